What follows belongs to an exercise in optimizing a design on an open flow for small area; a production flow would make more cautious choices.
Where RTL was checked, it was by simulation tests only, not by an equivalence proof against the original.
The runs stand in the order in which they began. Some may have run side by side, so a run need not build on the results above it, and the first need not be the original design.
The series may have gaps, and a smaller design here may also do less where the tests do not look.
No functional check of the RTL was part of runs 1 to 5.
Power figures rest on the tool's default switching activity, not on a simulated workload.

`flow/config.mk`:
```
export PLATFORM = sky130hd
export DESIGN_NAME = dz_coarse_chain
export DESIGN_NICKNAME = dz_coarse_chain
export VERILOG_FILES = /design/flow/design.v
export SDC_FILE = /design/flow/constraint.sdc
export NUM_CORES = 4
export LEC_CHECK = 0
export CAP_MARGIN = 20
export CORE_MARGIN = 2
export CORE_UTILIZATION = 40
export SLEW_MARGIN = 20
```
`flow/run.sh`:
```
#!/bin/bash
# synth_recipe.tcl (not shown) runs the flow's synth.tcl, then flattens the netlist and writes it again
# the make line also repeats each setting of config.mk as NAME=value (left out here)
make -C /OpenROAD-flow-scripts/flow DESIGN_CONFIG=/design/flow/config.mk WORK_HOME=/design/flow/orfs CLKGATE_MAP_FILE= SYNTH_SCRIPT=/design/flow/synth_recipe.tcl finish
```
`flow/constraint.sdc`:
```
create_clock -name core_clock -period 14.0 [get_ports {clk}]
set_input_delay 2.8000 -clock core_clock [delete_from_list [all_inputs] [get_ports {clk}]]
set_output_delay 2.8000 -clock core_clock [all_outputs]
set_load 0.01 [all_outputs]
```
`flow/design.v`:
```
module dz_round_sat #(
    parameter OUT_W = 24
) (
    input  wire signed [51:0]      v,
    input  wire        [4:0]       sh,
    output reg  signed [OUT_W-1:0] y,
    output reg                     clamped
);
    localparam signed [51:0] MAXV = (52'sd1 <<< (OUT_W - 1)) - 52'sd1;
    localparam signed [51:0] MINV = -(52'sd1 <<< (OUT_W - 1));
    reg signed [51:0] q;
    reg        [51:0] rem;
    reg        [51:0] half;
    reg        [51:0] mask;
    reg signed [51:0] r;
    always @* begin
        q    = v >>> sh;
        mask = (52'd1 << sh) - 52'd1;
        rem  = v & mask;
        half = (sh == 5'd0) ? 52'd0 : (52'd1 << (sh - 5'd1));
        r    = q;
        if (sh != 5'd0 && (rem > half || (rem == half && q[0])))
            r = q + 52'sd1;
        if (r > MAXV) begin
            y       = MAXV[OUT_W-1:0];
            clamped = 1'b1;
        end else if (r < MINV) begin
            y       = MINV[OUT_W-1:0];
            clamped = 1'b1;
        end else begin
            y       = r[OUT_W-1:0];
            clamped = 1'b0;
        end
    end
endmodule
module dz_coarse_chain (
    input  wire        clk,
    input  wire        rst_n,
    input  wire        start,
    input  wire        stop,
    input  wire [2:0]  cfg_order,
    input  wire [6:0]  cfg_ratio_m1,
    input  wire [4:0]  cfg_taps_m1,
    input  wire [4:0]  cfg_sh_cic,
    input  wire [4:0]  cfg_sh_comp,
    input  wire [4:0]  cfg_sh_fast,
    input  wire        coef_we,
    input  wire [4:0]  coef_addr,
    input  wire [19:0] coef_data,
    input  wire        pdm_valid,
    input  wire        pdm_bit,
    output reg         running,
    output reg         cfg_err,
    output reg         out_valid,
    output reg  [23:0] out_main,
    output reg  [1:0]  out_main_sat,
    output reg  [15:0] out_fast,
    output reg         out_fast_valid,
    output reg         out_fast_sat
);
    integer k;
    wire cfg_ok = (cfg_order >= 3'd3) && (cfg_order <= 3'd5) && (cfg_ratio_m1 >= 7'd7);
    wire do_start = start && !running;
    wire accept = pdm_valid && running && !stop;
    always @(posedge clk) begin
        if (!rst_n) begin
            running <= 1'b0;
            cfg_err <= 1'b0;
        end else if (do_start) begin
            running <= cfg_ok;
            cfg_err <= !cfg_ok;
        end else if (stop) begin
            running <= 1'b0;
        end
    end
    reg signed [19:0] coef [0:31];
    always @(posedge clk) begin
        if (coef_we)
            coef[coef_addr] <= coef_data;
    end
    reg signed [39:0] integ [1:5];
    reg signed [39:0] fint1, fint2;
    reg [6:0] bit_cnt;
    reg       pair_phase;       
    reg       tick_cic;         
    reg       tick_pair;        
    wire signed [39:0] x_in = pdm_bit ? 40'sd1 : -40'sd1;
    reg  signed [39:0] i_new [1:5];
    always @* begin
        i_new[1] = integ[1] + x_in;
        for (k = 2; k <= 5; k = k + 1)
            i_new[k] = integ[k] + i_new[k-1];
    end
    wire signed [39:0] fi1_new = fint1 + x_in;
    wire signed [39:0] fi2_new = fint2 + fi1_new;
    always @(posedge clk) begin
        if (do_start && cfg_ok) begin
            for (k = 1; k <= 5; k = k + 1)
                integ[k] <= 40'sd0;
            fint1 <= 40'sd0;
            fint2 <= 40'sd0;
        end else if (accept) begin
            for (k = 1; k <= 5; k = k + 1)
                integ[k] <= i_new[k];
            fint1 <= fi1_new;
            fint2 <= fi2_new;
        end
    end
    always @(posedge clk) begin
        if (!rst_n) begin
            bit_cnt    <= 7'd0;
            pair_phase <= 1'b0;
            tick_cic   <= 1'b0;
            tick_pair  <= 1'b0;
        end else begin
            tick_cic <= 1'b0;
            if (do_start && cfg_ok) begin
                bit_cnt    <= 7'd0;
                pair_phase <= 1'b0;
            end else if (accept) begin
                if (bit_cnt == cfg_ratio_m1) begin
                    bit_cnt    <= 7'd0;
                    tick_cic   <= 1'b1;
                    tick_pair  <= pair_phase;
                    pair_phase <= !pair_phase;
                end else begin
                    bit_cnt <= bit_cnt + 7'd1;
                end
            end
        end
    end
    reg signed [39:0] cdly [1:5];
    reg signed [39:0] fdly1, fdly2;
    reg signed [39:0] cic_raw;
    reg signed [39:0] fast_raw;
    reg               tick_rs;
    reg               rs_pair;
    reg signed [39:0] c [0:5];
    always @* begin
        case (cfg_order)
            3'd3:    c[0] = integ[3];
            3'd4:    c[0] = integ[4];
            default: c[0] = integ[5];
        endcase
        for (k = 1; k <= 5; k = k + 1)
            c[k] = c[k-1] - cdly[k];
    end
    wire signed [39:0] fc1 = fint2 - fdly1;
    wire signed [39:0] fc2 = fc1 - fdly2;
    always @(posedge clk) begin
        if (do_start && cfg_ok) begin
            for (k = 1; k <= 5; k = k + 1)
                cdly[k] <= 40'sd0;
            fdly1 <= 40'sd0;
            fdly2 <= 40'sd0;
        end else if (tick_cic) begin
            for (k = 1; k <= 5; k = k + 1)
                if (k <= cfg_order)
                    cdly[k] <= c[k-1];
            case (cfg_order)
                3'd3:    cic_raw <= c[3];
                3'd4:    cic_raw <= c[4];
                default: cic_raw <= c[5];
            endcase
            if (tick_pair) begin
                fdly1    <= fint2;
                fdly2    <= fc1;
                fast_raw <= fc2;
            end
        end
    end
    always @(posedge clk) begin
        if (!rst_n) begin
            tick_rs <= 1'b0;
            rs_pair <= 1'b0;
        end else begin
            tick_rs <= tick_cic;
            if (tick_cic)
                rs_pair <= tick_pair;
        end
    end
    wire signed [23:0] cic_y;
    wire               cic_clamped;
    wire signed [15:0] fast_y;
    wire               fast_clamped;
    dz_round_sat #(.OUT_W(24)) u_rs_cic (
        .v       ({{12{cic_raw[39]}}, cic_raw}),
        .sh      (cfg_sh_cic),
        .y       (cic_y),
        .clamped (cic_clamped)
    );
    dz_round_sat #(.OUT_W(16)) u_rs_fast (
        .v       ({{12{fast_raw[39]}}, fast_raw}),
        .sh      (cfg_sh_fast),
        .y       (fast_y),
        .clamped (fast_clamped)
    );
    reg signed [23:0] xs [0:31];    
    reg               sat_even;     
    reg               fast_first;
    reg        [15:0] fast_hold;
    reg               fast_valid_hold;
    reg               fast_sat_hold;
    reg        [1:0]  main_sat_hold;
    always @(posedge clk) begin
        if (do_start && cfg_ok) begin
            for (k = 0; k < 32; k = k + 1)
                xs[k] <= 24'sd0;
        end else if (tick_rs) begin
            xs[0] <= cic_y;
            for (k = 1; k < 32; k = k + 1)
                xs[k] <= xs[k-1];
        end
    end
    always @(posedge clk) begin
        if (!rst_n) begin
            fast_first <= 1'b1;
        end else if (do_start && cfg_ok) begin
            fast_first <= 1'b1;
        end else if (tick_rs && rs_pair) begin
            fast_first <= 1'b0;
        end
    end
    always @(posedge clk) begin
        if (tick_rs) begin
            if (!rs_pair) begin
                sat_even <= cic_clamped;
            end else begin
                main_sat_hold   <= {1'b0, sat_even} + {1'b0, cic_clamped};
                fast_hold       <= fast_first ? 16'd0 : fast_y;
                fast_sat_hold   <= fast_first ? 1'b0 : fast_clamped;
                fast_valid_hold <= !fast_first;
            end
        end
    end
    reg               mac_busy;
    reg               mac_fin;
    reg        [4:0]  tap;
    reg signed [51:0] acc;
    wire signed [43:0] prod = coef[tap] * xs[tap];
    always @(posedge clk) begin
        if (!rst_n) begin
            mac_busy <= 1'b0;
            mac_fin  <= 1'b0;
        end else begin
            mac_fin <= 1'b0;
            if (tick_rs && rs_pair) begin
                mac_busy <= 1'b1;
                tap      <= 5'd0;
                acc      <= 52'sd0;
            end else if (mac_busy) begin
                acc <= acc + {{8{prod[43]}}, prod};
                tap <= tap + 5'd1;
                if (tap == cfg_taps_m1) begin
                    mac_busy <= 1'b0;
                    mac_fin  <= 1'b1;
                end
            end
        end
    end
    wire signed [23:0] comp_y;
    wire               comp_clamped;
    dz_round_sat #(.OUT_W(24)) u_rs_comp (
        .v       (acc),
        .sh      (cfg_sh_comp),
        .y       (comp_y),
        .clamped (comp_clamped)
    );
    always @(posedge clk) begin
        if (!rst_n) begin
            out_valid      <= 1'b0;
            out_main       <= 24'd0;
            out_main_sat   <= 2'd0;
            out_fast       <= 16'd0;
            out_fast_valid <= 1'b0;
            out_fast_sat   <= 1'b0;
        end else begin
            out_valid <= mac_fin;
            if (mac_fin) begin
                out_main       <= comp_y;
                out_main_sat   <= main_sat_hold + {1'b0, comp_clamped};
                out_fast       <= fast_hold;
                out_fast_valid <= fast_valid_hold;
                out_fast_sat   <= fast_sat_hold;
            end
        end
    end
endmodule
```
==> results of run 1 <==
==> cells in the final DEF (no fill, tap or decap), types with 47 or more instances in the layout <==
cell type and n:
nor2b_1 224, nor2_1 1450, mux2_2 91, or3_1 54
ha_1 818, and3_1 94, and2_1 131, clkbuf_16 247
a211oi_1 101, a22oi_1 175, clkinv_2 47, o21a_1 102
a221oi_1 119, o211ai_1 50, edfxtp_1 798, nand2_1 1894
o21bai_1 115, xnor2_1 512, a21oi_1 1088, a21o_1 263
xor2_1 194, nand4_1 133, a22o_1 142, o21ai_0 402
nor3_1 169, dfxtp_1 1389, mux2i_1 884, nand3_1 270
clkdlybuf4s50_1 79, a31oi_1 70, fa_1 508, inv_1 997
nand2b_1 125, mux4_2 344, buf_4 587
==> kinds of logic (layout without fill, tap and decap cells) <==
family,count (synthesis),count (layout)
simple gates,4810,4810
compound gates,3053,3053
flops,2193,2193
buf+inv,1797,2176
mux,1334,1334
fa+ha+maj,1328,1328
xor+xnor,709,709
other cells,2,14
==> critical path: cells and delay by family, from the launching register on <==
| family | cells | cell delay, ns |
|---|---|---|
| and+or+nand+nor | 7 | 1.37 |
| xor gates and xnor gates | 1 | 0.14 |
| adders and majority gates | 9 | 4.27 |
| AOI/OAI and AO/OA | 24 | 5.25 |
| buffers and inverters | 7 | 1.05 |
| DFF | 1 | 0.79 |
| muxes | 1 | 0.06 |
==> final timing paths <==
kind,from,cells past startpoint,slack (ns),endpoint
worst min-delay path,cfg_err,2,0.45,cfg_err
worst max-delay path,tap[2],49,0.80,acc[51]
worst min register to register,cfg_err,2,0.45,cfg_err
worst max register to register,tap[2],49,0.80,acc[51]
==> state kept, by name, summed over array words and instances, names as in the netlist, 2 cells and up, named ones only <==
| signal | cells |
|---|---|
| fint2 | 40 |
| fdly2 | 40 |
| acc | 52 |
| coef | 640 |
| fint1 | 40 |
| out_main_sat | 2 |
| fdly1 | 40 |
| xs | 768 |
| integ | 200 |
| main_sat_hold | 2 |
| cdly | 200 |
| tap | 5 |
| out_main | 24 |
| bit_cnt | 7 |
| fast_raw | 40 |
| fast_hold | 16 |
| out_fast | 16 |
| cic_raw | 40 |
==> metrics by stage <==
step	setup WS, ns	utilization (%)
after global placement	-0.1540	42.76
after detailed placement	-0.09481	42.76
after CTS	0.5925	45.07
final	0.7991	45.12
after global routing	-0.02652	45.11
after floorplan	0.5871	-
==> layer usage <==
metal	share of wire [%]	up-vias	routed length, microns	global-route usage [%]
met5	0.0033	-	13	0
met4	2.6	2	10320	5.637
met3	5.6	542	22320	2.615
met2	46	2882	183800	35.05
met1	45	54217	180200	29.26
li1	-	54206	-	-
==> final cells by class <==
class	instances	area [sq um]	area share, %
Tap cell	4773	5972	3.682
Sequential cell	2193	51910	32.00
Antenna cell	8	20.02	0.01234
Clock inverter	122	1505	0.9280
Multi-Input combinational cell	11240	86290	53.20
Timing Repair Buffer	723	5913	3.646
Inverter	1006	3777	2.329
Clock buffer	325	6804	4.195
==> timing repair <==
| action | in CTS | in global routing |
|---|---|---|
| endpoints found under the setup margin | 0 | 4 |
| setup buffers | 0 | 19 |
| hold buffers | 0 | 0 |
| gates resized for setup | 0 | 7 |
==> summary.txt, run 1 <==
Outcome
  • Status: no timing/DRC/antenna violations

Logic synthesis
  • Simple-gate area share of the yosys netlist: 14.70%
  • Compound-Gate Fraction of Synth Area: 13.80%
  • Main combinational cell family by area after synthesis: simple AND/OR/NAND/NOR gates
  • Synth Flop Type: dfxtp_1
  • Synth area leaders: dfxtp_1, edfxtp_1, ha_1
  • Distinct cells, synth: 110
  • Average size of a mapped cell: 9.499 sq um
  • Xor/xnor share of the synthesized area: 4.323%
  • Number of flops mapped to enable cells by yosys: 798
  • Largest area contributor in the synthesized netlist: dfxtp_1
  • Synth cell count leaders: nand2_1, nor2_1, dfxtp_1
  • Post-synth ARST share: 0%
  • Seq/Total Area, Yosys: 35.88%
  • Synthesized area: 144600 sq um
  • #FFs+latches synth: around 2200
  • Yosys top cell area share: 19.31%
  • Multiplexer area fraction after synthesis: 12.40%
  • Most frequent cell after synthesis: nand2_1
  • Gate Count Post-Synth: 15226
  • YS warnings: 8
  • Adder and majority cell fraction of the synthesized area: 14.13%

Critical path
  • Worst EP arrival: 13.85 ns
  • CP max stage cell: edfxtp_1
  • Critical path's largest stage delay: 0.79 ns
  • Crit path capture type: flop
  • CP Class: reg2reg
  • Startpoint Class: flop
  • Cell mode on critical path: fa_1
  • Worst-path maximum fanout: 17
  • Critical Path RT: 14.65 ns

Clocking
  • Num Clock Sinks: 2193
  • TritonCTS Buffers: 241
  • Worst-Skew Late Latency: 0.98 ns
  • CTS tree: built
  • CTS root buffer: clkbuf_16
  • Htree depth: 4
  • Clock-pin transition on the worst setup and hold timing paths: 0.06 ns
  • Worst-case clock buffer depth: 4

Detailed routing
  • WL/cell: 19.45 microns
  • Iter 0 DRT Violations: 9079
  • Post-DRT Antenna Nets: 0
  • DRC Markers: 0
  • Drt total wl: 396.6 mm
  • DRT Pass-1 Iters: 6
  • Vias per cell: 5.485
  • DR vias: ~110k

Job
  • Max-Cap Viols: 0

Cells and area
  • Fillers: 34453
  • Design Area, Final: 162200 sq um
  • Share of layout cells above drive strength 1: 10.66%
  • Area Overhead vs Synth: 12.15%
  • Layout Nets: 16795
  • Final std cells w/o fill: about 20000

Die
  • Core ar.: 359500 sq um
  • Die height: 605.3 microns
  • Starting density of the core: 40.23%
  • DIE AREA: 366400 sq um
  • Die W: 605.3 microns
  • IO Pins: roughly 110
  • # rows: between 200 and 250

Place
  • I/O Buffers: 108
  • Area post-placement: 153700 sq um
  • Routability Congestion: ~0.89
  • Dpl cells: 19914
  • HPWL after DPL: 281.4 mm

GRT
  • Gr ovfl total: 0
  • First-pass GRT wire length: 623.7 mm
  • Antenna violations before repair: 10
  • Vias in the first global route: ~110k
  • Tot GR Track Use: 21.21%
  • Largest net degree at the start of global routing: 230

Worst hold path
  • Hold Crit Class: reg2reg

Timing
  • Final Hold Fails: 0
  • Final min period: between 10 and 15 ns
  • Max Clock Skew: 0.1031 ns
  • Worst Tran Pin Value: approximately 1.1 ns
  • TNS Setup: 0 ns
  • Final period util: a little over nine tenths
  • Slew Limit Fails: 0
  • Hold slack: 0.4474 ns
  • Relative slew slack: 24.91%
  • Final setup fails: 0
  • FMAX: 75.75 MHz
Power of run 1 is left out: the tool's default activity adds up to more than one toggle a clock period on the data nets, which glitch-free logic cannot reach.
==> run 2, diff against run 1 <==
==> flow/design.v (replaced) <==
module dz_round_sat (
    input  wire [48:0] v,
    input  wire [4:0]  sh,
    input  wire        w16,
    output wire [23:0] y,
    output wire        clamped
);
    wire [49:0] u  = $signed({v, 1'b0}) >>> sh;
    wire [48:0] q  = u[49:1];
    wire        rb = u[0];
    reg sticky;
    integer i;
    always @* begin
        sticky = 1'b0;
        for (i = 0; i < 30; i = i + 1)
            if (i + 2 <= sh && v[i])
                sticky = 1'b1;
    end
    wire [48:0] r = q + {48'd0, rb & (sticky | q[0])};
    wire hi24_same = (&r[48:23]) | ~(|r[48:23]);
    wire hi16_same = (&r[48:15]) | ~(|r[48:15]);
    wire ovf = w16 ? ~hi16_same : ~hi24_same;
    wire [23:0] sat24 = r[48] ? 24'h800000 : 24'h7fffff;
    wire [23:0] sat16 = r[48] ? 24'h008000 : 24'h007fff;
    assign clamped = ovf;
    assign y = !ovf ? r[23:0] : (w16 ? sat16 : sat24);
endmodule
module dz_coarse_chain (
    input  wire        clk,
    input  wire        rst_n,
    input  wire        start,
    input  wire        stop,
    input  wire [2:0]  cfg_order,
    input  wire [6:0]  cfg_ratio_m1,
    input  wire [4:0]  cfg_taps_m1,
    input  wire [4:0]  cfg_sh_cic,
    input  wire [4:0]  cfg_sh_comp,
    input  wire [4:0]  cfg_sh_fast,
    input  wire        coef_we,
    input  wire [4:0]  coef_addr,
    input  wire [19:0] coef_data,
    input  wire        pdm_valid,
    input  wire        pdm_bit,
    output reg         running,
    output reg         cfg_err,
    output reg         out_valid,
    output wire [23:0] out_main,
    output wire [1:0]  out_main_sat,
    output wire [15:0] out_fast,
    output wire        out_fast_valid,
    output wire        out_fast_sat
);
    integer i;
    wire cfg_ok   = (cfg_order >= 3'd3) && (cfg_order <= 3'd5) && (cfg_ratio_m1 >= 7'd7);
    wire do_start = start && !running;
    wire go       = do_start && cfg_ok;
    wire accept   = pdm_valid && running && !stop;
    always @(posedge clk) begin
        if (!rst_n) begin
            running <= 1'b0;
            cfg_err <= 1'b0;
        end else if (do_start) begin
            running <= cfg_ok;
            cfg_err <= !cfg_ok;
        end else if (stop) begin
            running <= 1'b0;
        end
    end
    reg [4:0] cnt;      
    reg [2:0] ip;       
    always @(posedge clk) begin
        if (!rst_n) begin
            cnt <= 5'd0;
            ip  <= 3'd0;
        end else begin
            cnt <= cnt + 5'd1;
            ip  <= (ip >= 3'd4) ? 3'd0 : ip + 3'd1;
        end
    end
    reg [6:0] bit_cnt;
    reg       pair_phase;
    reg       pend, pbit, pbnd, pwbnd;
    always @(posedge clk) begin
        if (!rst_n) begin
            bit_cnt    <= 7'd0;
            pair_phase <= 1'b0;
        end else if (go) begin
            bit_cnt    <= 7'd0;
            pair_phase <= 1'b0;
        end else if (accept) begin
            if (bit_cnt == cfg_ratio_m1) begin
                bit_cnt    <= 7'd0;
                pair_phase <= !pair_phase;
            end else begin
                bit_cnt <= bit_cnt + 7'd1;
            end
        end
    end
    reg [184:0] irf;
    wire [36:0] ir4 = irf[184:148];
    wire [36:0] ir0 = irf[36:0];
    reg sw, swb, swwb;      
    reg clrp, clr;          
    wire swk1    = (ip == 3'd0) && pend;
    wire swon    = swk1 || sw;
    wire clr_now = ((ip == 3'd0) && clrp) || clr;
    wire [36:0] ir4m = clr_now ? 37'd0 : ir4;
    wire [36:0] iop  = !swon ? 37'd0 : (swk1 ? {37{~pbit}} : ir0);
    wire        icin = swk1 & pbit;
    wire [37:0] isum = {ir4m, 1'b1} + {iop, icin};
    always @(posedge clk) begin
        irf <= {irf[147:0], isum[37:1]};
    end
    always @(posedge clk) begin
        if (!rst_n) begin
            pend <= 1'b0;
            sw   <= 1'b0;
            clrp <= 1'b0;
            clr  <= 1'b0;
        end else begin
            if (accept) begin
                pend  <= 1'b1;
                pbit  <= pdm_bit;
                pbnd  <= (bit_cnt == cfg_ratio_m1);
                pwbnd <= (bit_cnt == cfg_ratio_m1) && pair_phase;
            end else if (swk1) begin
                pend <= 1'b0;
            end
            if (swk1) begin
                sw   <= 1'b1;
                swb  <= pbnd;
                swwb <= pwbnd;
            end else if (ip >= 3'd4) begin
                sw <= 1'b0;
            end
            if (go)
                clrp <= 1'b1;
            else if (ip == 3'd0)
                clrp <= 1'b0;
            if ((ip == 3'd0) && clrp)
                clr <= 1'b1;
            else if (ip >= 3'd4)
                clr <= 1'b0;
        end
    end
    reg [184:0] drf;
    wire [36:0] dr4 = drf[184:148];
    reg  [36:0] cc;         
    reg  [2:0]  ck;         
    reg         cv;         
    wire        cstep = (ck != 3'd0);
    wire [36:0] ca    = (ck == 3'd1) ? ir0 : cc;
    wire [36:0] cdif  = ca - dr4;
    wire [36:0] dnew  = clr_now ? 37'd0 : (cstep ? ca : dr4);
    always @(posedge clk) begin
        drf <= {drf[147:0], dnew};
        if (cstep)
            cc <= cdif;
    end
    reg  [17:0] fe1, fe2, fraw;
    reg         fp;         
    wire        fast_go = sw && (ip == 3'd2) && swwb;
    wire [17:0] fg  = ir0[17:0];
    wire [17:0] fd1 = fg - fe1;
    wire [17:0] fd2 = fd1 - fe2;
    always @(posedge clk) begin
        if (go) begin
            fe1 <= 18'd0;
            fe2 <= 18'd0;
        end else if (fast_go) begin
            fe1  <= fg;
            fe2  <= fd1;
            fraw <= fd2;
        end
    end
    reg  [48:0] acc;
    reg  [23:0] xq;         
    reg         xq_v, xq_c, xq_odd;
    reg         xpar;       
    wire use_comp = out_valid;
    wire use_cic  = !out_valid && cv && !xq_v;
    wire use_fast = !out_valid && !use_cic && fp;
    wire [48:0] ru_v  = use_comp ? acc :
                        use_cic  ? {{12{cc[36]}}, cc} :
                                   {{31{fraw[17]}}, fraw};
    wire [4:0]  ru_sh = use_comp ? cfg_sh_comp : (use_cic ? cfg_sh_cic : cfg_sh_fast);
    wire        ru_w16 = !use_comp && !use_cic;
    wire [23:0] ru_y;
    wire        ru_c;
    dz_round_sat u_rs (
        .v       (ru_v),
        .sh      (ru_sh),
        .w16     (ru_w16),
        .y       (ru_y),
        .clamped (ru_c)
    );
    reg        fast_first;
    reg [15:0] fast_hold;
    reg        fast_val_h, fast_sat_h;
    always @(posedge clk) begin
        if (!rst_n) begin
            ck <= 3'd0;
            cv <= 1'b0;
            fp <= 1'b0;
        end else begin
            if (cstep)
                ck <= (ck == cfg_order) ? 3'd0 : ck + 3'd1;
            else if (sw && swb && (ip == cfg_order - 3'd1))
                ck <= 3'd1;
            if (cstep && (ck == cfg_order))
                cv <= 1'b1;
            else if (use_cic)
                cv <= 1'b0;
            if (fast_go)
                fp <= 1'b1;
            else if (use_fast)
                fp <= 1'b0;
        end
    end
    always @(posedge clk) begin
        if (!rst_n) begin
            fast_first <= 1'b1;
        end else if (go) begin
            fast_first <= 1'b1;
        end else if (use_fast) begin
            fast_first <= 1'b0;
        end
        if (use_fast) begin
            fast_hold  <= fast_first ? 16'd0 : ru_y[15:0];
            fast_sat_h <= fast_first ? 1'b0 : ru_c;
            fast_val_h <= !fast_first;
        end
    end
    reg  [639:0] cwf;
    wire [4:0]   wslot = cnt - coef_addr;
    reg  [639:0] cw_n;
    always @* begin
        for (i = 0; i < 32; i = i + 1)
            cw_n[20*i +: 20] = (coef_we && wslot == i) ? coef_data :
                               cwf[20*((i + 31) % 32) +: 20];
    end
    always @(posedge clk)
        cwf <= cw_n;
    wire [19:0] coef_cur = cwf[639:620];
    reg  [767:0] xrf;
    reg  [23:0]  xe;
    reg          ins_frame;     
    reg          p1, p2;        
    wire [23:0]  xr31 = xrf[767:744];
    wire         f0   = (cnt == 5'd0);
    wire [23:0]  xin  = ins_frame ? (f0 ? xq : xe) : xr31;
    always @(posedge clk) begin
        xrf <= {xrf[743:0], xin};
        xe  <= xr31;
    end
    wire xq_v_n   = use_cic ? 1'b1 : xq_v;
    wire xq_odd_n = use_cic ? xpar : xq_odd;
    reg       sat_e;
    reg [1:0] pair_sat;
    reg [3:0] nidx;             
    always @(posedge clk) begin
        if (!rst_n) begin
            ins_frame <= 1'b0;
            p1        <= 1'b0;
            p2        <= 1'b0;
            xq_v      <= 1'b0;
            out_valid <= 1'b0;
        end else begin
            if (cnt == 5'd31) begin
                ins_frame <= !p1 && xq_v_n;
                p1        <= !p1 && xq_v_n && xq_odd_n;
                p2        <= p1;
            end
            if (use_cic)
                xq_v <= 1'b1;
            else if (f0 && ins_frame)
                xq_v <= 1'b0;
            out_valid <= (cnt == 5'd31) && p2;
        end
    end
    always @(posedge clk) begin
        if (go) begin
            xpar <= 1'b0;
            nidx <= 4'd0;
        end else begin
            if (use_cic)
                xpar <= !xpar;
            if ((cnt == 5'd31) && p2 && (nidx != 4'd15))
                nidx <= nidx + 4'd1;
        end
        if (use_cic) begin
            xq     <= ru_y;
            xq_c   <= ru_c;
            xq_odd <= xpar;
        end
        if (f0 && ins_frame) begin
            if (xq_odd)
                pair_sat <= {1'b0, sat_e} + {1'b0, xq_c};
            else
                sat_e <= xq_c;
        end
    end
    wire        kval = (cnt <= cfg_taps_m1) && (cnt <= {nidx, 1'b1});
    wire [10:0] dg   = p1 ? {coef_cur[19], coef_cur[19:10]} : {1'b0, coef_cur[9:0]};
    wire [10:0] dgm  = kval ? dg : 11'd0;
    wire signed [34:0] pp = $signed(xin) * $signed(dgm);
    wire [48:0] abase = !f0 ? acc : (p2 ? {acc[38:0], 10'd0} : 49'd0);
    always @(posedge clk) begin
        if (p1 || p2)
            acc <= abase + {{14{pp[34]}}, pp};
    end
    assign out_main       = ru_y;
    assign out_main_sat   = pair_sat + {1'b0, ru_c};
    assign out_fast       = fast_hold;
    assign out_fast_valid = fast_val_h;
    assign out_fast_sat   = fast_sat_h;
endmodule
==> summary.txt, run 2 <==
Outcome
  • Status: no timing/DRC/antenna violations (unchanged)

Cells and area
  • Fillers: 17844 (was 34453)
  • Layout Nets: 7729 (was 16795)
  • Share of layout cells above drive strength 1: 19.38% (was 10.66%)
  • Area Overhead vs Synth: 15.27% (was 12.15%)
  • Final std cells w/o fill: 9881 (was 20390)
  • Register area: 42240 sq um (was 51910 sq um)
  • Commonest cells after routing, fill and taps aside: dfxtp_1, mux2_2, nor2_1 (was nand2_1, nor2_1, dfxtp_1)
  • Max reg flops: 768 (unchanged)
  • Commonest non-fill, non-tap cell in the layout: dfxtp_1 (was nand2_1)
  • Largest regs: xrf x768, cwf x640 (was xs x768, coef x640)
  • Final Util: 46.36% (was 45.12%)
  • Top reg by flops: xrf (was xs)
  • Multi-input combinational cell area: 32700 sq um (was 86290 sq um)

Place
  • Dpl cells: 9517 (was 19914)
  • HPWL after DPL: 137.3 mm (was 281.4 mm)
  • Routability Congestion: 0.9388 (was 0.8926)
  • I/O Buffers: 108 (unchanged)

Pwr
  • Leakage: roughly 0.038 uW
  • Switching share of power: 25.35%
  • Max VDD drop: 128.9 uV
  • Sw Pwr: 3948 uW
  • Combinational share of power: 17.5%
  • Reg power frac: approximately 48%
  • Int Pwr: 11620 uW
  • Pwr per Cell Area: 172.6 nW/um^2
  • Clock share of power: 34.8%

Clocking
  • Worst-Skew Late Latency: 0.85 ns (was 0.98 ns)
  • Num Clock Sinks: 2032 (was 2193)
  • CTS root buffer: clkbuf_16 (unchanged)
  • CTS tree: built (unchanged)
  • Worst-case clock buffer depth: 3 (was 4)
  • Hold-fix buffer count after cts: 0 (unchanged)
  • Clock-pin transition on the worst setup and hold timing paths: 0.06 ns (about the same)
  • TritonCTS Buffers: 195 (was 241)
  • Htree depth: 4 (unchanged)

Detailed routing
  • Post-DRT Antenna Nets: 0 (unchanged)
  • Drt total wl: 187.2 mm (was 396.6 mm)
  • Iter 0 DRT Violations: 3038 (was 9079)
  • DRT Pass-1 Iters: 6 (unchanged)
  • DRC Markers: 0 (unchanged)
  • DR vias: 49077 (was 111849)
  • WL/cell: 18.95 microns (was 19.45 microns)
  • Vias per cell: 4.967 (was 5.485)

Timing
  • Final min period: 13.52 ns (was 13.20 ns)
  • Worst Tran Pin Value: 1.076 ns (was 1.123 ns)
  • Slew Limit Fails: 0 (unchanged)
  • Max Clock Skew: 0.06096 ns (was 0.1031 ns)
  • Final Hold Fails: 0 (unchanged)
  • Relative slew slack: 28.02% (was 24.91%)
  • Final period util: 96.58% (was 94.29%)
  • RSZ-0062 raised after global routing: yes
  • Final setup fails: 0 (unchanged)
  • FMAX: 73.96 MHz (was 75.75 MHz)

Die
  • Starting density of the core: 40.22% (was 40.23%)
  • DIE AREA: 199200 sq um (was 366400 sq um)
  • IO Pins: 109 (unchanged)
  • # rows: 162 (was 220)
  • Die W: 446.3 microns (was 605.3 microns)
  • Core ar.: 194600 sq um (was 359500 sq um)
  • Die height: 446.3 microns (was 605.3 microns)

Logic synthesis
  • Adder and majority cell fraction of the synthesized area: 10.20% (was 14.13%)
  • Distinct cells, synth: 114 (was 110)
  • Seq/Total Area, Yosys: 53.96% (was 35.88%)
  • Number of flops mapped to enable cells by yosys: 155 (was 798)
  • Synthesized area: 78260 sq um (was 144600 sq um)
  • Simple-gate area share of the yosys netlist: 9.573% (was 14.70%)
  • Post-synth ARST share: 0% (unchanged)
  • Main combinational cell family by area after synthesis: multiplexers (was simple AND/OR/NAND/NOR gates)
  • Most frequent cell after synthesis: dfxtp_1 (was nand2_1)
  • #FFs+latches synth: 2032 (was 2193)
  • Average size of a mapped cell: 11.37 sq um (was 9.499 sq um)
  • Synth area leaders: dfxtp_1, mux2_2, fa_1 (was dfxtp_1, edfxtp_1, ha_1)
  • Synth Flop Type: dfxtp_1 (unchanged)
  • Compound-Gate Fraction of Synth Area: 8.173% (was 13.80%)
  • Multiplexer area fraction after synthesis: 11.10% (was 12.40%)
  • Gate Count Post-Synth: 6886 (was 15226)
  • Synth cell count leaders: dfxtp_1, mux2_2, nor2_1 (was nand2_1, nor2_1, dfxtp_1)
  • YS warnings: 2 (was 8)
  • Yosys top cell area share: 48.01% (was 19.31%)
  • Xor/xnor share of the synthesized area: 2.664% (was 4.323%)
  • Largest area contributor in the synthesized netlist: dfxtp_1 (unchanged)

Worst hold path
  • Hold Crit Class: reg2reg (unchanged)
  • Hold Path Origin: drf[50] (was cfg_err)
  • WHS Path Cells: 0 (was 2)

Critical path
  • Crit path from: cfg_sh_fast[1] (was tap[2])
  • R2r startpoint: cnt[0] (was tap[2])
  • Crit path capture type: primary output (was flop)
  • CP Class: in2out (was reg2reg)
  • Startpoint Class: input port (was flop)
  • Critical Path RT: 11.20 ns (was 14.65 ns)
  • Reg2Reg Depth: 44 (was 49)
  • Worst-path maximum fanout: 17 (unchanged)
  • Worst EP arrival: 10.72 ns (was 13.85 ns)

GRT
  • Vias in the first global route: 49480 (was 108292)
  • Antenna violations before repair: 3 (was 10)
  • Largest net degree at the start of global routing: 66 (was 230)
  • Tot GR Track Use: 18.73% (was 21.21%)
  • Gr ovfl total: 0 (unchanged)
  • First-pass GRT wire length: 291.7 mm (was 623.7 mm)

Job
  • Max-Cap Viols: 0 (unchanged)
[run 2: power groups by stage]
stage                     Clock [uW]  Combinational [uW]  Sequential [uW]
after floorplan                    0                2060             7400
after global placement             0                2650             7550
after detailed placement           0                2680             7560
after CTS                       5560                2720             7460
after global routing            5800                2990             7550
final                           5410                2720             7440
[run 2: final cells by class]
class | instances | share of cell area, %
timing repair buffer | 419 | 3.822
inverter | 465 | 1.935
multi-input combinational | 4060 | 36.25
sequential | 2032 | 46.82
clock inverter | 79 | 1.255
tap | 2542 | 3.526
clock buffer | 281 | 6.385
antenna | 3 | 0.008322
[run 2: kinds of logic after synthesis]
kind of cell,count (synthesis)
flip-flops,2032
AND/OR/NAND/NOR,1583
AO/OA/AOI/OAI,967
buffers and inverters,794
multiplexers,778
adder cells (fa/ha/maj),494
XOR/XNOR,238
[run 2: final timing paths]
kind                                     end  slack, ns
worst min register to register       drf[87]       0.28
worst max-delay path            out_main[18]       0.48
worst max register to register       acc[48]       2.16
worst min-delay path                 drf[87]       0.28
[run 2: through the flow]
step / area (sq um) / TNS [ns] / worst slack [ns] / power, uW / hold slack, ns
2_1_floorplan: 78260 / 0 / 1.203 / 9463 / 0.3096
3_3_place_gp: 83330 / 0 / 0.05312 / 10200 / 0.3096
3_5_place_dp: 83350 / -0.1901 / -0.06667 / 10250 / 0.3121
4_1_cts: 90240 / 0 / 0.2982 / 15740 / 0.2781
5_1_grt: 90210 / -0.005177 / -0.005177 / 16350 / 0.2860
6_report: 90210 / 0 / 0.4784 / 15570 / 0.2778
[run 2: routing by layer]
| layer | share of wire, % | wire (microns) | GRT usage [%] |
|---|---|---|---|
| met1 | 45 | 84660 | 24.62 |
| met5 | 0 | 0 | 0 |
| met2 | 47 | 88640 | 31.38 |
| met4 | 2.9 | 5389 | 6.069 |
| met3 | 4.6 | 8538 | 3.003 |
[run 2: timing repair]
action	CTS	global route
gates resized for setup	0	2
setup buffers	0	0
endpoints found under the setup margin	0	16
[run 2: worst max-delay path: stages]
cell,delay (ns)
clkdlybuf4s50_1,0.63
nor2_1,0.16
a211o_2,0.55
nor2_1,0.66
o21ai_0,0.35
o311a_1,0.28
a222oi_1,0.37
buf_4,0.18
o2111ai_1,0.10
buf_4,0.18
nor3_2,0.17
or3b_1,0.42
nor4b_4,0.28
buf_4,0.19
nand2_2,0.12
nor2_1,0.16
xnor2_1,0.07
o21ai_0,0.42
nand4_1,0.16
or4_1,0.42
or4_1,0.44
nand2b_1,0.25
buf_4,0.25
buf_4,0.14
nand2_1,0.04
o21ai_0,0.24
clkdlybuf4s50_1,0.67
==> run 3, diff against run 2 <==
--- a/flow/design.v
+++ b/flow/design.v
@@ -6,24 +6,32 @@
     output wire        clamped
 );
     wire [49:0] u  = $signed({v, 1'b0}) >>> sh;
-    wire [48:0] q  = u[49:1];
+    wire [23:0] q  = u[24:1];
     wire        rb = u[0];
-    reg sticky;
-    integer i;
+    wire        sgn = v[48];
+    reg  [31:0] po;
+    reg  [63:0] se;
+    integer j;
     always @* begin
-        sticky = 1'b0;
-        for (i = 0; i < 30; i = i + 1)
-            if (i + 2 <= sh && v[i])
-                sticky = 1'b1;
-    end
-    wire [48:0] r = q + {48'd0, rb & (sticky | q[0])};
-    wire hi24_same = (&r[48:23]) | ~(|r[48:23]);
-    wire hi16_same = (&r[48:15]) | ~(|r[48:15]);
-    wire ovf = w16 ? ~hi16_same : ~hi24_same;
-    wire [23:0] sat24 = r[48] ? 24'h800000 : 24'h7fffff;
-    wire [23:0] sat16 = r[48] ? 24'h008000 : 24'h007fff;
+        po[0] = 1'b0;
+        for (j = 1; j < 32; j = j + 1)
+            po[j] = po[j-1] | v[j-1];
+        for (j = 63; j >= 0; j = j - 1)
+            if (j >= 48)
+                se[j] = 1'b1;
+            else
+                se[j] = se[j+1] & (v[j] == sgn);
+    end
+    wire        sticky = (sh == 5'd0) ? 1'b0 : po[sh - 5'd1];
+    wire        inc    = rb & (sticky | q[0]);
+    wire [23:0] r      = q + {23'd0, inc};
+    wire hs24 = se[{1'b0, sh} + 6'd23];
+    wire hs16 = se[{1'b0, sh} + 6'd15];
+    wire ovf  = w16 ? (!hs16 || (!sgn && r[15])) : (!hs24 || (!sgn && r[23]));
+    wire [23:0] sat24 = sgn ? 24'h800000 : 24'h7fffff;
+    wire [23:0] sat16 = sgn ? 24'h008000 : 24'h007fff;
     assign clamped = ovf;
-    assign y = !ovf ? r[23:0] : (w16 ? sat16 : sat24);
+    assign y = !ovf ? r : (w16 ? sat16 : sat24);
 endmodule
 module dz_coarse_chain (
     input  wire        clk,
@@ -69,13 +77,11 @@
     reg [4:0] cnt;      
     reg [2:0] ip;       
     always @(posedge clk) begin
-        if (!rst_n) begin
-            cnt <= 5'd0;
-            ip  <= 3'd0;
-        end else begin
-            cnt <= cnt + 5'd1;
-            ip  <= (ip >= 3'd4) ? 3'd0 : ip + 3'd1;
-        end
+        cnt <= cnt + 5'd1;
+        if (!rst_n)
+            ip <= 3'd0;
+        else
+            ip <= (ip >= 3'd4) ? 3'd0 : ip + 3'd1;
     end
     reg [6:0] bit_cnt;
     reg       pair_phase;
@@ -236,77 +242,88 @@
     reg  [639:0] cw_n;
     always @* begin
         for (i = 0; i < 32; i = i + 1)
-            cw_n[20*i +: 20] = (coef_we && wslot == i) ? coef_data :
-                               cwf[20*((i + 31) % 32) +: 20];
+            cw_n[20*i +: 20] = (coef_we && wslot == i) ?
+                               ((i % 2 == 1) ? ~coef_data : coef_data) :
+                               ~cwf[20*((i + 31) % 32) +: 20];
     end
     always @(posedge clk)
         cwf <= cw_n;
-    wire [19:0] coef_cur = cwf[639:620];
     reg  [767:0] xrf;
     reg  [23:0]  xe;
-    reg          ins_frame;     
-    reg          p1, p2;        
+    reg          m33;           
+    reg          xq_used;       
+    reg          busy;          
+    reg  [5:0]   pc;            
     wire [23:0]  xr31 = xrf[767:744];
     wire         f0   = (cnt == 5'd0);
-    wire [23:0]  xin  = ins_frame ? (f0 ? xq : xe) : xr31;
+    wire         ins_now = f0 && xq_v && (!xq_odd || xq_used) && !busy;
+    wire [23:0]  xin  = ins_now ? xq : (m33 ? xe : xr31);
     always @(posedge clk) begin
         xrf <= {xrf[743:0], xin};
         xe  <= xr31;
     end
-    wire xq_v_n   = use_cic ? 1'b1 : xq_v;
-    wire xq_odd_n = use_cic ? xpar : xq_odd;
+    wire       mstart = xq_v && xq_odd && !xq_used && !busy;
+    wire       mac_on = mstart || busy;
+    wire [5:0] pcur   = mstart ? 6'd0 : pc;
     reg       sat_e;
     reg [1:0] pair_sat;
     reg [3:0] nidx;             
     always @(posedge clk) begin
         if (!rst_n) begin
-            ins_frame <= 1'b0;
-            p1        <= 1'b0;
-            p2        <= 1'b0;
+            m33       <= 1'b0;
+            busy      <= 1'b0;
             xq_v      <= 1'b0;
             out_valid <= 1'b0;
         end else begin
-            if (cnt == 5'd31) begin
-                ins_frame <= !p1 && xq_v_n;
-                p1        <= !p1 && xq_v_n && xq_odd_n;
-                p2        <= p1;
-            end
+            if (ins_now)
+                m33 <= 1'b1;
+            else if (cnt == 5'd31)
+                m33 <= 1'b0;
+            if (mac_on)
+                busy <= (pcur != 6'd63);
             if (use_cic)
                 xq_v <= 1'b1;
-            else if (f0 && ins_frame)
+            else if (ins_now)
                 xq_v <= 1'b0;
-            out_valid <= (cnt == 5'd31) && p2;
+            out_valid <= mac_on && (pcur == 6'd63);
         end
     end
     always @(posedge clk) begin
+        if (mac_on)
+            pc <= pcur + 6'd1;
         if (go) begin
             xpar <= 1'b0;
             nidx <= 4'd0;
         end else begin
             if (use_cic)
                 xpar <= !xpar;
-            if ((cnt == 5'd31) && p2 && (nidx != 4'd15))
+            if (mac_on && (pcur == 6'd63) && (nidx != 4'd15))
                 nidx <= nidx + 4'd1;
         end
         if (use_cic) begin
-            xq     <= ru_y;
-            xq_c   <= ru_c;
-            xq_odd <= xpar;
-        end
-        if (f0 && ins_frame) begin
-            if (xq_odd)
-                pair_sat <= {1'b0, sat_e} + {1'b0, xq_c};
-            else
-                sat_e <= xq_c;
-        end
-    end
-    wire        kval = (cnt <= cfg_taps_m1) && (cnt <= {nidx, 1'b1});
-    wire [10:0] dg   = p1 ? {coef_cur[19], coef_cur[19:10]} : {1'b0, coef_cur[9:0]};
+            xq      <= ru_y;
+            xq_c    <= ru_c;
+            xq_odd  <= xpar;
+            xq_used <= 1'b0;
+        end else if (mac_on && (pcur == 6'd63)) begin
+            xq_used <= 1'b1;
+        end
+        if (mstart)
+            pair_sat <= {1'b0, sat_e} + {1'b0, xq_c};
+        if (ins_now && !xq_odd)
+            sat_e <= xq_c;
+    end
+    wire [19:0] coef_nx = cwf[619:600];           
+    wire [4:0]  k      = cnt + 5'd1;
+    wire        kval   = (k <= cfg_taps_m1) && (k <= {nidx, 1'b1});
+    wire [23:0] xop    = (cnt == 5'd31) ? xq : xin;
+    wire        pass2  = pcur[5];
+    wire [10:0] dg   = !pass2 ? {coef_nx[19], coef_nx[19:10]} : {1'b0, coef_nx[9:0]};
     wire [10:0] dgm  = kval ? dg : 11'd0;
-    wire signed [34:0] pp = $signed(xin) * $signed(dgm);
-    wire [48:0] abase = !f0 ? acc : (p2 ? {acc[38:0], 10'd0} : 49'd0);
+    wire signed [34:0] pp = $signed(xop) * $signed(dgm);
+    wire [48:0] abase = (pcur[4:0] != 5'd0) ? acc : (pass2 ? {acc[38:0], 10'd0} : 49'd0);
     always @(posedge clk) begin
-        if (p1 || p2)
+        if (mac_on)
             acc <= abase + {{14{pp[34]}}, pp};
     end
     assign out_main       = ru_y;
--- a/flow/config.mk
+++ b/flow/config.mk
@@ -5,7 +5,10 @@
 export SDC_FILE = /design/flow/constraint.sdc
 export NUM_CORES = 4
 export LEC_CHECK = 0
+export ABC_AREA = 1
 export CAP_MARGIN = 20
 export CORE_MARGIN = 2
 export CORE_UTILIZATION = 40
+export CTS_BUF_LIST = sky130_fd_sc_hd__clkbuf_4 sky130_fd_sc_hd__clkbuf_8
+export CTS_CLUSTER_SIZE = 30
 export SLEW_MARGIN = 20
==> summary.txt, run 3 <==
Critical path
  • Reg-to-reg endpoint: acc[46] (was acc[48])
  • Worst-path maximum fanout: 23 (was 17)
  • R2R Setup Slk: 2.98 ns (was 2.16 ns)
  • CP max stage cell: fa_1 (was clkdlybuf4s50_1)
  • Critical Path RT: 14.84 ns (was 11.20 ns)
  • R2r startpoint: cnt[1] (was cnt[0])
  • Startpoint Class: input port (unchanged)
  • Critical path's largest stage delay: 0.56 ns (was 0.67 ns)
  • CP Class: in2reg (was in2out)
  • Crit path capture type: flop (was primary output)
  • Cell mode on critical path: nand2_1 (was buf_4)
  • Worst EP arrival: 13.02 ns (was 10.72 ns)
  • Reg2Reg Depth: 50 (was 44)

Cells and area
  • Layout Nets: 8986 (was 7729)
  • Area Overhead vs Synth: 13.98% (was 15.27%)
  • Fillers: 18052 (was 17844)
  • Largest regs: xrf x768, cwf x640 (unchanged)
  • Final std cells w/o fill: 11178 (was 9881)
  • Register area: 42420 sq um (was 42240 sq um)
  • Multi-input combinational cell area: 29690 sq um (was 32700 sq um)
  • Commonest cells after routing, fill and taps aside: dfxtp_1, nand2_1, nor2_1 (was dfxtp_1, mux2_2, nor2_1)
  • Commonest non-fill, non-tap cell in the layout: dfxtp_1 (unchanged)
  • Top reg by flops: xrf (unchanged)
  • Share of layout cells above drive strength 1: 8.771% (was 19.38%)
  • Max reg flops: 768 (unchanged)

Clocking
  • Worst-Skew Late Latency: 1.07 ns (was 0.85 ns)
  • TritonCTS Buffers: 334 (was 195)
  • Htree depth: 5 (was 4)
  • Hold-fix buffer count after cts: 0 (unchanged)
  • CTS root buffer: clkbuf_8 (was clkbuf_16)
  • Clock-pin transition on the worst setup and hold timing paths: 0.06 ns (about the same)
  • Post-CTS Resized: 0 (unchanged)
  • CTS tree: built (unchanged)
  • Worst-case clock buffer depth: 4 (was 3)
  • Post-CTS Setup Repair Bufs: 0 (unchanged)
  • Num Clock Sinks: 2038 (was 2032)

Logic synthesis
  • Average size of a mapped cell: 9.286 sq um (was 11.37 sq um)
  • Gate Count Post-Synth: 8256 (was 6886)
  • Largest area contributor in the synthesized netlist: dfxtp_1 (unchanged)
  • Seq/Total Area, Yosys: 55.33% (was 53.96%)
  • Synth cell count leaders: dfxtp_1, nand2_1, nor2_1 (was dfxtp_1, mux2_2, nor2_1)
  • Number of flops mapped to enable cells by yosys: 162 (was 155)
  • YS warnings: 2 (unchanged)
  • Synthesized area: 76660 sq um (was 78260 sq um)
  • Most frequent cell after synthesis: dfxtp_1 (unchanged)
  • Synth area leaders: dfxtp_1, edfxtp_1, a21oi_1 (was dfxtp_1, mux2_2, fa_1)
  • Post-synth ARST share: 0% (unchanged)
  • Distinct cells, synth: 61 (was 114)
  • Synth Flop Type: dfxtp_1 (unchanged)
  • #FFs+latches synth: 2038 (was 2032)
  • Yosys top cell area share: 48.99% (was 48.01%)

Die
  • # rows: 160 (was 162)
  • DIE AREA: 195200 sq um (was 199200 sq um)
  • Die W: 441.8 microns (was 446.3 microns)
  • IO Pins: 109 (unchanged)
  • Starting density of the core: 40.27% (was 40.22%)
  • Core ar.: 190400 sq um (was 194600 sq um)
  • Die height: 441.8 microns (was 446.3 microns)

Detailed routing
  • DRC Markers: 0 (unchanged)
  • DRT Pass-1 Iters: 6 (unchanged)
  • Post-DRT Antenna Nets: 0 (unchanged)
  • Iter 0 DRT Violations: 3935 (was 3038)
  • Vias per cell: 4.824 (was 4.967)
  • DR vias: 53919 (was 49077)
  • WL/cell: 17.11 microns (was 18.95 microns)
  • Drt total wl: 191.3 mm (was 187.2 mm)

GRT
  • Largest net degree at the start of global routing: 89 (was 66)
  • Tot GR Track Use: 19.50% (was 18.73%)
  • Vias in the first global route: 53971 (was 49480)
  • Gr ovfl total: 0 (unchanged)
  • First-pass GRT wire length: 302.9 mm (was 291.7 mm)
  • Antenna violations before repair: 5 (was 3)

Outcome
  • Status: no timing/DRC/antenna violations (unchanged)

Timing
  • Max Clock Skew: 0.1229 ns (was 0.06096 ns)
  • Worst Tran Pin Value: 1.083 ns (was 1.076 ns)
  • FMAX: 82.06 MHz (was 73.96 MHz)
  • Final setup fails: 0 (unchanged)
  • Relative slew slack: 27.31% (was 28.02%)
  • Final period util: 87.05% (was 96.58%)
  • Post-route setup slack: 1.813 ns (was 0.4784 ns)
  • RSZ-0062 raised after global routing: no (was yes)
  • Slew Limit Fails: 0 (unchanged)
  • Final Hold Fails: 0 (unchanged)
  • TNS Setup: 0 ns (unchanged)
  • Hold slack: 0.2524 ns (was 0.2778 ns)
  • Final min period: 12.19 ns (was 13.52 ns)

Worst hold path
  • Hold Path Origin: xrf[47] (was drf[50])
  • Hold Crit Class: reg2reg (unchanged)
  • End point of the worst hold path: xrf[71] (was drf[87])
  • WHS Path Cells: 0 (unchanged)

Place
  • Routability Congestion: 0.9233 (was 0.9388)
  • HPWL after DPL: 136.3 mm (was 137.3 mm)
  • I/O Buffers: 108 (unchanged)
  • Dpl cells: 10600 (was 9517)
  • Pre-CTS setup slack: 0.7058 ns (was -0.06667 ns)

Job
  • Max-Cap Viols: 0 (unchanged)
-- run 3: changes by cell type in the layout (fill, tap and decap cells not counted), moves of 218 or more --
cell      delta
inv_1      +362
clkbuf_8   +370
buf_4      -218
nand2_1    +667
nor2_1     +602
nand3_1    +319
a21oi_1    +687
mux2_2     -691
-- run 3: final cells by class --
type / count / share of cell area [%]
Tap cell: 2511 / 3.595
Multi-Input combinational cell: 5024 / 33.98
Antenna cell: 2 / 0.005727
Clock inverter: 72 / 1.031
Clock buffer: 503 / 7.278
Sequential cell: 2038 / 48.55
Inverter: 834 / 3.585
Timing Repair Buffer: 194 / 1.976
-- run 3: cell families (layout without fill, tap and decap cells) --
| logic type | Yosys count | after routing | share of synthesized area [%] |
|---|---|---|---|
| compound gates | 1434 | 1434 | 10.00 |
| xor+xnor | 242 | 242 | 2.765 |
| fa+ha+maj | 498 | 498 | 10.48 |
| buf+inv | 1194 | 1603 | 6.052 |
| flops | 2038 | 2038 | 55.33 |
| mux | 13 | 13 | 0.1697 |
| other cells | 0 | 2 | 0 |
| simple gates | 2837 | 2837 | 15.20 |
-- run 3: how the worst max path moves through the flow --
stage / start / to / slack, ns / cells past startpoint
floorplan: cfg_taps_m1[4] / acc[46] / 2.70 / 46
global placement: cfg_taps_m1[4] / acc[46] / 0.90 / 48
detailed placement: cfg_taps_m1[4] / acc[46] / 0.71 / 48
CTS: cfg_taps_m1[4] / acc[46] / 1.84 / 48
global route: cfg_taps_m1[4] / acc[46] / 0.78 / 48
finish: cfg_taps_m1[4] / acc[46] / 1.81 / 48
-- run 3: layer usage --
layer,routed length [microns],share of wire [%],track usage [%]
met1,87280,46,25.78
met2,88160,46,31.73
met3,9099,4.8,3.250
met4,6706,3.5,7.855
met5,13,0.0068,0
-- run 3: stage by stage --
| stage | cell area (sq um) | util, % |
|---|---|---|
| floorplan | 76660 | - |
| global placement | 80090 | 42.07 |
| detailed placement | 80100 | 42.07 |
| CTS | 87360 | 45.89 |
| global route | 87380 | 45.90 |
| finish | 87380 | 45.90 |
-- run 3: worst max-delay path, delay by kind of cell --
kind | cells | cell delay (ns)
XOR/XNOR | 1 | 0.22
adder cells (fa/ha/maj) | 8 | 3.47
AO/OA/AOI/OAI | 15 | 3.25
AND/OR/NAND/NOR | 15 | 1.95
buffers and inverters | 9 | 1.30
Power of run 3 is not shown: the default activity estimate is doubtful for this run.
==> run 4, diff against run 3 <==
==> flow/config.mk (replaced) <==
export PLATFORM = sky130hd
export DESIGN_NAME = dz_coarse_chain
export DESIGN_NICKNAME = dz_coarse_chain
export VERILOG_FILES = /design/flow/design.v
export SDC_FILE = /design/flow/constraint.sdc
export NUM_CORES = 4
export LEC_CHECK = 0
export CAP_MARGIN = 20
export CORE_MARGIN = 2
export CORE_UTILIZATION = 40
export SLEW_MARGIN = 20
==> summary.txt, run 4 <==
Logic synthesis
  • #FFs+latches synth: 2038 (unchanged)
  • Post-synth ARST share: 0% (unchanged)
  • YS warnings: 2 (unchanged)
  • Synthesized area: 76370 sq um (was 76660 sq um)
  • Most frequent cell after synthesis: dfxtp_1 (unchanged)
  • Gate Count Post-Synth: 7140 (was 8256)
  • Largest area contributor in the synthesized netlist: dfxtp_1 (unchanged)
  • Seq/Total Area, Yosys: 55.54% (was 55.33%)
  • Number of flops mapped to enable cells by yosys: 162 (unchanged)
  • Distinct cells, synth: 95 (was 61)
  • Yosys top cell area share: 49.17% (was 48.99%)
  • Average size of a mapped cell: 10.70 sq um (was 9.286 sq um)
  • Synth cell count leaders: dfxtp_1, nor2_1, a21oi_1 (was dfxtp_1, nand2_1, nor2_1)
  • Synth area leaders: dfxtp_1, edfxtp_1, fa_1 (was dfxtp_1, edfxtp_1, a21oi_1)
  • Synth Flop Type: dfxtp_1 (unchanged)

Cells and area
  • Largest regs: xrf x768, cwf x640 (unchanged)
  • Commonest non-fill, non-tap cell in the layout: dfxtp_1 (unchanged)
  • Commonest cells after routing, fill and taps aside: dfxtp_1, nor2_1, a21oi_1 (was dfxtp_1, nand2_1, nor2_1)
  • Top reg by flops: xrf (unchanged)
  • Design Area, Final: 87250 sq um (was 87380 sq um)
  • Layout Nets: 7799 (was 8986)
  • Area Overhead vs Synth: 14.24% (was 13.98%)
  • Share of layout cells above drive strength 1: 7.995% (was 8.771%)
  • Max reg flops: 768 (unchanged)

Place
  • Pre-CTS setup slack: 0.7033 ns (was 0.7058 ns)
  • Area post-placement: 80460 sq um (was 80100 sq um)
  • HPWL after DPL: 128.2 mm (was 136.3 mm)
  • Routability Congestion: 0.9259 (was 0.9233)
  • I/O Buffers: 108 (unchanged)

Clocking
  • Htree depth: 4 (was 5)
  • Hold-fix buffer count after cts: 0 (unchanged)
  • Post-CTS Resized: 0 (unchanged)
  • Worst-Skew Late Latency: 0.84 ns (was 1.07 ns)
  • CTS root buffer: clkbuf_16 (was clkbuf_8)
  • Post-CTS Setup Repair Bufs: 0 (unchanged)
  • TritonCTS Buffers: 195 (was 334)
  • Worst-case clock buffer depth: 3 (was 4)
  • Clock-pin transition on the worst setup and hold timing paths: 0.06 ns (about the same)
  • Num Clock Sinks: 2038 (unchanged)
  • CTS tree: built (unchanged)

Die
  • Die height: 441.0 microns (was 441.8 microns)
  • IO Pins: 109 (unchanged)
  • Die W: 441.0 microns (was 441.8 microns)
  • # rows: 160 (unchanged)
  • Core ar.: 190000 sq um (was 190400 sq um)
  • DIE AREA: 194400 sq um (was 195200 sq um)
  • Starting density of the core: 40.20% (was 40.27%)

Timing
  • Max Clock Skew: 0.06737 ns (was 0.1229 ns)
  • Final setup fails: 0 (unchanged)
  • Final period util: 89.57% (was 87.05%)
  • Post-route setup slack: 1.460 ns (was 1.813 ns)
  • TNS Setup: 0 ns (unchanged)
  • Slew Limit Fails: 0 (unchanged)
  • Final Hold Fails: 0 (unchanged)
  • RSZ-0062 raised after global routing: no (unchanged)
  • FMAX: 79.74 MHz (was 82.06 MHz)
  • Worst Tran Pin Value: 1.025 ns (was 1.083 ns)
  • Relative slew slack: 30.97% (was 27.31%)
  • Final min period: 12.54 ns (was 12.19 ns)

Detailed routing
  • Drt total wl: 180.2 mm (was 191.3 mm)
  • Iter 0 DRT Violations: 2936 (was 3935)
  • DRT Pass-1 Iters: 5 (was 6)
  • Post-DRT Antenna Nets: 0 (unchanged)
  • DR vias: 48923 (was 53919)
  • DRC Markers: 0 (unchanged)
  • WL/cell: 18.16 microns (was 17.11 microns)
  • Vias per cell: 4.931 (was 4.824)

Critical path
  • Worst EP arrival: 13.12 ns (was 13.02 ns)
  • Critical Path RT: 14.58 ns (was 14.84 ns)
  • Worst-path maximum fanout: 20 (was 23)
  • Critical path's largest stage delay: 0.55 ns (was 0.56 ns)
  • Crit path capture type: flop (unchanged)
  • Startpoint Class: input port (unchanged)
  • CP max stage cell: fa_1 (unchanged)
  • R2r startpoint: cnt[0] (was cnt[1])
  • Crit path from: cfg_taps_m1[1] (was cfg_taps_m1[4])
  • CP Class: in2reg (unchanged)

Worst hold path
  • Hold Crit Class: reg2reg (unchanged)
  • Hold Path Origin: drf[61] (was xrf[47])

GRT
  • Antenna violations before repair: 13 (was 5)
  • Tot GR Track Use: 18.50% (was 19.50%)
  • Largest net degree at the start of global routing: 90 (was 89)
  • First-pass GRT wire length: 282.7 mm (was 302.9 mm)
  • Gr ovfl total: 0 (unchanged)
  • Vias in the first global route: 48841 (was 53971)

Outcome
  • Status: no timing/DRC/antenna violations (unchanged)

Job
  • Max-Cap Viols: 0 (unchanged)
## run 4: path summary, 6_finish.rpt
check            end  slack [ns]  cells after the start
max reg2reg  acc[45]        2.45                     41
min reg2reg  drf[98]        0.29                      0
max          acc[45]        1.46                     45
min          drf[98]        0.29                      0
## run 4: final cells by class
| type | count | area (sq um) |
|---|---|---|
| well taps | 2511 | 3142 |
| inverters | 450 | 1689 |
| clock buffers | 286 | 5831 |
| repair buffers | 254 | 2217 |
| flip-flops and latches | 2038 | 42420 |
| clock inverters | 77 | 949.7 |
| diodes | 6 | 15.01 |
| multi-input cells | 4300 | 30980 |
| fillers | 17489 | 102700 |
## run 4: kinds of logic (layout without fill, tap and decap cells)
| family | Yosys count | after routing | synth area share, % |
|---|---|---|---|
| muxes | 475 | 475 | 6.373 |
| and+or+nand+nor | 1804 | 1804 | 10.51 |
| AOI/OAI and AO/OA | 1277 | 1277 | 10.13 |
| adders and majority gates | 498 | 498 | 10.52 |
| xor gates and xnor gates | 246 | 246 | 2.821 |
| buffers and inverters | 802 | 1067 | 4.104 |
| DFF | 2038 | 2038 | 55.54 |
| other | 0 | 6 | 0 |
## run 4: critical path: cells and delay by family
| family | cells | cell delay, ns |
|---|---|---|
| AOI/OAI and AO/OA | 21 | 4.63 |
| muxes | 1 | 0.18 |
| and+or+nand+nor | 6 | 0.89 |
| adders and majority gates | 8 | 3.20 |
| xor gates and xnor gates | 2 | 0.25 |
| buffers and inverters | 7 | 1.13 |
## run 4: stage by stage
stage	std cells	util [%]	hold WS, ns
floorplan	7140	-	0.3096
global placement	9552	42.34	0.3098
detailed placement	9553	42.35	0.3121
CTS	9916	45.92	0.2898
global route	9918	45.92	0.2875
finish	9922	45.93	0.2882
## run 4: layer usage
metal	up-vias	global-route usage, %	routed length (microns)
met5	-	0	13
met4	2	6.006	4894
met3	274	2.786	7249
met2	919	29.62	82390
met1	23612	25.60	85660
li1	24116	-	-
Power of run 4 is not shown: the default activity estimate is doubtful for this run.
==> run 5, diff against run 4 <==
--- a/flow/design.v
+++ b/flow/design.v
@@ -5,10 +5,15 @@
     output wire [23:0] y,
     output wire        clamped
 );
-    wire [49:0] u  = $signed({v, 1'b0}) >>> sh;
+    wire        sgn = v[48];
+    wire [49:0] u0 = {v, 1'b0};
+    wire [39:0] u1 = sh[4] ? {{6{sgn}}, u0[49:16]} : u0[39:0];
+    wire [31:0] u2 = sh[3] ? u1[39:8]        : u1[31:0];
+    wire [27:0] u3 = sh[2] ? u2[31:4]        : u2[27:0];
+    wire [25:0] u4 = sh[1] ? u3[27:2]        : u3[25:0];
+    wire [24:0] u  = sh[0] ? u4[25:1]        : u4[24:0];
     wire [23:0] q  = u[24:1];
     wire        rb = u[0];
-    wire        sgn = v[48];
     reg  [31:0] po;
     reg  [63:0] se;
     integer j;
@@ -33,6 +38,29 @@
     assign clamped = ovf;
     assign y = !ovf ? r : (w16 ? sat16 : sat24);
 endmodule
+module dz_add #(
+    parameter W  = 8,
+    parameter WL = 8
+) (
+    input  wire [W-1:0] a,
+    input  wire [W-1:0] b,
+    input  wire         ci,
+    output wire [W-1:0] s
+);
+    wire [WL:0] c;
+    assign c[0] = ci;
+    genvar i;
+    generate
+        for (i = 0; i < WL; i = i + 1) begin : lo
+            assign s[i]   = a[i] ^ b[i] ^ c[i];
+            assign c[i+1] = (a[i] & b[i]) | (c[i] & (a[i] ^ b[i]));
+        end
+        if (W > WL) begin : hi
+            wire [W-WL:0] t = {a[W-1:WL], 1'b1} + {b[W-1:WL], c[WL]};
+            assign s[W-1:WL] = t[W-WL:1];
+        end
+    endgenerate
+endmodule
 module dz_coarse_chain (
     input  wire        clk,
     input  wire        rst_n,
@@ -113,9 +141,10 @@
     wire [36:0] ir4m = clr_now ? 37'd0 : ir4;
     wire [36:0] iop  = !swon ? 37'd0 : (swk1 ? {37{~pbit}} : ir0);
     wire        icin = swk1 & pbit;
-    wire [37:0] isum = {ir4m, 1'b1} + {iop, icin};
+    wire [36:0] isum;
+    dz_add #(.W(37), .WL(19)) u_iadd (.a(ir4m), .b(iop), .ci(icin), .s(isum));
     always @(posedge clk) begin
-        irf <= {irf[147:0], isum[37:1]};
+        irf <= {irf[147:0], isum};
     end
     always @(posedge clk) begin
         if (!rst_n) begin
@@ -156,7 +185,8 @@
     reg         cv;         
     wire        cstep = (ck != 3'd0);
     wire [36:0] ca    = (ck == 3'd1) ? ir0 : cc;
-    wire [36:0] cdif  = ca - dr4;
+    wire [36:0] cdif;
+    dz_add #(.W(37), .WL(19)) u_csub (.a(ca), .b(~dr4), .ci(1'b1), .s(cdif));
     wire [36:0] dnew  = clr_now ? 37'd0 : (cstep ? ca : dr4);
     always @(posedge clk) begin
         drf <= {drf[147:0], dnew};
@@ -167,8 +197,9 @@
     reg         fp;         
     wire        fast_go = sw && (ip == 3'd2) && swwb;
     wire [17:0] fg  = ir0[17:0];
-    wire [17:0] fd1 = fg - fe1;
-    wire [17:0] fd2 = fd1 - fe2;
+    wire [17:0] fd1, fd2;
+    dz_add #(.W(18), .WL(18)) u_fsub1 (.a(fg), .b(~fe1), .ci(1'b1), .s(fd1));
+    dz_add #(.W(18), .WL(18)) u_fsub2 (.a(fd1), .b(~fe2), .ci(1'b1), .s(fd2));
     always @(posedge clk) begin
         if (go) begin
             fe1 <= 18'd0;
@@ -314,17 +345,53 @@
             sat_e <= xq_c;
     end
     wire [19:0] coef_nx = cwf[619:600];           
-    wire [4:0]  k      = cnt + 5'd1;
-    wire        kval   = (k <= cfg_taps_m1) && (k <= {nidx, 1'b1});
+    wire [4:0]  k2     = cnt + 5'd2;
+    reg         kval;
+    always @(posedge clk)
+        kval <= (k2 <= cfg_taps_m1) && (k2 <= {nidx, 1'b1});
     wire [23:0] xop    = (cnt == 5'd31) ? xq : xin;
     wire        pass2  = pcur[5];
-    wire [10:0] dg   = !pass2 ? {coef_nx[19], coef_nx[19:10]} : {1'b0, coef_nx[9:0]};
-    wire [10:0] dgm  = kval ? dg : 11'd0;
-    wire signed [34:0] pp = $signed(xop) * $signed(dgm);
+    wire [10:0] bs  = !pass2 ? coef_nx[19:9] : {coef_nx[9:0], 1'b0};
+    wire [25:0] xs1 = {{2{xop[23]}}, xop};
+    wire [25:0] xs2 = {xop[23], xop, 1'b0};
+    wire [25:0] brow [0:4];
+    wire [4:0]  bneg;
+    genvar m;
+    generate
+        for (m = 0; m < 5; m = m + 1) begin : bo
+            wire one = kval & (bs[2*m+1] ^ bs[2*m]);
+            wire two = kval & ((bs[2*m+2] & ~bs[2*m+1] & ~bs[2*m]) |
+                               (~bs[2*m+2] & bs[2*m+1] & bs[2*m]));
+            wire neg = kval & bs[2*m+2];
+            assign bneg[m] = neg;
+            assign brow[m] = (({26{one}} & xs1) | ({26{two}} & xs2)) ^ {26{neg}};
+        end
+    endgenerate
+    localparam [48:0] KSX = -(49'd1 << 25) - (49'd1 << 27) - (49'd1 << 29) -
+                            (49'd1 << 31) - (49'd1 << 33);
+    wire [48:0] nk = KSX | {40'd0, bneg[4], 1'b0, bneg[3], 1'b0, bneg[2], 1'b0,
+                            bneg[1], 1'b0, bneg[0]};
+    wire [48:0] q0 = {23'd0, ~brow[0][25], brow[0][24:0]};
+    wire [48:0] q1 = {21'd0, ~brow[1][25], brow[1][24:0], 2'd0};
+    wire [48:0] q2 = {19'd0, ~brow[2][25], brow[2][24:0], 4'd0};
+    wire [48:0] q3 = {17'd0, ~brow[3][25], brow[3][24:0], 6'd0};
+    wire [48:0] q4 = {15'd0, ~brow[4][25], brow[4][24:0], 8'd0};
     wire [48:0] abase = (pcur[4:0] != 5'd0) ? acc : (pass2 ? {acc[38:0], 10'd0} : 49'd0);
+    wire [48:0] s1 = abase ^ q0 ^ q1;
+    wire [48:0] c1 = {(abase & q0) | (abase & q1) | (q0 & q1), 1'b0};
+    wire [48:0] s2 = q2 ^ q3 ^ q4;
+    wire [48:0] c2 = {(q2 & q3) | (q2 & q4) | (q3 & q4), 1'b0};
+    wire [48:0] s3 = s1 ^ c1 ^ s2;
+    wire [48:0] c3 = {(s1 & c1) | (s1 & s2) | (c1 & s2), 1'b0};
+    wire [48:0] s4 = s3 ^ c3 ^ c2;
+    wire [48:0] c4 = {(s3 & c3) | (s3 & c2) | (c3 & c2), 1'b0};
+    wire [48:0] s5 = s4 ^ c4 ^ nk;
+    wire [48:0] c5 = {(s4 & c4) | (s4 & nk) | (c4 & nk), 1'b0};
+    wire [48:0] asum;
+    dz_add #(.W(49), .WL(12)) u_cpa (.a(s5), .b(c5), .ci(1'b0), .s(asum));
     always @(posedge clk) begin
         if (mac_on)
-            acc <= abase + {{14{pp[34]}}, pp};
+            acc <= asum;
     end
     assign out_main       = ru_y;
     assign out_main_sat   = pair_sat + {1'b0, ru_c};
==> summary.txt, run 5 <==
Place
  • Pre-CTS setup slack: 1.341 ns (was 0.7033 ns)
  • I/O Buffers: 108 (unchanged)
  • HPWL after DPL: 113.3 mm (was 128.2 mm)
  • Area post-placement: 75190 sq um (was 80460 sq um)
  • Routability Congestion: 0.9221 (was 0.9259)

Detailed routing
  • WL/cell: 18.57 microns (was 18.16 microns)
  • Drt total wl: 166.6 mm (was 180.2 mm)
  • Iter 0 DRT Violations: 3256 (was 2936)
  • Vias per cell: 4.983 (was 4.931)
  • Post-DRT Antenna Nets: 0 (unchanged)
  • DRC Markers: 0 (unchanged)
  • DR vias: 44685 (was 48923)
  • DRT Pass-1 Iters: 6 (was 5)

Logic synthesis
  • Largest area contributor in the synthesized netlist: dfxtp_1 (unchanged)
  • Synth cell count leaders: dfxtp_1, nor2_1, a21oi_1 (unchanged)
  • Post-synth ARST share: 0% (unchanged)
  • Distinct cells, synth: 96 (was 95)
  • Synthesized area: 71760 sq um (was 76370 sq um)
  • Synth area leaders: dfxtp_1, edfxtp_1, mux2i_1 (was dfxtp_1, edfxtp_1, fa_1)
  • Most frequent cell after synthesis: dfxtp_1 (unchanged)
  • YS warnings: 2 (unchanged)
  • Average size of a mapped cell: 11.20 sq um (was 10.70 sq um)
  • Yosys top cell area share: 52.36% (was 49.17%)
  • Gate Count Post-Synth: 6406 (was 7140)
  • Seq/Total Area, Yosys: 59.14% (was 55.54%)
  • Synth Flop Type: dfxtp_1 (unchanged)
  • #FFs+latches synth: 2039 (was 2038)
  • Number of flops mapped to enable cells by yosys: 162 (unchanged)

GRT
  • Vias in the first global route: 44391 (was 48841)
  • First-pass GRT wire length: 261.2 mm (was 282.7 mm)
  • Tot GR Track Use: 18.21% (was 18.50%)
  • Most used routing layer: met2 (unchanged)
  • Met3 Use GR: 2.794% (was 2.786%)
  • Grt met1 use: 25.60% (about the same)
  • Global-route track usage on met2: 28.27% (was 29.62%)
  • Gr ovfl total: 0 (unchanged)
  • Antenna violations before repair: 1 (was 13)
  • Largest net degree at the start of global routing: 76 (was 90)

Critical path
  • Startpoint Class: flop (was input port)
  • Cell mode on critical path: fa_1
  • Worst EP arrival: 13.24 ns (was 13.12 ns)
  • Crit path capture type: flop (unchanged)
  • Worst-path maximum fanout: 38 (was 20)
  • Critical path's largest stage delay: 0.49 ns (was 0.55 ns)
  • Critical Path RT: 14.70 ns (was 14.58 ns)
  • CP max stage cell: fa_1 (unchanged)
  • CP Class: reg2reg (was in2reg)

Clocking
  • CTS root buffer: clkbuf_16 (unchanged)
  • Num Clock Sinks: 2039 (was 2038)
  • Worst-Skew Late Latency: 0.88 ns (was 0.84 ns)
  • Post-CTS Setup Repair Bufs: 0 (unchanged)
  • CTS tree: built (unchanged)
  • TritonCTS Buffers: 195 (unchanged)
  • Worst-case clock buffer depth: 3 (unchanged)
  • Post-CTS Resized: 0 (unchanged)
  • Hold-fix buffer count after cts: 0 (unchanged)
  • Htree depth: 4 (unchanged)
  • Clock-pin transition on the worst setup and hold timing paths: 0.06 ns (about the same)

Cells and area
  • # diodes: 0 (was 6)
  • Largest regs: xrf x768, cwf x640 (unchanged)
  • Commonest non-fill, non-tap cell in the layout: dfxtp_1 (unchanged)
  • Layout Nets: 6854 (was 7799)
  • Top reg by flops: xrf (unchanged)
  • Commonest cells after routing, fill and taps aside: dfxtp_1, nor2_1, a21oi_1 (unchanged)
  • Max reg flops: 768 (unchanged)
  • Share of layout cells above drive strength 1: 8.984% (was 7.995%)
  • Area Overhead vs Synth: 14.85% (was 14.24%)
  • Design Area, Final: 82420 sq um (was 87250 sq um)

Die
  • Starting density of the core: 40.22% (was 40.20%)
  • IO Pins: 109 (unchanged)
  • Die height: 427.6 microns (was 441.0 microns)
  • # rows: 155 (was 160)
  • Core ar.: 178400 sq um (was 190000 sq um)
  • DIE AREA: 182800 sq um (was 194400 sq um)
  • Die W: 427.6 microns (was 441.0 microns)

Job
  • Max-Cap Viols: 0 (unchanged)

Timing
  • Hold slack: 0.2662 ns (was 0.2882 ns)
  • Post-route setup slack: 1.464 ns (was 1.460 ns)
  • Final setup fails: 0 (unchanged)
  • Final Hold Fails: 0 (unchanged)
  • Worst Tran Pin Value: 1.143 ns (was 1.025 ns)
  • Final period util: 89.54% (was 89.57%)
  • Max Clock Skew: 0.1116 ns (was 0.06737 ns)
  • Slew Limit Fails: 0 (unchanged)
  • Final min period: 12.54 ns (about the same)
  • Relative slew slack: 22.85% (was 30.97%)
  • TNS Setup: 0 ns (unchanged)
  • RSZ-0062 raised after global routing: no (unchanged)
  • FMAX: 79.77 MHz (was 79.74 MHz)

Worst hold path
  • Hold Crit Class: reg2reg (unchanged)

Pwr
  • Tot Pwr: 18890 uW
  • Pwr per Cell Area: 229.3 nW/um^2
  • Leakage: 0.03259 uW
  • Max VDD drop: 287.0 uV

Outcome
  • Status: no timing/DRC/antenna violations (unchanged)
## run 5: changes by cell type in the layout (fill, tap and decap cells not counted), sizes merged, moves of 61 or more
cell / change
nor2: -150
nand2: -201
o21ai: -61
ha: -92
inv: -83
a21oi: -72
a22oi: +112
## run 5: worst paths after layout
path,start,end,slack (ns),cells after the start
max reg2reg,ip[0],irf[36],1.46,40
max,ip[0],irf[36],1.46,40
min reg2reg,xrf[172],xrf[196],0.27,0
min,xrf[172],xrf[196],0.27,0
## run 5: routing by layer
metal | vias to the layer above | part of all wire [%]
met1 | 21630 | 47
li1 | 21714 | -
met5 | - | 0
met4 | 0 | 3.4
met2 | 1060 | 45
met3 | 281 | 4.6
## run 5: layout make-up
type                    instances  area [sq um]
repair buffers                212          1874
fillers                     16252         96010
multi-input cells            3635         26580
clock buffers                 266          5694
flip-flops and latches       2039         42440
clock inverters                99          1520
well taps                    2355          2947
inverters                     361          1358
## run 5: worst max-delay path: cells and delay by family, from the launching register on
kind            cells  cell delay, ns
fa+ha+maj          21            8.50
compound gates      8            1.76
simple gates        6            1.20
buf+inv             4            0.50
flops               1            0.39
xor+xnor            1            0.12
## run 5: through the flow
| stage | std cells | util [%] |
|---|---|---|
| final | 8967 | 46.19 |
| after global routing | 8967 | 46.19 |
| after CTS | 8967 | 46.19 |
| after detailed placement | 8602 | 42.14 |
| after global placement | 8602 | 42.14 |
| after floorplan | 6406 | - |
## run 5: logic make-up (layout without fill, tap and decap cells)
| group | count (synthesis) | count (layout) | synth area share (%) |
|---|---|---|---|
| compound gates | 1182 | 1182 | 10.36 |
| mux | 458 | 458 | 6.512 |
| fa+ha+maj | 348 | 348 | 7.972 |
| buf+inv | 732 | 938 | 4.049 |
| simple gates | 1387 | 1387 | 8.791 |
| xor+xnor | 260 | 260 | 3.173 |
| flops | 2039 | 2039 | 59.14 |
## run 5: power breakdown
| part | switching (uW) | internal, uW | total, uW | leakage (uW) |
|---|---|---|---|---|
| combinational | 3350 | 2420 | 5770 | 0.0120 |
| sequential | 328 | 7140 | 7470 | 0.0170 |
| clock | 2310 | 3340 | 5650 | 0.00352 |
| total | 5990 | 12900 | 18900 | 0.0326 |
==> run 6, diff against run 5 <==
--- a/flow/design.v
+++ b/flow/design.v
@@ -61,6 +61,26 @@
         end
     endgenerate
 endmodule
+module dz_rca #(
+    parameter W = 8
+) (
+    input  wire [W-1:0] a,
+    input  wire [W-1:0] b,
+    input  wire         ci,
+    output wire [W-1:0] s,
+    output wire         co
+);
+    wire [W:0] c;
+    assign c[0] = ci;
+    assign co   = c[W];
+    genvar i;
+    generate
+        for (i = 0; i < W; i = i + 1) begin : r
+            assign s[i]   = a[i] ^ b[i] ^ c[i];
+            assign c[i+1] = (a[i] & b[i]) | (c[i] & (a[i] ^ b[i]));
+        end
+    endgenerate
+endmodule
 module dz_coarse_chain (
     input  wire        clk,
     input  wire        rst_n,
@@ -130,21 +150,36 @@
             end
         end
     end
-    reg [184:0] irf;
-    wire [36:0] ir4 = irf[184:148];
-    wire [36:0] ir0 = irf[36:0];
+    reg [94:0]  irl;
+    reg [89:0]  irh;
+    wire [18:0] irl4 = irl[94:76];
+    wire [18:0] irl0 = irl[18:0];
+    wire [17:0] irh4 = irh[89:72];
+    wire [17:0] irh0 = irh[17:0];
     reg sw, swb, swwb;      
     reg clrp, clr;          
     wire swk1    = (ip == 3'd0) && pend;
     wire swon    = swk1 || sw;
     wire clr_now = ((ip == 3'd0) && clrp) || clr;
-    wire [36:0] ir4m = clr_now ? 37'd0 : ir4;
-    wire [36:0] iop  = !swon ? 37'd0 : (swk1 ? {37{~pbit}} : ir0);
-    wire        icin = swk1 & pbit;
-    wire [36:0] isum;
-    dz_add #(.W(37), .WL(19)) u_iadd (.a(ir4m), .b(iop), .ci(icin), .s(isum));
-    always @(posedge clk) begin
-        irf <= {irf[147:0], isum};
+    reg  swon_d, swk1_d, pbit_d, clr_d, icy;
+    wire [18:0] iopl = !swon ? 19'd0 : (swk1 ? {19{~pbit}} : irl0);
+    wire [18:0] isl;
+    wire        icol;
+    dz_rca #(.W(19)) u_iaddl (.a(clr_now ? 19'd0 : irl4), .b(iopl),
+                              .ci(swk1 & pbit), .s(isl), .co(icol));
+    wire [17:0] ioph = !swon_d ? 18'd0 : (swk1_d ? {18{~pbit_d}} : irh0);
+    wire [17:0] ish;
+    wire        icoh;
+    dz_rca #(.W(18)) u_iaddh (.a(clr_d ? 18'd0 : irh4), .b(ioph),
+                              .ci(icy), .s(ish), .co(icoh));
+    always @(posedge clk) begin
+        irl    <= {irl[75:0], isl};
+        irh    <= {irh[71:0], ish};
+        icy    <= icol;
+        swon_d <= swon;
+        swk1_d <= swk1;
+        pbit_d <= pbit;
+        clr_d  <= clr_now;
     end
     always @(posedge clk) begin
         if (!rst_n) begin
@@ -178,25 +213,40 @@
                 clr <= 1'b0;
         end
     end
-    reg [184:0] drf;
-    wire [36:0] dr4 = drf[184:148];
-    reg  [36:0] cc;         
+    reg  [94:0] drl;
+    reg  [89:0] drh;
+    wire [18:0] drl4 = drl[94:76];
+    wire [17:0] drh4 = drh[89:72];
+    reg  [18:0] ccl;        
+    reg  [17:0] cch;        
     reg  [2:0]  ck;         
     reg         cv;         
+    reg         cstep_d, ck1_d, cfin_d, ccy;
     wire        cstep = (ck != 3'd0);
-    wire [36:0] ca    = (ck == 3'd1) ? ir0 : cc;
-    wire [36:0] cdif;
-    dz_add #(.W(37), .WL(19)) u_csub (.a(ca), .b(~dr4), .ci(1'b1), .s(cdif));
-    wire [36:0] dnew  = clr_now ? 37'd0 : (cstep ? ca : dr4);
+    wire [18:0] cal   = (ck == 3'd1) ? irl0 : ccl;
+    wire [18:0] cdl;
+    wire        ccol;
+    dz_rca #(.W(19)) u_csubl (.a(cal), .b(~drl4), .ci(1'b1), .s(cdl), .co(ccol));
+    wire [17:0] cah   = ck1_d ? irh0 : cch;
+    wire [17:0] cdh;
+    wire        ccoh;
+    dz_rca #(.W(18)) u_csubh (.a(cah), .b(~drh4), .ci(ccy), .s(cdh), .co(ccoh));
+    wire [36:0] cc    = {cch, ccl};
     always @(posedge clk) begin
-        drf <= {drf[147:0], dnew};
+        drl <= {drl[75:0], clr_now ? 19'd0 : (cstep ? cal : drl4)};
+        drh <= {drh[71:0], clr_d ? 18'd0 : (cstep_d ? cah : drh4)};
         if (cstep)
-            cc <= cdif;
+            ccl <= cdl;
+        if (cstep_d)
+            cch <= cdh;
+        ccy     <= ccol;
+        cstep_d <= cstep;
+        ck1_d   <= (ck == 3'd1);
     end
     reg  [17:0] fe1, fe2, fraw;
     reg         fp;         
     wire        fast_go = sw && (ip == 3'd2) && swwb;
-    wire [17:0] fg  = ir0[17:0];
+    wire [17:0] fg  = irl0[17:0];
     wire [17:0] fd1, fd2;
     dz_add #(.W(18), .WL(18)) u_fsub1 (.a(fg), .b(~fe1), .ci(1'b1), .s(fd1));
     dz_add #(.W(18), .WL(18)) u_fsub2 (.a(fd1), .b(~fe2), .ci(1'b1), .s(fd2));
@@ -207,7 +257,6 @@
         end else if (fast_go) begin
             fe1  <= fg;
             fe2  <= fd1;
-            fraw <= fd2;
         end
     end
     reg  [48:0] acc;
@@ -232,19 +281,26 @@
         .clamped (ru_c)
     );
     reg        fast_first;
-    reg [15:0] fast_hold;
-    reg        fast_val_h, fast_sat_h;
+    reg        fast_val_h;
+    always @(posedge clk) begin
+        if (fast_go)
+            fraw <= fd2;
+        else if (use_fast)
+            fraw <= fast_first ? 18'd0 : {1'b0, ru_c, ru_y[15:0]};
+    end
     always @(posedge clk) begin
         if (!rst_n) begin
             ck <= 3'd0;
             cv <= 1'b0;
+            cfin_d <= 1'b0;
             fp <= 1'b0;
         end else begin
             if (cstep)
                 ck <= (ck == cfg_order) ? 3'd0 : ck + 3'd1;
             else if (sw && swb && (ip == cfg_order - 3'd1))
                 ck <= 3'd1;
-            if (cstep && (ck == cfg_order))
+            cfin_d <= cstep && (ck == cfg_order);
+            if (cfin_d)
                 cv <= 1'b1;
             else if (use_cic)
                 cv <= 1'b0;
@@ -262,11 +318,8 @@
         end else if (use_fast) begin
             fast_first <= 1'b0;
         end
-        if (use_fast) begin
-            fast_hold  <= fast_first ? 16'd0 : ru_y[15:0];
-            fast_sat_h <= fast_first ? 1'b0 : ru_c;
+        if (use_fast)
             fast_val_h <= !fast_first;
-        end
     end
     reg  [639:0] cwf;
     wire [4:0]   wslot = cnt - coef_addr;
@@ -389,13 +442,11 @@
     wire [48:0] c5 = {(s4 & c4) | (s4 & nk) | (c4 & nk), 1'b0};
     wire [48:0] asum;
     dz_add #(.W(49), .WL(12)) u_cpa (.a(s5), .b(c5), .ci(1'b0), .s(asum));
-    always @(posedge clk) begin
-        if (mac_on)
-            acc <= asum;
-    end
+    always @(posedge clk)
+        acc <= asum;
     assign out_main       = ru_y;
     assign out_main_sat   = pair_sat + {1'b0, ru_c};
-    assign out_fast       = fast_hold;
+    assign out_fast       = fraw[15:0];
     assign out_fast_valid = fast_val_h;
-    assign out_fast_sat   = fast_sat_h;
+    assign out_fast_sat   = fraw[16];
 endmodule
--- a/flow/config.mk
+++ b/flow/config.mk
@@ -8,4 +8,6 @@
 export CAP_MARGIN = 20
 export CORE_MARGIN = 2
 export CORE_UTILIZATION = 40
+export CTS_CLUSTER_DIAMETER = 100
+export CTS_CLUSTER_SIZE = 24
 export SLEW_MARGIN = 20
==> summary.txt, run 6 <==
Place
  • Dpl cells: 8289 (was 8602)
  • Routability Congestion: 0.9072 (was 0.9221)
  • I/O Buffers: 108 (unchanged)
  • HPWL after DPL: 112.6 mm (was 113.3 mm)
  • Pre-CTS setup slack: 2.095 ns (was 1.341 ns)

Logic synthesis
  • Gate Count Post-Synth: 6145 (was 6406)
  • Most frequent cell after synthesis: dfxtp_1 (unchanged)
  • Distinct cells, synth: 114 (was 96)
  • YS warnings: 2 (unchanged)
  • Seq/Total Area, Yosys: 59.52% (was 59.14%)
  • Synthesized area: 69920 sq um (was 71760 sq um)
  • Number of flops mapped to enable cells by yosys: 96 (was 162)
  • Post-synth ARST share: 0% (unchanged)
  • Largest area contributor in the synthesized netlist: dfxtp_1 (unchanged)
  • Synth area leaders: dfxtp_1, fa_1, mux2i_1 (was dfxtp_1, edfxtp_1, mux2i_1)
  • Average size of a mapped cell: 11.38 sq um (was 11.20 sq um)
  • Yosys top cell area share: 55.40% (was 52.36%)
  • Synth Flop Type: dfxtp_1 (unchanged)
  • #FFs+latches synth: 2031 (was 2039)
  • Synth cell count leaders: dfxtp_1, nor2_1, a21oi_1 (unchanged)

Die
  • Core ar.: 173800 sq um (was 178400 sq um)
  • Die height: 422.1 microns (was 427.6 microns)
  • IO Pins: 109 (unchanged)
  • DIE AREA: 178200 sq um (was 182800 sq um)
  • Starting density of the core: 40.23% (was 40.22%)
  • Die W: 422.1 microns (was 427.6 microns)
  • # rows: 153 (was 155)

Clocking
  • Post-CTS Resized: 0 (unchanged)
  • Worst-case clock buffer depth: 3 (unchanged)
  • Worst-Skew Late Latency: 0.77 ns (was 0.88 ns)
  • Num Clock Sinks: 2031 (was 2039)
  • Clock-pin transition on the worst setup and hold timing paths: 0.10 ns (was 0.06 ns)
  • Post-CTS Setup Repair Bufs: 0 (unchanged)
  • Hold-fix buffer count after cts: 0 (unchanged)
  • CTS root buffer: clkbuf_16 (unchanged)
  • CTS tree: built (unchanged)
  • Htree depth: 3 (was 4)
  • TritonCTS Buffers: 97 (was 195)

Timing
  • Post-route setup slack: 2.021 ns (was 1.464 ns)
  • Slew Limit Fails: 0 (unchanged)
  • Relative slew slack: 24.21% (was 22.85%)
  • Final min period: 11.98 ns (was 12.54 ns)
  • Final setup fails: 0 (unchanged)
  • RSZ-0062 raised after global routing: no (unchanged)
  • Final period util: 85.56% (was 89.54%)
  • Final Hold Fails: 0 (unchanged)
  • Max Clock Skew: 0.06103 ns (was 0.1116 ns)
  • TNS Setup: 0 ns (unchanged)
  • Worst Tran Pin Value: 1.129 ns (was 1.143 ns)
  • FMAX: 83.48 MHz (was 79.77 MHz)

Critical path
  • CP Class: in2out (was reg2reg)
  • CP bufs+invs: 3 (was 4)
  • Worst EP arrival: 9.18 ns (was 13.24 ns)
  • Critical Path RT: 11.20 ns (was 14.70 ns)
  • Crit path capture type: primary output (was flop)
  • Critical path's largest stage delay: 0.86 ns (was 0.49 ns)
  • Critical path's top delay family: compound AO/OA/AOI/OAI gates (was adder cells)
  • R2R Setup Slk: 2.20 ns (was 1.46 ns)
  • CP max stage cell: a211oi_4 (was fa_1)
  • Startpoint Class: input port (was flop)
  • Critical Path, Cell by Cell: clkdlybuf4s50_1 > and2_1 > a211oi_4 > buf_4 > o21ai_0 > a21o_1 > a311oi_1 > mux2i_1 > nor3_1 > and4_4 > a31o_4 > o2111ai_4 > nor2_1 > a21oi_1 > clkdlybuf4s50_1
  • Worst-path maximum fanout: 28 (was 38)
  • Cell mode on critical path: clkdlybuf4s50_1 (was fa_1)

GRT
  • Antenna violations before repair: 3 (was 1)
  • Gr ovfl total: 0 (unchanged)
  • Grt met1 use: 24.19% (was 25.60%)
  • First-pass GRT wire length: 251.0 mm (was 261.2 mm)
  • Largest net degree at the start of global routing: 63 (was 76)
  • Global-route track usage on met2: 29.13% (was 28.27%)
  • Met3 Use GR: 2.581% (was 2.794%)
  • Most used routing layer: met2 (unchanged)
  • Vias in the first global route: 41306 (was 44391)
  • Tot GR Track Use: 17.93% (was 18.21%)

Detailed routing
  • DRT Pass-1 Iters: 5 (was 6)
  • Vias per cell: 4.945 (was 4.983)
  • DRC Markers: 0 (unchanged)
  • Iter 0 DRT Violations: 2510 (was 3256)
  • WL/cell: 19.12 microns (was 18.57 microns)
  • Drt total wl: 161.0 mm (was 166.6 mm)
  • Post-DRT Antenna Nets: 0 (unchanged)
  • DR vias: 41641 (was 44685)

Cells and area
  • Layout Nets: 6472 (was 6854)
  • # diodes: 0 (unchanged)
  • Largest regs: xrf x768, cwf x640 (unchanged)
  • Commonest cells after routing, fill and taps aside: dfxtp_1, nor2_1, a21oi_1 (unchanged)
  • Area Overhead vs Synth: 8.519% (was 14.85%)
  • Top reg by flops: xrf (unchanged)
  • Share of layout cells above drive strength 1: 5.267% (was 8.984%)
  • Commonest non-fill, non-tap cell in the layout: dfxtp_1 (unchanged)
  • Max reg flops: 768 (unchanged)
  • Fillers: 16272 (was 16252)
  • Final std cells w/o fill: 8420 (was 8967)

Pwr
  • Pwr per Cell Area: 234.8 nW/um^2 (was 229.3 nW/um^2)
  • Max VDD drop: 319.4 uV (was 287.0 uV)
  • Leakage: 0.02977 uW (was 0.03259 uW)

Outcome
  • Status: no timing/DRC/antenna violations (unchanged)

Worst hold path
  • Hold Crit Class: reg2reg (unchanged)

Job
  • Max-Cap Viols: 0 (unchanged)
[run 6: cell type report]
cell class	count	area (sq um)	area share (%)
Sequential cell	2031	41630	54.86
Multi-Input combinational cell	3388	25520	33.64
Tap cell	2325	2909	3.834
Clock buffer	120	2566	3.382
Timing Repair Buffer	196	1762	2.322
Inverter	350	1314	1.731
Clock inverter	10	177.7	0.2341
[run 6: cell families after synthesis]
kind of cell / share of synthesized area (%)
AOI/OAI and AO/OA: 10.10
adders and majority gates: 8.489
muxes: 6.326
and+or+nand+nor: 8.315
xor gates and xnor gates: 3.029
DFF: 59.52
buffers and inverters: 4.219
[run 6: final timing paths]
| kind | to | startpoint | cells past startpoint |
|---|---|---|---|
| setup / recovery | out_main[9] | cfg_sh_comp[2] | 15 |
| hold / removal | xrf[98] | xrf[74] | 0 |
| setup reg to reg | acc[47] | cnt[1] | 45 |
| hold reg to reg | xrf[98] | xrf[74] | 0 |
[run 6: worst register-to-register path: cells and delay by family (launching register included)]
kind / cells / cell delay, ns
buffers and inverters: 9 / 0.69
adders and majority gates: 16 / 5.29
and+or+nand+nor: 4 / 1.66
AOI/OAI and AO/OA: 13 / 3.04
muxes: 1 / 0.40
xor gates and xnor gates: 2 / 0.25
DFF: 1 / 0.39
[run 6: routing by layer]
layer | vias to the layer above | wire length (microns)
met4 | 0 | 6211
li1 | 20239 | -
met3 | 231 | 6897
met2 | 852 | 74040
met1 | 20319 | 73890
met5 | - | 0
[run 6: report_power, final]
| group | switching, uW | total [uW] | internal [uW] |
|---|---|---|---|
| sequential | 546 | 7550 | 7000 |
| combinational | 4130 | 7210 | 3080 |
| clock | 1750 | 3060 | 1310 |
| total | 6420 | 17800 | 11400 |
[run 6: per-stage QoR]
stage	utilization (%)	hold WS, ns	power (uW)	cell area, sq um
after floorplan	-	0.3096	12780	69920
after global placement	42.05	0.3095	14710	73090
after detailed placement	42.05	0.3121	14710	73090
after CTS	43.63	0.2937	17900	75830
after global routing	43.65	0.2906	19260	75880
final	43.65	0.3006	17820	75880
==> run 7, diff against run 6 <==
--- a/flow/config.mk
+++ b/flow/config.mk
@@ -7,7 +7,7 @@
 export LEC_CHECK = 0
 export CAP_MARGIN = 20
 export CORE_MARGIN = 2
-export CORE_UTILIZATION = 40
-export CTS_CLUSTER_DIAMETER = 100
-export CTS_CLUSTER_SIZE = 24
+export CORE_UTILIZATION = 55
+export CTS_CLUSTER_DIAMETER = 80
+export CTS_CLUSTER_SIZE = 30
 export SLEW_MARGIN = 20
==> summary.txt, run 7 <==
Timing
  • Final period util: 86.61% (was 85.56%)
  • Max Clock Skew: 0.09136 ns (was 0.06103 ns)
  • Relative slew slack: 22.33% (was 24.21%)
  • Final min period: 12.13 ns (was 11.98 ns)
  • FMAX: 82.47 MHz (was 83.48 MHz)
  • RSZ-0062 raised after global routing: no (unchanged)
  • Final Hold Fails: 0 (unchanged)
  • Slew Limit Fails: 0 (unchanged)
  • Worst Tran Pin Value: 1.161 ns (was 1.129 ns)
  • Final setup fails: 0 (unchanged)
  • Post-route setup slack: 1.874 ns (was 2.021 ns)
  • TNS Setup: 0 ns (unchanged)

GRT
  • Tot GR Track Use: 24.10% (was 17.93%)
  • Gr ovfl total: 0 (unchanged)
  • Largest net degree at the start of global routing: 61 (was 63)
  • Antenna violations before repair: 5 (was 3)
  • Vias in the first global route: 40029 (was 41306)
  • First-pass GRT wire length: 242.9 mm (was 251.0 mm)

Place
  • Routability Congestion: 0.8881 (was 0.9072)
  • Pre-CTS setup slack: 1.988 ns (was 2.095 ns)
  • I/O Buffers: 108 (unchanged)
  • HPWL after DPL: 110.0 mm (was 112.6 mm)

Logic synthesis
  • Distinct cells, synth: 114 (unchanged)
  • YS warnings: 2 (unchanged)
  • Gate Count Post-Synth: 6145 (unchanged)
  • Largest area contributor in the synthesized netlist: dfxtp_1 (unchanged)
  • Xor/xnor share of the synthesized area: 3.029% (unchanged)
  • Adder and majority cell fraction of the synthesized area: 8.489% (unchanged)
  • Multiplexer area fraction after synthesis: 6.326% (unchanged)
  • Average size of a mapped cell: 11.38 sq um (unchanged)
  • Seq/Total Area, Yosys: 59.52% (unchanged)
  • Synthesized area: 69920 sq um (unchanged)
  • Synth area leaders: dfxtp_1, fa_1, mux2i_1 (unchanged)
  • Compound-Gate Fraction of Synth Area: 10.10% (unchanged)
  • Synth cell count leaders: dfxtp_1, nor2_1, a21oi_1 (unchanged)
  • #FFs+latches synth: 2031 (unchanged)
  • Yosys top cell area share: 55.40% (unchanged)
  • Post-synth ARST share: 0% (unchanged)
  • Most frequent cell after synthesis: dfxtp_1 (unchanged)
  • Simple-gate area share of the yosys netlist: 8.315% (unchanged)
  • Number of flops mapped to enable cells by yosys: 96 (unchanged)
  • Synth Flop Type: dfxtp_1 (unchanged)
  • Main combinational cell family by area after synthesis: compound AO/OA/AOI/OAI gates (unchanged)

Detailed routing
  • Iter 0 DRT Violations: 3188 (was 2510)
  • Drt total wl: 157.2 mm (was 161.0 mm)
  • Post-DRT Antenna Nets: 0 (unchanged)
  • DRT Pass-1 Iters: 6 (was 5)
  • WL/cell: 20.30 microns (was 19.12 microns)
  • DR vias: 41522 (was 41641)
  • Vias per cell: 5.361 (was 4.945)
  • DRC Markers: 0 (unchanged)

Cells and area
  • Fillers: 10450 (was 16272)
  • Share of layout cells above drive strength 1: 5.267% (unchanged)
  • Largest regs: xrf x768, cwf x640 (unchanged)
  • Register area: 41620 sq um (was 41630 sq um)
  • # diodes: 0 (unchanged)
  • Commonest cells after routing, fill and taps aside: dfxtp_1, nor2_1, a21oi_1 (unchanged)
  • Area Overhead vs Synth: 7.261% (was 8.519%)
  • Layout Nets: 6467 (was 6472)
  • Top reg by flops: xrf (unchanged)
  • Max reg flops: 768 (unchanged)
  • Commonest non-fill, non-tap cell in the layout: dfxtp_1 (unchanged)
  • Multi-input combinational cell area: 25510 sq um (was 25520 sq um)

Pwr
  • Combinational share of power: 40.0% (was 40.4%)
  • Max VDD drop: 242.3 uV (was 319.4 uV)
  • Reg power frac: 42.9% (was 42.4%)
  • Int Pwr: 11250 uW (was 11400 uW)
  • Leakage: 0.02975 uW (was 0.02977 uW)
  • Clock share of power: 17.1% (was 17.2%)
  • Switching share of power: 35.70% (was 36.03%)
  • Sw Pwr: 6246 uW (was 6420 uW)
  • Pwr per Cell Area: 233.3 nW/um^2 (was 234.8 nW/um^2)

Die
  • # rows: 130 (was 153)
  • DIE AREA: 130000 sq um (was 178200 sq um)
  • IO Pins: 109 (unchanged)
  • Starting density of the core: 55.54% (was 40.23%)
  • Die W: 360.6 microns (was 422.1 microns)
  • Core ar.: 125900 sq um (was 173800 sq um)
  • Die height: 360.6 microns (was 422.1 microns)

Clocking
  • Post-CTS Resized: 0 (unchanged)
  • Clock-pin transition on the worst setup and hold timing paths: 0.11 ns (was 0.10 ns)
  • Post-CTS Setup Repair Bufs: 0 (unchanged)
  • CTS tree: built (unchanged)
  • Num Clock Sinks: 2031 (unchanged)
  • Htree depth: 3 (unchanged)
  • Worst-Skew Late Latency: 0.76 ns (was 0.77 ns)
  • Hold-fix buffer count after cts: 0 (unchanged)
  • CTS root buffer: clkbuf_16 (unchanged)
  • Worst-case clock buffer depth: 3 (unchanged)
  • TritonCTS Buffers: 85 (was 97)

Critical path
  • CP Class: in2out (unchanged)
  • Worst-path maximum fanout: 42 (was 28)
  • Worst EP arrival: 9.33 ns (was 9.18 ns)
  • Startpoint Class: input port (unchanged)
  • Reg2Reg Depth: 44 (was 45)
  • Critical Path RT: 11.20 ns (about the same)
  • Crit path capture type: primary output (unchanged)

Outcome
  • Status: no timing/DRC/antenna violations (unchanged)

Job
  • Max-Cap Viols: 0 (unchanged)

Worst hold path
  • WHS Path Cells: 0 (unchanged)
  • Hold Crit Class: reg2reg (unchanged)
-- run 7: stage by stage --
| step | power, uW | instances | utilization [%] | area [sq um] | hold WS, ns |
|---|---|---|---|---|---|
| after global placement | 14460 | 7620 | 57.41 | 72270 | 0.3095 |
| after CTS | 17600 | 7744 | 59.54 | 74960 | 0.2778 |
| after floorplan | 12780 | 6145 | - | 69920 | 0.3096 |
| final | 17500 | 7745 | 59.57 | 75000 | 0.2839 |
| after detailed placement | 14520 | 7621 | 57.43 | 72310 | 0.3121 |
| after global routing | 18890 | 7745 | 59.57 | 75000 | 0.2735 |
-- run 7: final timing paths --
kind,startpoint,to,slack (ns)
max,cfg_sh_comp[2],out_main[19],1.87
min reg2reg,drl[58],drl[77],0.28
max reg2reg,xq_odd,acc[47],2.39
min,drl[58],drl[77],0.28
-- run 7: final cells by class --
| type | count | area share (%) |
|---|---|---|
| clock buffer | 98 | 2.971 |
| clock inverter | 25 | 0.5706 |
| inverter | 350 | 1.752 |
| multi-input combinational | 3388 | 34.01 |
| sequential | 2031 | 55.50 |
| tap | 1650 | 2.753 |
| timing repair buffer | 203 | 2.446 |
-- run 7: power by group through the flow --
stage / combinational [uW] / clock, uW / sequential [uW]
5_1_grt: 8010 / 3280 / 7600
2_1_floorplan: 5400 / 0 / 7380
4_1_cts: 7010 / 3090 / 7510
6_report: 7000 / 2990 / 7510
3_3_place_gp: 6840 / 0 / 7620
3_5_place_dp: 6890 / 0 / 7630
-- run 7: worst max-delay path: stages --
cell,delay (ns)
clkdlybuf4s50_1,0.76
and2_1,0.28
a211o_1,0.68
buf_4,0.39
o21a_1,0.20
nor3_1,0.09
a2111oi_4,0.59
o221ai_1,0.34
a2111oi_2,0.50
nand4_1,0.21
xor2_2,0.22
o2111ai_4,0.21
buf_4,0.45
nor2_1,0.20
a21oi_1,0.69
clkdlybuf4s50_1,0.68
-- run 7: cell families (layout without fill, tap and decap cells) --
kind of cell | count (synthesis) | after routing
DFF | 2031 | 2031
and+or+nand+nor | 1263 | 1263
AOI/OAI and AO/OA | 1101 | 1101
buffers and inverters | 726 | 676
muxes | 437 | 437
adders and majority gates | 346 | 346
xor gates and xnor gates | 241 | 241
-- run 7: metal layers --
metal / part of all wire, % / GRT usage [%] / up-vias / wire [microns]
met5: 0 / 0 / - / 0
met4: 2.8 / 6.563 / 0 / 4355
met3: 5.8 / 4.219 / 205 / 9156
met2: 42 / 35.09 / 1015 / 66050
met1: 49 / 36.79 / 20070 / 77650
li1: - / - / 20232 / -
==> run 8, diff against run 7 <==
==> flow/config.mk (replaced) <==
export PLATFORM = sky130hd
export DESIGN_NAME = dz_coarse_chain
export DESIGN_NICKNAME = dz_coarse_chain
export VERILOG_FILES = /design/flow/design.v
export SDC_FILE = /design/flow/constraint.sdc
export NUM_CORES = 4
export LEC_CHECK = 0
export CAP_MARGIN = 10
export CORE_MARGIN = 2
export CORE_UTILIZATION = 55
export CTS_CLUSTER_DIAMETER = 60
export CTS_CLUSTER_SIZE = 36
export SLEW_MARGIN = 10
==> summary.txt, run 8 <==
Detailed routing
  • Drt total wl: 158.4 mm (was 157.2 mm)
  • Iter 0 DRT Violations: 3106 (was 3188)
  • DRT Pass-1 Iters: 7 (was 6)
  • Vias per cell: 5.356 (was 5.361)
  • DRC Markers: 0 (unchanged)
  • Post-DRT Antenna Nets: 0 (unchanged)
  • DR vias: 41918 (was 41522)
  • WL/cell: 20.24 microns (was 20.30 microns)

Timing
  • Slew Limit Fails: 0 (unchanged)
  • Final period util: 86.48% (was 86.61%)
  • Max Clock Skew: 0.06280 ns (was 0.09136 ns)
  • TNS Setup: 0 ns (unchanged)
  • FMAX: 82.60 MHz (was 82.47 MHz)
  • Worst Tran Pin Value: 1.212 ns (was 1.161 ns)
  • Final min period: 12.11 ns (was 12.13 ns)
  • Final Hold Fails: 0 (unchanged)
  • Final setup fails: 0 (unchanged)
  • Relative slew slack: 18.98% (was 22.33%)
  • RSZ-0062 raised after global routing: no (unchanged)

Clocking
  • TritonCTS Buffers: 110 (was 85)
  • CTS root buffer: clkbuf_16 (unchanged)
  • Hold-fix buffer count after cts: 0 (unchanged)
  • Worst-Skew Late Latency: 0.77 ns (was 0.76 ns)
  • Worst-case clock buffer depth: 3 (unchanged)
  • Htree depth: 3 (unchanged)
  • CTS tree: built (unchanged)
  • Num Clock Sinks: 2031 (unchanged)
  • Clock-pin transition on the worst setup and hold timing paths: 0.11 ns (about the same)
  • Post-CTS Setup Repair Bufs: 0 (unchanged)
  • Post-CTS Resized: 0 (unchanged)

Logic synthesis
  • Compound-Gate Fraction of Synth Area: 10.10% (unchanged)
  • Synthesized area: 69920 sq um (unchanged)
  • Largest area contributor in the synthesized netlist: dfxtp_1 (unchanged)
  • Distinct cells, synth: 114 (unchanged)
  • Gate Count Post-Synth: 6145 (unchanged)
  • Seq/Total Area, Yosys: 59.52% (unchanged)
  • Adder and majority cell fraction of the synthesized area: 8.489% (unchanged)
  • Most frequent cell after synthesis: dfxtp_1 (unchanged)
  • Xor/xnor share of the synthesized area: 3.029% (unchanged)
  • Synth Flop Type: dfxtp_1 (unchanged)
  • Synth cell count leaders: dfxtp_1, nor2_1, a21oi_1 (unchanged)
  • #FFs+latches synth: 2031 (unchanged)
  • Simple-gate area share of the yosys netlist: 8.315% (unchanged)
  • Average size of a mapped cell: 11.38 sq um (unchanged)
  • YS warnings: 2 (unchanged)
  • Number of flops mapped to enable cells by yosys: 96 (unchanged)
  • Post-synth ARST share: 0% (unchanged)
  • Main combinational cell family by area after synthesis: compound AO/OA/AOI/OAI gates (unchanged)
  • Multiplexer area fraction after synthesis: 6.326% (unchanged)
  • Yosys top cell area share: 55.40% (unchanged)
  • Synth area leaders: dfxtp_1, fa_1, mux2i_1 (unchanged)

Cells and area
  • Area Overhead vs Synth: 9.246% (was 7.261%)
  • Top reg by flops: xrf (unchanged)
  • Final std cells w/o fill: 7826 (was 7745)
  • Layout Nets: 6490 (was 6467)
  • Commonest cells after routing, fill and taps aside: dfxtp_1, nor2_1, a21oi_1 (unchanged)
  • Largest regs: xrf x768, cwf x640 (unchanged)
  • Final Util: 60.67% (was 59.57%)
  • Commonest non-fill, non-tap cell in the layout: dfxtp_1 (unchanged)
  • Share of layout cells above drive strength 1: 6.543% (was 5.267%)
  • Max reg flops: 768 (unchanged)

GRT
  • First-pass GRT wire length: 245.6 mm (was 242.9 mm)
  • Largest net degree at the start of global routing: 61 (unchanged)
  • Tot GR Track Use: 24.31% (was 24.10%)
  • Antenna violations before repair: 3 (was 5)
  • Vias in the first global route: 40702 (was 40029)
  • Gr ovfl total: 0 (unchanged)

Critical path
  • Reg2Reg Depth: 44 (unchanged)
  • Startpoint Class: input port (unchanged)
  • Crit path from: cfg_sh_comp[2] (unchanged)
  • Critical Path RT: 11.20 ns (about the same)
  • Crit path capture type: primary output (unchanged)
  • R2r startpoint: xq_odd (unchanged)
  • Worst EP arrival: 9.31 ns (was 9.33 ns)
  • CP Class: in2out (unchanged)
  • Worst-path maximum fanout: 42 (unchanged)

Pwr
  • Tot Pwr: 18320 uW (was 17500 uW)
  • Pwr per Cell Area: 239.8 nW/um^2 (was 233.3 nW/um^2)
  • Leakage: 0.03042 uW (was 0.02975 uW)
  • Max VDD drop: 292.8 uV (was 242.3 uV)

Outcome
  • Status: no timing/DRC/antenna violations (unchanged)

Worst hold path
  • Hold Crit Class: reg2reg (unchanged)
  • Hold Path Origin: xrf[230] (was drl[58])
  • WHS Path Cells: 0 (unchanged)

Place
  • Dpl cells: 7620 (was 7621)
  • I/O Buffers: 108 (unchanged)
  • Routability Congestion: 0.8881 (unchanged)
  • HPWL after DPL: 109.7 mm (was 110.0 mm)

Job
  • Max-Cap Viols: 0 (unchanged)

Die
  • Die W: 360.6 microns (unchanged)
  • DIE AREA: 130000 sq um (unchanged)
  • Starting density of the core: 55.54% (unchanged)
  • Core ar.: 125900 sq um (unchanged)
  • IO Pins: 109 (unchanged)
  • # rows: 130 (unchanged)
  • Die height: 360.6 microns (unchanged)
-- run 8: cell counts after synthesis --
No cell type changed its count.
-- run 8: area by class of cell --
| cell class | count | area, sq um |
|---|---|---|
| clock buffer | 118 | 2835 |
| tap | 1650 | 2064 |
| clock inverter | 87 | 1270 |
| antenna | 1 | 2.502 |
| multi-input combinational | 3388 | 25500 |
| sequential | 2031 | 41620 |
| timing repair buffer | 201 | 1779 |
| inverter | 350 | 1314 |
| fill | 10331 | 49510 |
-- run 8: worst max-delay path: stages --
cell and delay (ns):
clkdlybuf4s50_1 0.77, and2_1 0.28, a211o_1 0.68, buf_4 0.39, o21a_1 0.20, nor3_1 0.09
a2111oi_4 0.56, o221ai_1 0.33, a2111oi_2 0.49, nand4_1 0.22, xor2_2 0.22, o2111ai_4 0.21
buf_4 0.44, nor2_1 0.20, a21oi_1 0.70, clkdlybuf4s50_1 0.68
-- run 8: worst paths after layout --
kind	to	slack [ns]
max reg2reg	acc[47]	2.49
min reg2reg	xrf[254]	0.30
max	out_main[19]	1.89
min	xrf[254]	0.30
-- run 8: through the flow --
stage | hold slack [ns] | worst slack (ns) | area (sq um)
global route | 0.2989 | 1.588 | 76380
CTS | 0.2913 | 1.998 | 76380
global placement | 0.3095 | 2.064 | 72270
floorplan | 0.3096 | 3.425 | 69920
detailed placement | 0.3121 | 1.994 | 72270
finish | 0.2999 | 1.893 | 76390
-- run 8: where the power goes --
| part | total (uW) | internal (uW) | switching (uW) |
|---|---|---|---|
| registers | 7510 | 7000 | 505 |
| clock network | 3800 | 1670 | 2130 |
| logic | 7010 | 3050 | 3960 |
| total | 18300 | 11700 | 6600 |
-- run 8: routing by layer --
| metal | vias to the layer above | global-route usage, % | part of all wire, % |
|---|---|---|---|
| met1 | 20270 | 36.90 | 50 |
| met5 | - | 0 | 0 |
| met2 | 1026 | 35.45 | 42 |
| li1 | 20379 | - | - |
| met3 | 243 | 4.521 | 5.9 |
| met4 | 0 | 6.571 | 2.7 |
-- run 8: cells by family (layout without fill, tap and decap cells) --
| kind of cell | Yosys count | count (layout) |
|---|---|---|
| other cells | 0 | 1 |
| compound gates | 1101 | 1101 |
| mux | 437 | 437 |
| simple gates | 1263 | 1263 |
| fa+ha+maj | 346 | 346 |
| buf+inv | 726 | 756 |
| flops | 2031 | 2031 |
| xor+xnor | 241 | 241 |
==> run 9, diff against run 8 <==
==> flow/flow/run.sh (new file) <==
#!/bin/bash
set -euo pipefail
cd "$(dirname "$0")/.."
export BUFFER_PORTS_ARGS="-buffer_cell sky130_fd_sc_hd__buf_1"
bash standard.sh > standard_flow.log 2>&1
==> flow/standard.sh (new file) <==
#!/bin/bash
# synth_recipe.tcl (not shown) runs the flow's synth.tcl, then flattens the netlist and writes it again
# the make line also repeats each setting of config.mk as NAME=value (left out here)
make -C /OpenROAD-flow-scripts/flow DESIGN_CONFIG=/design/flow/config.mk WORK_HOME=/design/flow/orfs CLKGATE_MAP_FILE= SYNTH_SCRIPT=/design/flow/synth_recipe.tcl "${@:-finish}"
==> flow/config.mk (replaced) <==
export PLATFORM = sky130hd
export DESIGN_NAME = dz_coarse_chain
export DESIGN_NICKNAME = dz_coarse_chain
export VERILOG_FILES = /design/flow/design.v
export SDC_FILE = /design/flow/constraint.sdc
export NUM_CORES = 4
export LEC_CHECK = 0
export CAP_MARGIN = 20
export CORE_MARGIN = 2
export CORE_UTILIZATION = 55
export CTS_CLUSTER_DIAMETER = 80
export CTS_CLUSTER_SIZE = 30
export SLEW_MARGIN = 20
removed: flow/run.sh
==> summary.txt, run 9 <==
Timing
  • TNS Setup: 0 ns (unchanged)
  • Final Hold Fails: 0 (unchanged)
  • Slew Limit Fails: 0 (unchanged)
  • Relative slew slack: 13.68% (was 18.98%)
  • Final min period: 11.27 ns (was 12.11 ns)
  • FMAX: 88.74 MHz (was 82.60 MHz)
  • RSZ-0062 raised after global routing: no (unchanged)
  • Final setup fails: 0 (unchanged)
  • Final period util: 80.49% (was 86.48%)
  • Max Clock Skew: 0.05719 ns (was 0.06280 ns)
  • Worst Tran Pin Value: 1.262 ns (was 1.212 ns)

Detailed routing
  • Drt total wl: 155.4 mm (was 158.4 mm)
  • Iter 0 DRT Violations: 3070 (was 3106)
  • Vias per cell: 5.350 (was 5.356)
  • WL/cell: 20.09 microns (was 20.24 microns)
  • DRC Markers: 0 (unchanged)
  • DRT Pass-1 Iters: 6 (was 7)
  • Post-DRT Antenna Nets: 0 (unchanged)
  • DR vias: 41384 (was 41918)

Logic synthesis
  • Synth area leaders: dfxtp_1, fa_1, mux2i_1 (unchanged)
  • #FFs+latches synth: 2031 (unchanged)
  • Average size of a mapped cell: 11.38 sq um (unchanged)
  • Seq/Total Area, Yosys: 59.52% (unchanged)
  • Yosys top cell area share: 55.40% (unchanged)
  • Largest area contributor in the synthesized netlist: dfxtp_1 (unchanged)
  • Number of flops mapped to enable cells by yosys: 96 (unchanged)
  • Distinct cells, synth: 114 (unchanged)
  • YS warnings: 2 (unchanged)
  • Gate Count Post-Synth: 6145 (unchanged)
  • Most frequent cell after synthesis: dfxtp_1 (unchanged)
  • Synth Flop Type: dfxtp_1 (unchanged)
  • Synthesized area: 69920 sq um (unchanged)
  • Synth cell count leaders: dfxtp_1, nor2_1, a21oi_1 (unchanged)
  • Post-synth ARST share: 0% (unchanged)

Cells and area
  • Fillers: 10689 (was 10331)
  • Register area: 41620 sq um (unchanged)
  • Final Util: 58.99% (was 60.67%)
  • Commonest cells after routing, fill and taps aside: dfxtp_1, nor2_1, a21oi_1 (unchanged)
  • Design Area, Final: 74270 sq um (was 76390 sq um)
  • Max reg flops: 768 (unchanged)
  • Top reg by flops: xrf (unchanged)
  • Multi-input combinational cell area: 25490 sq um (was 25500 sq um)
  • Area Overhead vs Synth: 6.216% (was 9.246%)
  • Share of layout cells above drive strength 1: 5.325% (was 6.543%)
  • Largest regs: xrf x768, cwf x640 (unchanged)
  • Commonest non-fill, non-tap cell in the layout: dfxtp_1 (unchanged)
  • Layout Nets: 6457 (was 6490)

GRT
  • Tot GR Track Use: 23.88% (was 24.31%)
  • Antenna violations before repair: 2 (was 3)
  • Largest net degree at the start of global routing: 70 (was 61)
  • Gr ovfl total: 0 (unchanged)
  • Vias in the first global route: 40165 (was 40702)
  • First-pass GRT wire length: 241.5 mm (was 245.6 mm)

Critical path
  • Critical path's largest stage delay: 0.81 ns (was 0.77 ns)
  • Worst EP arrival: 11.85 ns (was 9.31 ns)
  • CP max stage cell: a21boi_2 (was clkdlybuf4s50_1)
  • Worst-path maximum fanout: 56 (was 42)
  • Cell mode on critical path: fa_1
  • Crit path capture type: flop (was primary output)
  • CP Class: reg2reg (was in2out)
  • Startpoint Class: flop (was input port)
  • Critical Path RT: 14.58 ns (was 11.20 ns)

Clocking
  • Worst-Skew Late Latency: 0.74 ns (was 0.77 ns)
  • CTS tree: built (unchanged)
  • Worst-case clock buffer depth: 3 (unchanged)
  • Post-CTS Setup Repair Bufs: 0 (unchanged)
  • CTS root buffer: clkbuf_16 (unchanged)
  • Num Clock Sinks: 2031 (unchanged)
  • Post-CTS Resized: 0 (unchanged)
  • Htree depth: 3 (unchanged)
  • TritonCTS Buffers: 86 (was 110)
  • Clock-pin transition on the worst setup and hold timing paths: 0.10 ns (was 0.11 ns)
  • Hold-fix buffer count after cts: 0 (unchanged)

Pwr
  • Max VDD drop: 277.5 uV (was 292.8 uV)
  • Pwr per Cell Area: 235.4 nW/um^2 (was 239.8 nW/um^2)
  • Leakage: 0.02947 uW (was 0.03042 uW)

Die
  • # rows: 130 (unchanged)
  • Die W: 360.6 microns (unchanged)
  • Die height: 360.6 microns (unchanged)
  • IO Pins: 109 (unchanged)
  • Core ar.: 125900 sq um (unchanged)
  • Starting density of the core: 55.54% (unchanged)
  • DIE AREA: 130000 sq um (unchanged)

Place
  • Area post-placement: 71540 sq um (was 72270 sq um)
  • I/O Buffers: 108 (unchanged)
  • HPWL after DPL: 108.1 mm (was 109.7 mm)
  • Routability Congestion: 0.9106 (was 0.8881)

Worst hold path
  • Hold Crit Class: reg2reg (unchanged)

Outcome
  • Status: no timing/DRC/antenna violations (unchanged)

Job
  • Max-Cap Viols: 0 (unchanged)
run 9: cell counts after synthesis:
Identical to the previous run, type by type.
run 9: worst paths after layout:
path	from	endpoint	slack (ns)	cells past startpoint
worst max-delay path	xq_odd	acc[47]	2.73	44
worst min-delay path	irh[43]	irh[61]	0.31	0
worst max register to register	xq_odd	acc[47]	2.73	44
worst min register to register	irh[43]	irh[61]	0.31	0
run 9: area by class of cell:
| cell class | instances | share of cell area, % |
|---|---|---|
| Antenna cell | 1 | 0.003369 |
| Clock buffer | 97 | 3.053 |
| Clock inverter | 27 | 0.5762 |
| Inverter | 350 | 1.769 |
| Multi-Input combinational cell | 3388 | 34.32 |
| Sequential cell | 2031 | 56.05 |
| Tap cell | 1650 | 2.780 |
| Timing Repair Buffer | 192 | 1.451 |
run 9: layer usage:
metal / vias up / routed length, microns / GRT usage (%)
li1: 20247 / - / -
met1: 19929 / 76500 / 36.17
met2: 1018 / 64930 / 34.93
met3: 188 / 10790 / 5.225
met4: 2 / 3174 / 5.103
met5: - / 13 / 0
run 9: kinds of logic after synthesis:
logic type	share of synthesized area (%)
AOI/OAI and AO/OA	10.10
xor gates and xnor gates	3.029
adders and majority gates	8.489
buffers and inverters	4.219
DFF	59.52
muxes	6.326
and+or+nand+nor	8.315
run 9: worst max-delay path: cells and delay by family, from the launching register on:
kind / cells / cell delay (ns)
xor gates and xnor gates: 2 / 0.34
and+or+nand+nor: 5 / 0.76
DFF: 1 / 0.39
buffers and inverters: 9 / 1.02
AOI/OAI and AO/OA: 13 / 3.46
adders and majority gates: 15 / 5.11
run 9: where the power goes:
part | internal (uW) | total, uW | leakage (uW) | switching [uW]
clock network | 1230 | 3010 | 0.00130 | 1790
logic | 3000 | 6970 | 0.0113 | 3970
registers | 7000 | 7500 | 0.0169 | 499
total | 11200 | 17500 | 0.0295 | 6260
run 9: metrics by stage:
stage	instances	hold WS (ns)	setup WS, ns	total power (uW)
floorplan	6145	0.3096	3.425	12780
global placement	7609	0.3095	2.884	14440
detailed placement	7610	0.3121	2.738	14480
CTS	7734	0.3071	2.712	17600
global route	7735	0.3086	1.681	18940
finish	7736	0.3149	2.731	17480
==> run 10, diff against run 9 <==
--- a/flow/design.v
+++ b/flow/design.v
@@ -420,16 +420,17 @@
             assign brow[m] = (({26{one}} & xs1) | ({26{two}} & xs2)) ^ {26{neg}};
         end
     endgenerate
-    localparam [48:0] KSX = -(49'd1 << 25) - (49'd1 << 27) - (49'd1 << 29) -
-                            (49'd1 << 31) - (49'd1 << 33);
-    wire [48:0] nk = KSX | {40'd0, bneg[4], 1'b0, bneg[3], 1'b0, bneg[2], 1'b0,
-                            bneg[1], 1'b0, bneg[0]};
+    localparam [48:0] KSX  = (49'd1 << 25) + (49'd1 << 27) + (49'd1 << 29) +
+                             (49'd1 << 31) + (49'd1 << 33);
+    localparam [48:0] AINI = -((KSX << 5) + (KSX >> 5));
+    wire [48:0] nk = {40'd0, bneg[4], 1'b0, bneg[3], 1'b0, bneg[2], 1'b0,
+                      bneg[1], 1'b0, bneg[0]};
     wire [48:0] q0 = {23'd0, ~brow[0][25], brow[0][24:0]};
     wire [48:0] q1 = {21'd0, ~brow[1][25], brow[1][24:0], 2'd0};
     wire [48:0] q2 = {19'd0, ~brow[2][25], brow[2][24:0], 4'd0};
     wire [48:0] q3 = {17'd0, ~brow[3][25], brow[3][24:0], 6'd0};
     wire [48:0] q4 = {15'd0, ~brow[4][25], brow[4][24:0], 8'd0};
-    wire [48:0] abase = (pcur[4:0] != 5'd0) ? acc : (pass2 ? {acc[38:0], 10'd0} : 49'd0);
+    wire [48:0] abase = (pcur[4:0] != 5'd0) ? acc : (pass2 ? {acc[38:0], 10'd0} : AINI);
     wire [48:0] s1 = abase ^ q0 ^ q1;
     wire [48:0] c1 = {(abase & q0) | (abase & q1) | (q0 & q1), 1'b0};
     wire [48:0] s2 = q2 ^ q3 ^ q4;
==> summary.txt, run 10 <==
Outcome
  • Status: no timing/DRC/antenna violations (unchanged)

Critical path
  • Cell mode on critical path: a21oi_1 (was fa_1)
  • Critical Path RT: 11.20 ns (was 14.58 ns)
  • Crit path capture type: primary output (was flop)
  • Startpoint Class: input port (was flop)
  • Critical path's top delay family: compound AO/OA/AOI/OAI gates (was adder cells)
  • Critical Path, Cell by Cell: buf_1 > nand2_1 > o311a_2 > buf_4 > o21ai_1 > and3_1 > o32a_1 > o221ai_1 > nand2_1 > a21oi_1 > ha_1 > inv_1 > a2111oi_4 > o2111ai_2 > or3_1 > or3_1 > a21oi_1 > o211ai_1 > a21oi_1 > buf_1
  • CP max stage cell: a21oi_1 (was a21boi_2)
  • Worst EP arrival: 8.86 ns (was 11.85 ns)
  • Worst-path maximum fanout: 28 (was 56)
  • CP bufs+invs: 4 (was 9)
  • Critical path's largest stage delay: 0.73 ns (was 0.81 ns)
  • CP Class: in2out (was reg2reg)

GRT
  • Vias in the first global route: 40693 (was 40165)
  • Tot GR Track Use: 24.76% (was 23.88%)
  • First-pass GRT wire length: 248.5 mm (was 241.5 mm)
  • Largest net degree at the start of global routing: 63 (was 70)
  • Antenna violations before repair: 3 (was 2)
  • Gr ovfl total: 0 (unchanged)

Die
  • DIE AREA: 129100 sq um (was 130000 sq um)
  • Die height: 359.3 microns (was 360.6 microns)
  • IO Pins: 109 (unchanged)
  • Core ar.: 125400 sq um (was 125900 sq um)
  • Die W: 359.3 microns (was 360.6 microns)
  • Starting density of the core: 55.37% (was 55.54%)
  • # rows: 130 (unchanged)

Cells and area
  • Layout Nets: 6417 (was 6457)
  • Area Overhead vs Synth: 6.550% (was 6.216%)
  • Max reg flops: 768 (unchanged)
  • Commonest cells after routing, fill and taps aside: dfxtp_1, nor2_1, a21oi_1 (unchanged)
  • Largest regs: xrf x768, cwf x640 (unchanged)
  • Final std cells w/o fill: 7713 (was 7736)
  • Share of layout cells above drive strength 1: 5.363% (was 5.325%)
  • Top reg by flops: xrf (unchanged)
  • Commonest non-fill, non-tap cell in the layout: dfxtp_1 (unchanged)

Logic synthesis
  • Synth Flop Type: dfxtp_1 (unchanged)
  • Largest area contributor in the synthesized netlist: dfxtp_1 (unchanged)
  • Most frequent cell after synthesis: dfxtp_1 (unchanged)
  • Synth area leaders: dfxtp_1, fa_1, mux2i_1 (unchanged)
  • Yosys top cell area share: 55.79% (was 55.40%)
  • Gate Count Post-Synth: 6108 (was 6145)
  • #FFs+latches synth: 2031 (unchanged)
  • Synthesized area: 69440 sq um (was 69920 sq um)
  • Distinct cells, synth: 96 (was 114)
  • Seq/Total Area, Yosys: 59.94% (was 59.52%)
  • Synth cell count leaders: dfxtp_1, nor2_1, a21oi_1 (unchanged)
  • Average size of a mapped cell: 11.37 sq um (was 11.38 sq um)
  • YS warnings: 2 (unchanged)
  • Number of flops mapped to enable cells by yosys: 96 (unchanged)
  • Post-synth ARST share: 0% (unchanged)

Clocking
  • Worst-case clock buffer depth: 3 (unchanged)
  • Num Clock Sinks: 2031 (unchanged)
  • Htree depth: 3 (unchanged)
  • Hold-fix buffer count after cts: 0 (unchanged)
  • CTS tree: built (unchanged)
  • Post-CTS Setup Repair Bufs: 0 (unchanged)
  • Worst-Skew Late Latency: 0.75 ns (was 0.74 ns)
  • Post-CTS Resized: 0 (unchanged)
  • TritonCTS Buffers: 85 (was 86)
  • CTS root buffer: clkbuf_16 (unchanged)
  • Clock-pin transition on the worst setup and hold timing paths: 0.10 ns (about the same)

Place
  • Dpl cells: 7584 (was 7610)
  • Routability Congestion: 0.9575 (was 0.9106)
  • HPWL after DPL: 112.2 mm (was 108.1 mm)
  • I/O Buffers: 108 (unchanged)

Pwr
  • Max VDD drop: 259.0 uV (was 277.5 uV)
  • Pwr per Cell Area: 225.4 nW/um^2 (was 235.4 nW/um^2)
  • Leakage: 0.02904 uW (was 0.02947 uW)

Detailed routing
  • DR vias: 41885 (was 41384)
  • DRT Pass-1 Iters: 5 (was 6)
  • Post-DRT Antenna Nets: 0 (unchanged)
  • Vias per cell: 5.430 (was 5.350)
  • Drt total wl: 160.2 mm (was 155.4 mm)
  • Iter 0 DRT Violations: 3521 (was 3070)
  • WL/cell: 20.76 microns (was 20.09 microns)
  • DRC Markers: 0 (unchanged)

Timing
  • TNS Setup: 0 ns (unchanged)
  • Final setup fails: 0 (unchanged)
  • FMAX: 85.78 MHz (was 88.74 MHz)
  • Slew Limit Fails: 0 (unchanged)
  • Relative slew slack: 25.83% (was 13.68%)
  • Worst Tran Pin Value: 1.105 ns (was 1.262 ns)
  • Max Clock Skew: 0.06053 ns (was 0.05719 ns)
  • RSZ-0062 raised after global routing: no (unchanged)
  • Final Hold Fails: 0 (unchanged)
  • Final period util: 83.27% (was 80.49%)
  • Final min period: 11.66 ns (was 11.27 ns)

Job
  • Max-Cap Viols: 0 (unchanged)

Worst hold path
  • Hold Crit Class: reg2reg (unchanged)
run 10: metrics by stage:
step / total power (uW) / cell area (sq um) / util [%] / hold WS [ns] / setup WS [ns]
floorplan: 12210 / 69440 / - / 0.3096 / 4.065
global placement: 13670 / 71300 / 56.86 / 0.3095 / 2.560
detailed placement: 13750 / 71310 / 56.86 / 0.3121 / 2.508
CTS: 16800 / 73970 / 58.99 / 0.2931 / 2.501
global route: 18080 / 73980 / 58.99 / 0.2974 / 1.634
finish: 16680 / 73980 / 59.00 / 0.2957 / 2.342
run 10: worst paths after layout:
kind / start / to / slack [ns] / cells past startpoint
setup / recovery: cfg_sh_comp[2] / out_main[10] / 2.34 / 20
hold reg to reg: xrf[417] / xrf[441] / 0.30 / 0
setup reg to reg: cnt[1] / acc[47] / 2.59 / 43
hold / removal: xrf[417] / xrf[441] / 0.30 / 0
run 10: cell type report:
class / count / area (sq um)
fillers: 10430 / 51420
flip-flops and latches: 2031 / 41630
multi-input cells: 3366 / 25220
clock buffers: 100 / 2203
well taps: 1650 / 2064
inverters: 327 / 1227
repair buffers: 210 / 1169
clock inverters: 26 / 462.9
diodes: 3 / 7.507
run 10: report_power, final:
part | internal, uW | switching [uW]
sequential | 6980 | 487
clock | 1190 | 1800
combinational | 2700 | 3520
total | 10900 | 5810
run 10: metal layers:
metal,vias to the layer above,GRT usage [%],wire (microns)
met5,-,0,0
met2,1064,39.44,72530
met3,268,3.067,7352
met1,20356,35.17,74850
met4,0,8.050,5422
li1,20197,-,-
run 10: cell families (layout without fill, tap and decap cells):
| kind of cell | after synthesis | in the layout | synth area share [%] |
|---|---|---|---|
| simple gates | 1244 | 1244 | 8.129 |
| xor+xnor | 234 | 234 | 2.952 |
| compound gates | 1111 | 1111 | 10.13 |
| buf+inv | 711 | 663 | 4.054 |
| flops | 2031 | 2031 | 59.94 |
| fa+ha+maj | 334 | 334 | 8.332 |
| other cells | 0 | 3 | 0 |
| mux | 443 | 443 | 6.467 |
==> run 11, diff against run 10 <==
--- a/flow/config.mk
+++ b/flow/config.mk
@@ -9,5 +9,5 @@
 export CORE_MARGIN = 2
 export CORE_UTILIZATION = 55
 export CTS_CLUSTER_DIAMETER = 80
-export CTS_CLUSTER_SIZE = 30
+export CTS_CLUSTER_SIZE = 32
 export SLEW_MARGIN = 20
==> summary.txt, run 11 <==
Critical path
  • Startpoint Class: input port (unchanged)
  • Worst-path maximum fanout: 55 (was 28)
  • Critical Path RT: 11.20 ns (about the same)
  • Worst EP arrival: 8.93 ns (was 8.86 ns)
  • Critical path's largest stage delay: 0.79 ns (was 0.73 ns)
  • Cell mode on critical path: a21oi_1 (unchanged)
  • CP Class: in2out (unchanged)
  • Critical Path, Cell by Cell: buf_1 > nand2_1 > o311ai_4 > buf_4 > o21ai_2 > and3_1 > o32a_1 > o221ai_1 > nand2_1 > a21oi_1 > ha_1 > inv_1 > a2111oi_4 > o2111ai_2 > or3_1 > or3_1 > a21oi_1 > o211ai_1 > a21oi_1 > buf_1 (was buf_1 > nand2_1 > o311a_2 > buf_4 > o21ai_1 > and3_1 > o32a_1 > o221ai_1 > nand2_1 > a21oi_1 > ha_1 > inv_1 > a2111oi_4 > o2111ai_2 > or3_1 > or3_1 > a21oi_1 > o211ai_1 > a21oi_1 > buf_1)
  • CP max stage cell: a21oi_1 (unchanged)
  • Crit path capture type: primary output (unchanged)

Worst hold path
  • Hold Crit Class: reg2reg (unchanged)

Die
  • Die height: 359.3 microns (unchanged)
  • Die W: 359.3 microns (unchanged)
  • IO Pins: 109 (unchanged)
  • Core ar.: 125400 sq um (unchanged)
  • DIE AREA: 129100 sq um (unchanged)
  • # rows: 130 (unchanged)
  • Starting density of the core: 55.37% (unchanged)

Cells and area
  • Largest regs: xrf x768, cwf x640 (unchanged)
  • Final Util: 59.08% (was 59.00%)
  • Commonest non-fill, non-tap cell in the layout: dfxtp_1 (unchanged)
  • Final std cells w/o fill: 7711 (was 7713)
  • Layout Nets: 6416 (was 6417)
  • Commonest cells after routing, fill and taps aside: dfxtp_1, nor2_1, a21oi_1 (unchanged)
  • Area Overhead vs Synth: 6.703% (was 6.550%)
  • Top reg by flops: xrf (unchanged)
  • Share of layout cells above drive strength 1: 5.430% (was 5.363%)
  • Max reg flops: 768 (unchanged)

Clocking
  • Worst-Skew Late Latency: 0.75 ns (about the same)
  • Worst-case clock buffer depth: 3 (unchanged)
  • Post-CTS Resized: 0 (unchanged)
  • Post-CTS Setup Repair Bufs: 0 (unchanged)
  • CTS tree: built (unchanged)
  • Htree depth: 3 (unchanged)
  • TritonCTS Buffers: 84 (was 85)
  • CTS root buffer: clkbuf_16 (unchanged)
  • Hold-fix buffer count after cts: 0 (unchanged)
  • Clock-pin transition on the worst setup and hold timing paths: 0.11 ns (was 0.10 ns)
  • Num Clock Sinks: 2031 (unchanged)

Logic synthesis
  • Synth area leaders: dfxtp_1, fa_1, mux2i_1 (unchanged)
  • Xor/xnor share of the synthesized area: 2.952% (unchanged)
  • Compound-Gate Fraction of Synth Area: 10.13% (unchanged)
  • Synth cell count leaders: dfxtp_1, nor2_1, a21oi_1 (unchanged)
  • Synthesized area: 69440 sq um (unchanged)
  • Average size of a mapped cell: 11.37 sq um (unchanged)
  • Adder and majority cell fraction of the synthesized area: 8.332% (unchanged)
  • Largest area contributor in the synthesized netlist: dfxtp_1 (unchanged)
  • Main combinational cell family by area after synthesis: compound AO/OA/AOI/OAI gates (unchanged)
  • Number of flops mapped to enable cells by yosys: 96 (unchanged)
  • Seq/Total Area, Yosys: 59.94% (unchanged)
  • Gate Count Post-Synth: 6108 (unchanged)
  • Multiplexer area fraction after synthesis: 6.467% (unchanged)
  • #FFs+latches synth: 2031 (unchanged)
  • Synth Flop Type: dfxtp_1 (unchanged)
  • Post-synth ARST share: 0% (unchanged)
  • Yosys top cell area share: 55.79% (unchanged)
  • Distinct cells, synth: 96 (unchanged)
  • YS warnings: 2 (unchanged)
  • Most frequent cell after synthesis: dfxtp_1 (unchanged)
  • Simple-gate area share of the yosys netlist: 8.129% (unchanged)

Detailed routing
  • DRC Markers: 0 (unchanged)
  • Drt total wl: 160.2 mm (about the same)
  • DR vias: 41898 (was 41885)
  • WL/cell: 20.77 microns (was 20.76 microns)
  • Post-DRT Antenna Nets: 0 (unchanged)
  • Iter 0 DRT Violations: 3541 (was 3521)
  • DRT Pass-1 Iters: 9 (was 5)
  • Vias per cell: 5.434 (was 5.430)

Timing
  • Max Clock Skew: 0.06420 ns (was 0.06053 ns)
  • Slew Limit Fails: 0 (unchanged)
  • Final setup fails: 0 (unchanged)
  • RSZ-0062 raised after global routing: no (unchanged)
  • TNS Setup: 0 ns (unchanged)
  • Worst Tran Pin Value: 1.084 ns (was 1.105 ns)
  • Final min period: 11.73 ns (was 11.66 ns)
  • Final Hold Fails: 0 (unchanged)
  • Final period util: 83.76% (was 83.27%)
  • FMAX: 85.28 MHz (was 85.78 MHz)
  • Relative slew slack: 27.23% (was 25.83%)

GRT
  • Antenna violations before repair: 3 (unchanged)
  • Largest net degree at the start of global routing: 63 (unchanged)
  • Vias in the first global route: 40745 (was 40693)
  • First-pass GRT wire length: 248.9 mm (was 248.5 mm)
  • Tot GR Track Use: 24.77% (was 24.76%)
  • Gr ovfl total: 0 (unchanged)

Pwr
  • Leakage: 0.02909 uW (was 0.02904 uW)
  • Max VDD drop: 261.1 uV (was 259.0 uV)
  • Pwr per Cell Area: 225.6 nW/um^2 (was 225.4 nW/um^2)

Job
  • Max-Cap Viols: 0 (unchanged)

Place
  • Routability Congestion: 0.9575 (unchanged)
  • I/O Buffers: 108 (unchanged)
  • Dpl cells: 7584 (unchanged)
  • HPWL after DPL: 112.2 mm (unchanged)

Outcome
  • Status: no timing/DRC/antenna violations (unchanged)
[run 11: cell counts after synthesis]
Identical to the previous run, type by type.
[run 11: final cells by class]
type | count | area [sq um]
Multi-Input combinational cell | 3366 | 25220
Antenna cell | 2 | 5.005
Timing Repair Buffer | 210 | 1169
Clock inverter | 33 | 643.1
Clock buffer | 92 | 2132
Fill cell | 10430 | 51320
Tap cell | 1650 | 2064
Sequential cell | 2031 | 41630
Inverter | 327 | 1227
[run 11: metrics by stage]
| step | instance area, sq um | hold WS [ns] | total power, uW | setup slack [ns] |
|---|---|---|---|---|
| 2_1_floorplan | 69440 | 0.3096 | 12210 | 4.065 |
| 3_3_place_gp | 71300 | 0.3095 | 13670 | 2.560 |
| 3_5_place_dp | 71310 | 0.3121 | 13750 | 2.508 |
| 4_1_cts | 74080 | 0.2978 | 16850 | 2.501 |
| 5_1_grt | 74090 | 0.3072 | 18140 | 1.626 |
| 6_report | 74090 | 0.3015 | 16710 | 2.273 |
[run 11: power breakdown]
part / switching, uW / total [uW] / leakage (uW) / internal (uW)
clock network: 1830 / 3030 / 0.00131 / 1200
logic: 3520 / 6210 / 0.0109 / 2700
registers: 489 / 7470 / 0.0169 / 6980
[run 11: per-layer routing]
| layer | vias to the layer above | track usage [%] | share of wire [%] |
|---|---|---|---|
| met5 | - | 0 | 0 |
| met4 | 0 | 8.199 | 3.4 |
| met3 | 274 | 3.142 | 5.0 |
| met2 | 1162 | 39.46 | 45 |
| met1 | 20281 | 35.09 | 46 |
| li1 | 20181 | - | - |
[run 11: cell families after synthesis]
group	Yosys count
multiplexers	443
AND/OR/NAND/NOR	1244
AO/OA/AOI/OAI	1111
XOR/XNOR	234
buffers and inverters	711
adder cells (fa/ha/maj)	334
flip-flops	2031
[run 11: worst paths after layout]
kind | slack, ns | endpoint | from | cells after the start
max | 2.27 | out_main[10] | cfg_sh_comp[2] | 20
min | 0.30 | xrf[217] | xrf[193] | 0
max reg2reg | 2.57 | acc[47] | cnt[1] | 43
min reg2reg | 0.30 | xrf[217] | xrf[193] | 0
[run 11: worst max-delay path: cells and delay by family]
kind	cells	cell delay, ns
compound gates	10	3.02
fa+ha+maj	1	0.16
buf+inv	4	1.51
simple gates	5	1.40

## port drivers added, routing unchanged
The flow's constraints put no driver on any port. The routed layouts listed below were extracted and timed again, unchanged, in two steps. Step 1, drivers: a clkbuf_16 drives clk and a buf_2 each remaining input, both assumed. Step 2 moves the port delays by t, midway between the first and last clock arrival at a register: inputs arrive t later, outputs are due t later. That takes back most of the time a late clock gives input paths. a / b / c = no drivers / after step 1 / after step 2; a / b = the first two.
run	shift t [ns]	setup WS [ns]	worst register clock-pin slew, ns	worst slew at a driven data input, ns	cell pins on the clock port's net
run 1	1.020	0.799 / 0.799 / 0.095	0.07 / 0.07	0.42	1
run 2	0.899	0.478 / 0.425 / -0.004	0.07 / 0.07	0.11	1
run 3	1.089	1.813 / 1.867 / 0.778	0.07 / 0.07	0.11	1
run 4	0.891	1.460 / 1.464 / 0.625	0.08 / 0.08	0.20	1
run 5	0.909	1.464 / 1.464 / 1.464	0.09 / 0.09	0.07	1
run 6	0.820	2.021 / 2.000 / 2.000	0.11 / 0.11	0.08	1
run 7	0.798	1.874 / 1.822 / 1.822	0.12 / 0.12	0.07	1
run 8	0.823	1.893 / 1.837 / 1.837	0.12 / 0.12	0.07	1
run 9	0.786	2.731 / 2.731 / 2.731	0.12 / 0.12	0.08	1
run 10	0.802	2.342 / 2.322 / 2.322	0.11 / 0.11	0.08	1
run 11	0.800	2.273 / 2.246 / 2.246	0.12 / 0.12	0.08	1
With both steps, setup timing fails in run 2, where it was met with ideal ports. The setup slack of run 3, which loses most, moves by +0.054 ns with the drivers and by -1.035 ns with both steps.
